Source: an optimization exercise on an open RTL-to-GDS flow (aim: small area, a short achievable clock period and few clock cycles). Production flows keep margins and buffers that such runs may drop.
Only simulation tests tie the RTL to the original design; equivalence was not proved.
Runs are listed by start time; runs that overlapped did not see each other's results, and the first one shown may already differ from the original design.
The series may have gaps, and a smaller design here may also do less where the tests do not look.
Power and IR drop assume default switching activity.

==> design.v <==
module rs_gf_mul (
    input  wire [9:0] a,
    input  wire [9:0] b,
    output wire [9:0] y
);
    wire [9:0] pa [0:9];
    assign pa[0] = a;
    genvar i;
    generate
        for (i = 1; i < 10; i = i + 1) begin : g_shift
            assign pa[i] = {pa[i-1][8:0], 1'b0} ^ (pa[i-1][9] ? 10'h009 : 10'h000);
        end
    endgenerate
    reg [9:0] acc;
    integer k;
    always @(*) begin
        acc = 10'd0;
        for (k = 0; k < 10; k = k + 1)
            if (b[k]) acc = acc ^ pa[k];
    end
    assign y = acc;
endmodule
module rs_gf_inv (
    input  wire [9:0] a,
    output reg  [9:0] y
);
    always @(*) begin
        case (a)
            10'd0: y = 10'd0;
            10'd1: y = 10'd1;
            10'd2: y = 10'd516;
            10'd3: y = 10'd1016;
            10'd4: y = 10'd258;
            10'd5: y = 10'd687;
            10'd6: y = 10'd508;
            10'd7: y = 10'd734;
            10'd8: y = 10'd129;
            10'd9: y = 10'd589;
            10'd10: y = 10'd851;
            10'd11: y = 10'd184;
            10'd12: y = 10'd254;
            10'd13: y = 10'd232;
            10'd14: y = 10'd367;
            10'd15: y = 10'd610;
            10'd16: y = 10'd580;
            10'd17: y = 10'd478;
            10'd18: y = 10'd802;
            10'd19: y = 10'd214;
            10'd20: y = 10'd941;
            10'd21: y = 10'd242;
            10'd22: y = 10'd92;
            10'd23: y = 10'd88;
            10'd24: y = 10'd127;
            10'd25: y = 10'd977;
            10'd26: y = 10'd116;
            10'd27: y = 10'd572;
            10'd28: y = 10'd691;
            10'd29: y = 10'd104;
            10'd30: y = 10'd305;
            10'd31: y = 10'd399;
            10'd32: y = 10'd290;
            10'd33: y = 10'd133;
            10'd34: y = 10'd239;
            10'd35: y = 10'd765;
            10'd36: y = 10'd401;
            10'd37: y = 10'd632;
            10'd38: y = 10'd107;
            10'd39: y = 10'd991;
            10'd40: y = 10'd978;
            10'd41: y = 10'd423;
            10'd42: y = 10'd121;
            10'd43: y = 10'd335;
            10'd44: y = 10'd46;
            10'd45: y = 10'd531;
            10'd46: y = 10'd44;
            10'd47: y = 10'd530;
            10'd48: y = 10'd571;
            10'd49: y = 10'd395;
            10'd50: y = 10'd1004;
            10'd51: y = 10'd845;
            10'd52: y = 10'd58;
            10'd53: y = 10'd949;
            10'd54: y = 10'd286;
            10'd55: y = 10'd231;
            10'd56: y = 10'd861;
            10'd57: y = 10'd975;
            10'd58: y = 10'd52;
            10'd59: y = 10'd948;
            10'd60: y = 10'd668;
            10'd61: y = 10'd1001;
            10'd62: y = 10'd707;
            10'd63: y = 10'd937;
            10'd64: y = 10'd145;
            10'd65: y = 10'd359;
            10'd66: y = 10'd582;
            10'd67: y = 10'd135;
            10'd68: y = 10'd627;
            10'd69: y = 10'd473;
            10'd70: y = 10'd890;
            10'd71: y = 10'd672;
            10'd72: y = 10'd716;
            10'd73: y = 10'd738;
            10'd74: y = 10'd316;
            10'd75: y = 10'd325;
            10'd76: y = 10'd561;
            10'd77: y = 10'd364;
            10'd78: y = 10'd1003;
            10'd79: y = 10'd296;
            10'd80: y = 10'd489;
            10'd81: y = 10'd253;
            10'd82: y = 10'd727;
            10'd83: y = 10'd894;
            10'd84: y = 10'd568;
            10'd85: y = 10'd315;
            10'd86: y = 10'd675;
            10'd87: y = 10'd563;
            10'd88: y = 10'd23;
            10'd89: y = 10'd93;
            10'd90: y = 10'd781;
            10'd91: y = 10'd308;
            10'd92: y = 10'd22;
            10'd93: y = 10'd89;
            10'd94: y = 10'd265;
            10'd95: y = 10'd660;
            10'd96: y = 10'd793;
            10'd97: y = 10'd629;
            10'd98: y = 10'd705;
            10'd99: y = 10'd900;
            10'd100: y = 10'd502;
            10'd101: y = 10'd427;
            10'd102: y = 10'd930;
            10'd103: y = 10'd310;
            10'd104: y = 10'd29;
            10'd105: y = 10'd690;
            10'd106: y = 10'd990;
            10'd107: y = 10'd38;
            10'd108: y = 10'd143;
            10'd109: y = 10'd337;
            10'd110: y = 10'd631;
            10'd111: y = 10'd559;
            10'd112: y = 10'd938;
            10'd113: y = 10'd521;
            10'd114: y = 10'd995;
            10'd115: y = 10'd574;
            10'd116: y = 10'd26;
            10'd117: y = 10'd573;
            10'd118: y = 10'd474;
            10'd119: y = 10'd497;
            10'd120: y = 10'd334;
            10'd121: y = 10'd42;
            10'd122: y = 10'd1008;
            10'd123: y = 10'd157;
            10'd124: y = 10'd869;
            10'd125: y = 10'd197;
            10'd126: y = 10'd976;
            10'd127: y = 10'd24;
            10'd128: y = 10'd588;
            10'd129: y = 10'd8;
            10'd130: y = 10'd695;
            10'd131: y = 10'd747;
            10'd132: y = 10'd291;
            10'd133: y = 10'd33;
            10'd134: y = 10'd583;
            10'd135: y = 10'd67;
            10'd136: y = 10'd829;
            10'd137: y = 10'd810;
            10'd138: y = 10'd744;
            10'd139: y = 10'd993;
            10'd140: y = 10'd445;
            10'd141: y = 10'd908;
            10'd142: y = 10'd336;
            10'd143: y = 10'd108;
            10'd144: y = 10'd358;
            10'd145: y = 10'd64;
            10'd146: y = 10'd369;
            10'd147: y = 10'd512;
            10'd148: y = 10'd158;
            10'd149: y = 10'd490;
            10'd150: y = 10'd678;
            10'd151: y = 10'd819;
            10'd152: y = 10'd796;
            10'd153: y = 10'd175;
            10'd154: y = 10'd182;
            10'd155: y = 10'd206;
            10'd156: y = 10'd1009;
            10'd157: y = 10'd123;
            10'd158: y = 10'd148;
            10'd159: y = 10'd491;
            10'd160: y = 10'd752;
            10'd161: y = 10'd319;
            10'd162: y = 10'd634;
            10'd163: y = 10'd467;
            10'd164: y = 10'd879;
            10'd165: y = 10'd380;
            10'd166: y = 10'd447;
            10'd167: y = 10'd240;
            10'd168: y = 10'd284;
            10'd169: y = 10'd789;
            10'd170: y = 10'd665;
            10'd171: y = 10'd872;
            10'd172: y = 10'd853;
            10'd173: y = 10'd766;
            10'd174: y = 10'd797;
            10'd175: y = 10'd153;
            10'd176: y = 10'd527;
            10'd177: y = 10'd485;
            10'd178: y = 10'd554;
            10'd179: y = 10'd288;
            10'd180: y = 10'd898;
            10'd181: y = 10'd710;
            10'd182: y = 10'd154;
            10'd183: y = 10'd207;
            10'd184: y = 10'd11;
            10'd185: y = 10'd850;
            10'd186: y = 10'd552;
            10'd187: y = 10'd617;
            10'd188: y = 10'd640;
            10'd189: y = 10'd997;
            10'd190: y = 10'd330;
            10'd191: y = 10'd952;
            10'd192: y = 10'd904;
            10'd193: y = 10'd914;
            10'd194: y = 10'd830;
            10'd195: y = 10'd221;
            10'd196: y = 10'd868;
            10'd197: y = 10'd125;
            10'd198: y = 10'd450;
            10'd199: y = 10'd608;
            10'd200: y = 10'd251;
            10'd201: y = 10'd615;
            10'd202: y = 10'd721;
            10'd203: y = 10'd741;
            10'd204: y = 10'd465;
            10'd205: y = 10'd515;
            10'd206: y = 10'd155;
            10'd207: y = 10'd183;
            10'd208: y = 10'd522;
            10'd209: y = 10'd799;
            10'd210: y = 10'd345;
            10'd211: y = 10'd943;
            10'd212: y = 10'd495;
            10'd213: y = 10'd1006;
            10'd214: y = 10'd19;
            10'd215: y = 10'd803;
            10'd216: y = 10'd579;
            10'd217: y = 10'd784;
            10'd218: y = 10'd684;
            10'd219: y = 10'd601;
            10'd220: y = 10'd831;
            10'd221: y = 10'd195;
            10'd222: y = 10'd787;
            10'd223: y = 10'd482;
            10'd224: y = 10'd469;
            10'd225: y = 10'd396;
            10'd226: y = 10'd768;
            10'd227: y = 10'd564;
            10'd228: y = 10'd1013;
            10'd229: y = 10'd279;
            10'd230: y = 10'd287;
            10'd231: y = 10'd55;
            10'd232: y = 10'd13;
            10'd233: y = 10'd255;
            10'd234: y = 10'd794;
            10'd235: y = 10'd972;
            10'd236: y = 10'd237;
            10'd237: y = 10'd236;
            10'd238: y = 10'd764;
            10'd239: y = 10'd34;
            10'd240: y = 10'd167;
            10'd241: y = 10'd446;
            10'd242: y = 10'd21;
            10'd243: y = 10'd940;
            10'd244: y = 10'd504;
            10'd245: y = 10'd298;
            10'd246: y = 10'd586;
            10'd247: y = 10'd983;
            10'd248: y = 10'd950;
            10'd249: y = 10'd534;
            10'd250: y = 10'd614;
            10'd251: y = 10'd200;
            10'd252: y = 10'd488;
            10'd253: y = 10'd81;
            10'd254: y = 10'd12;
            10'd255: y = 10'd233;
            10'd256: y = 10'd294;
            10'd257: y = 10'd928;
            10'd258: y = 10'd4;
            10'd259: y = 10'd686;
            10'd260: y = 10'd863;
            10'd261: y = 10'd416;
            10'd262: y = 10'd881;
            10'd263: y = 10'd968;
            10'd264: y = 10'd661;
            10'd265: y = 10'd94;
            10'd266: y = 10'd532;
            10'd267: y = 10'd498;
            10'd268: y = 10'd807;
            10'd269: y = 10'd959;
            10'd270: y = 10'd549;
            10'd271: y = 10'd719;
            10'd272: y = 10'd922;
            10'd273: y = 10'd441;
            10'd274: y = 10'd405;
            10'd275: y = 10'd877;
            10'd276: y = 10'd372;
            10'd277: y = 10'd356;
            10'd278: y = 10'd1012;
            10'd279: y = 10'd229;
            10'd280: y = 10'd730;
            10'd281: y = 10'd333;
            10'd282: y = 10'd454;
            10'd283: y = 10'd677;
            10'd284: y = 10'd168;
            10'd285: y = 10'd788;
            10'd286: y = 10'd54;
            10'd287: y = 10'd230;
            10'd288: y = 10'd179;
            10'd289: y = 10'd555;
            10'd290: y = 10'd32;
            10'd291: y = 10'd132;
            10'd292: y = 10'd700;
            10'd293: y = 10'd492;
            10'd294: y = 10'd256;
            10'd295: y = 10'd929;
            10'd296: y = 10'd79;
            10'd297: y = 10'd1002;
            10'd298: y = 10'd245;
            10'd299: y = 10'd505;
            10'd300: y = 10'd339;
            10'd301: y = 10'd911;
            10'd302: y = 10'd925;
            10'd303: y = 10'd778;
            10'd304: y = 10'd398;
            10'd305: y = 10'd30;
            10'd306: y = 10'd595;
            10'd307: y = 10'd500;
            10'd308: y = 10'd91;
            10'd309: y = 10'd780;
            10'd310: y = 10'd103;
            10'd311: y = 10'd931;
            10'd312: y = 10'd1020;
            10'd313: y = 10'd944;
            10'd314: y = 10'd569;
            10'd315: y = 10'd85;
            10'd316: y = 10'd74;
            10'd317: y = 10'd324;
            10'd318: y = 10'd753;
            10'd319: y = 10'd161;
            10'd320: y = 10'd376;
            10'd321: y = 10'd743;
            10'd322: y = 10'd667;
            10'd323: y = 10'd649;
            10'd324: y = 10'd317;
            10'd325: y = 10'd75;
            10'd326: y = 10'd749;
            10'd327: y = 10'd409;
            10'd328: y = 10'd947;
            10'd329: y = 10'd551;
            10'd330: y = 10'd190;
            10'd331: y = 10'd953;
            10'd332: y = 10'd731;
            10'd333: y = 10'd281;
            10'd334: y = 10'd120;
            10'd335: y = 10'd43;
            10'd336: y = 10'd142;
            10'd337: y = 10'd109;
            10'd338: y = 10'd910;
            10'd339: y = 10'd300;
            10'd340: y = 10'd840;
            10'd341: y = 10'd645;
            10'd342: y = 10'd436;
            10'd343: y = 10'd518;
            10'd344: y = 10'd942;
            10'd345: y = 10'd210;
            10'd346: y = 10'd383;
            10'd347: y = 10'd477;
            10'd348: y = 10'd906;
            10'd349: y = 10'd419;
            10'd350: y = 10'd584;
            10'd351: y = 10'd413;
            10'd352: y = 10'd771;
            10'd353: y = 10'd857;
            10'd354: y = 10'd758;
            10'd355: y = 10'd362;
            10'd356: y = 10'd277;
            10'd357: y = 10'd373;
            10'd358: y = 10'd144;
            10'd359: y = 10'd65;
            10'd360: y = 10'd449;
            10'd361: y = 10'd751;
            10'd362: y = 10'd355;
            10'd363: y = 10'd759;
            10'd364: y = 10'd77;
            10'd365: y = 10'd560;
            10'd366: y = 10'd611;
            10'd367: y = 10'd14;
            10'd368: y = 10'd513;
            10'd369: y = 10'd146;
            10'd370: y = 10'd425;
            10'd371: y = 10'd754;
            10'd372: y = 10'd276;
            10'd373: y = 10'd357;
            10'd374: y = 10'd816;
            10'd375: y = 10'd896;
            10'd376: y = 10'd320;
            10'd377: y = 10'd742;
            10'd378: y = 10'd1014;
            10'd379: y = 10'd708;
            10'd380: y = 10'd165;
            10'd381: y = 10'd878;
            10'd382: y = 10'd476;
            10'd383: y = 10'd346;
            10'd384: y = 10'd452;
            10'd385: y = 10'd697;
            10'd386: y = 10'd457;
            10'd387: y = 10'd1023;
            10'd388: y = 10'd415;
            10'd389: y = 10'd606;
            10'd390: y = 10'd618;
            10'd391: y = 10'd965;
            10'd392: y = 10'd434;
            10'd393: y = 10'd966;
            10'd394: y = 10'd570;
            10'd395: y = 10'd49;
            10'd396: y = 10'd225;
            10'd397: y = 10'd468;
            10'd398: y = 10'd304;
            10'd399: y = 10'd31;
            10'd400: y = 10'd633;
            10'd401: y = 10'd36;
            10'd402: y = 10'd823;
            10'd403: y = 10'd885;
            10'd404: y = 10'd876;
            10'd405: y = 10'd274;
            10'd406: y = 10'd886;
            10'd407: y = 10'd643;
            10'd408: y = 10'd748;
            10'd409: y = 10'd327;
            10'd410: y = 10'd773;
            10'd411: y = 10'd737;
            10'd412: y = 10'd585;
            10'd413: y = 10'd351;
            10'd414: y = 10'd607;
            10'd415: y = 10'd388;
            10'd416: y = 10'd261;
            10'd417: y = 10'd862;
            10'd418: y = 10'd907;
            10'd419: y = 10'd349;
            10'd420: y = 10'd680;
            10'd421: y = 10'd955;
            10'd422: y = 10'd979;
            10'd423: y = 10'd41;
            10'd424: y = 10'd755;
            10'd425: y = 10'd370;
            10'd426: y = 10'd503;
            10'd427: y = 10'd101;
            10'd428: y = 10'd525;
            10'd429: y = 10'd957;
            10'd430: y = 10'd917;
            10'd431: y = 10'd834;
            10'd432: y = 10'd805;
            10'd433: y = 10'd926;
            10'd434: y = 10'd392;
            10'd435: y = 10'd967;
            10'd436: y = 10'd342;
            10'd437: y = 10'd519;
            10'd438: y = 10'd808;
            10'd439: y = 10'd762;
            10'd440: y = 10'd923;
            10'd441: y = 10'd273;
            10'd442: y = 10'd613;
            10'd443: y = 10'd812;
            10'd444: y = 10'd909;
            10'd445: y = 10'd140;
            10'd446: y = 10'd241;
            10'd447: y = 10'd166;
            10'd448: y = 10'd750;
            10'd449: y = 10'd360;
            10'd450: y = 10'd198;
            10'd451: y = 10'd609;
            10'd452: y = 10'd384;
            10'd453: y = 10'd696;
            10'd454: y = 10'd282;
            10'd455: y = 10'd676;
            10'd456: y = 10'd1022;
            10'd457: y = 10'd386;
            10'd458: y = 10'd655;
            10'd459: y = 10'd713;
            10'd460: y = 10'd651;
            10'd461: y = 10'd544;
            10'd462: y = 10'd543;
            10'd463: y = 10'd866;
            10'd464: y = 10'd514;
            10'd465: y = 10'd204;
            10'd466: y = 10'd635;
            10'd467: y = 10'd163;
            10'd468: y = 10'd397;
            10'd469: y = 10'd224;
            10'd470: y = 10'd486;
            10'd471: y = 10'd688;
            10'd472: y = 10'd626;
            10'd473: y = 10'd69;
            10'd474: y = 10'd118;
            10'd475: y = 10'd496;
            10'd476: y = 10'd382;
            10'd477: y = 10'd347;
            10'd478: y = 10'd17;
            10'd479: y = 10'd581;
            10'd480: y = 10'd599;
            10'd481: y = 10'd761;
            10'd482: y = 10'd223;
            10'd483: y = 10'd786;
            10'd484: y = 10'd526;
            10'd485: y = 10'd177;
            10'd486: y = 10'd470;
            10'd487: y = 10'd689;
            10'd488: y = 10'd252;
            10'd489: y = 10'd80;
            10'd490: y = 10'd149;
            10'd491: y = 10'd159;
            10'd492: y = 10'd293;
            10'd493: y = 10'd701;
            10'd494: y = 10'd1007;
            10'd495: y = 10'd212;
            10'd496: y = 10'd475;
            10'd497: y = 10'd119;
            10'd498: y = 10'd267;
            10'd499: y = 10'd533;
            10'd500: y = 10'd307;
            10'd501: y = 10'd594;
            10'd502: y = 10'd100;
            10'd503: y = 10'd426;
            10'd504: y = 10'd244;
            10'd505: y = 10'd299;
            10'd506: y = 10'd556;
            10'd507: y = 10'd756;
            10'd508: y = 10'd6;
            10'd509: y = 10'd735;
            10'd510: y = 10'd624;
            10'd511: y = 10'd912;
            10'd512: y = 10'd147;
            10'd513: y = 10'd368;
            10'd514: y = 10'd464;
            10'd515: y = 10'd205;
            10'd516: y = 10'd2;
            10'd517: y = 10'd1017;
            10'd518: y = 10'd343;
            10'd519: y = 10'd437;
            10'd520: y = 10'd939;
            10'd521: y = 10'd113;
            10'd522: y = 10'd208;
            10'd523: y = 10'd798;
            10'd524: y = 10'd956;
            10'd525: y = 10'd428;
            10'd526: y = 10'd484;
            10'd527: y = 10'd176;
            10'd528: y = 10'd846;
            10'd529: y = 10'd670;
            10'd530: y = 10'd47;
            10'd531: y = 10'd45;
            10'd532: y = 10'd266;
            10'd533: y = 10'd499;
            10'd534: y = 10'd249;
            10'd535: y = 10'd951;
            10'd536: y = 10'd919;
            10'd537: y = 10'd865;
            10'd538: y = 10'd987;
            10'd539: y = 10'd859;
            10'd540: y = 10'd790;
            10'd541: y = 10'd659;
            10'd542: y = 10'd867;
            10'd543: y = 10'd462;
            10'd544: y = 10'd461;
            10'd545: y = 10'd650;
            10'd546: y = 10'd728;
            10'd547: y = 10'd592;
            10'd548: y = 10'd718;
            10'd549: y = 10'd270;
            10'd550: y = 10'd946;
            10'd551: y = 10'd329;
            10'd552: y = 10'd186;
            10'd553: y = 10'd616;
            10'd554: y = 10'd178;
            10'd555: y = 10'd289;
            10'd556: y = 10'd506;
            10'd557: y = 10'd757;
            10'd558: y = 10'd630;
            10'd559: y = 10'd111;
            10'd560: y = 10'd365;
            10'd561: y = 10'd76;
            10'd562: y = 10'd674;
            10'd563: y = 10'd87;
            10'd564: y = 10'd227;
            10'd565: y = 10'd769;
            10'd566: y = 10'd854;
            10'd567: y = 10'd620;
            10'd568: y = 10'd84;
            10'd569: y = 10'd314;
            10'd570: y = 10'd394;
            10'd571: y = 10'd48;
            10'd572: y = 10'd27;
            10'd573: y = 10'd117;
            10'd574: y = 10'd115;
            10'd575: y = 10'd994;
            10'd576: y = 10'd605;
            10'd577: y = 10'd971;
            10'd578: y = 10'd785;
            10'd579: y = 10'd216;
            10'd580: y = 10'd16;
            10'd581: y = 10'd479;
            10'd582: y = 10'd66;
            10'd583: y = 10'd134;
            10'd584: y = 10'd350;
            10'd585: y = 10'd412;
            10'd586: y = 10'd246;
            10'd587: y = 10'd982;
            10'd588: y = 10'd128;
            10'd589: y = 10'd9;
            10'd590: y = 10'd980;
            10'd591: y = 10'd623;
            10'd592: y = 10'd547;
            10'd593: y = 10'd729;
            10'd594: y = 10'd501;
            10'd595: y = 10'd306;
            10'd596: y = 10'd638;
            10'd597: y = 10'd934;
            10'd598: y = 10'd760;
            10'd599: y = 10'd480;
            10'd600: y = 10'd685;
            10'd601: y = 10'd219;
            10'd602: y = 10'd963;
            10'd603: y = 10'd889;
            10'd604: y = 10'd970;
            10'd605: y = 10'd576;
            10'd606: y = 10'd389;
            10'd607: y = 10'd414;
            10'd608: y = 10'd199;
            10'd609: y = 10'd451;
            10'd610: y = 10'd15;
            10'd611: y = 10'd366;
            10'd612: y = 10'd813;
            10'd613: y = 10'd442;
            10'd614: y = 10'd250;
            10'd615: y = 10'd201;
            10'd616: y = 10'd553;
            10'd617: y = 10'd187;
            10'd618: y = 10'd390;
            10'd619: y = 10'd964;
            10'd620: y = 10'd567;
            10'd621: y = 10'd855;
            10'd622: y = 10'd981;
            10'd623: y = 10'd591;
            10'd624: y = 10'd510;
            10'd625: y = 10'd913;
            10'd626: y = 10'd472;
            10'd627: y = 10'd68;
            10'd628: y = 10'd792;
            10'd629: y = 10'd97;
            10'd630: y = 10'd558;
            10'd631: y = 10'd110;
            10'd632: y = 10'd37;
            10'd633: y = 10'd400;
            10'd634: y = 10'd162;
            10'd635: y = 10'd466;
            10'd636: y = 10'd892;
            10'd637: y = 10'd849;
            10'd638: y = 10'd596;
            10'd639: y = 10'd935;
            10'd640: y = 10'd188;
            10'd641: y = 10'd996;
            10'd642: y = 10'd887;
            10'd643: y = 10'd407;
            10'd644: y = 10'd841;
            10'd645: y = 10'd341;
            10'd646: y = 10'd832;
            10'd647: y = 10'd921;
            10'd648: y = 10'd666;
            10'd649: y = 10'd323;
            10'd650: y = 10'd545;
            10'd651: y = 10'd460;
            10'd652: y = 10'd882;
            10'd653: y = 10'd723;
            10'd654: y = 10'd712;
            10'd655: y = 10'd458;
            10'd656: y = 10'd989;
            10'd657: y = 10'd1010;
            10'd658: y = 10'd791;
            10'd659: y = 10'd541;
            10'd660: y = 10'd95;
            10'd661: y = 10'd264;
            10'd662: y = 10'd984;
            10'd663: y = 10'd843;
            10'd664: y = 10'd873;
            10'd665: y = 10'd170;
            10'd666: y = 10'd648;
            10'd667: y = 10'd322;
            10'd668: y = 10'd60;
            10'd669: y = 10'd1000;
            10'd670: y = 10'd529;
            10'd671: y = 10'd847;
            10'd672: y = 10'd71;
            10'd673: y = 10'd891;
            10'd674: y = 10'd562;
            10'd675: y = 10'd86;
            10'd676: y = 10'd455;
            10'd677: y = 10'd283;
            10'd678: y = 10'd150;
            10'd679: y = 10'd818;
            10'd680: y = 10'd420;
            10'd681: y = 10'd954;
            10'd682: y = 10'd838;
            10'd683: y = 10'd826;
            10'd684: y = 10'd218;
            10'd685: y = 10'd600;
            10'd686: y = 10'd259;
            10'd687: y = 10'd5;
            10'd688: y = 10'd471;
            10'd689: y = 10'd487;
            10'd690: y = 10'd105;
            10'd691: y = 10'd28;
            10'd692: y = 10'd699;
            10'd693: y = 10'd724;
            10'd694: y = 10'd746;
            10'd695: y = 10'd130;
            10'd696: y = 10'd453;
            10'd697: y = 10'd385;
            10'd698: y = 10'd725;
            10'd699: y = 10'd692;
            10'd700: y = 10'd292;
            10'd701: y = 10'd493;
            10'd702: y = 10'd714;
            10'd703: y = 10'd777;
            10'd704: y = 10'd901;
            10'd705: y = 10'd98;
            10'd706: y = 10'd936;
            10'd707: y = 10'd62;
            10'd708: y = 10'd379;
            10'd709: y = 10'd1015;
            10'd710: y = 10'd181;
            10'd711: y = 10'd899;
            10'd712: y = 10'd654;
            10'd713: y = 10'd459;
            10'd714: y = 10'd702;
            10'd715: y = 10'd776;
            10'd716: y = 10'd72;
            10'd717: y = 10'd739;
            10'd718: y = 10'd548;
            10'd719: y = 10'd271;
            10'd720: y = 10'd740;
            10'd721: y = 10'd202;
            10'd722: y = 10'd883;
            10'd723: y = 10'd653;
            10'd724: y = 10'd693;
            10'd725: y = 10'd698;
            10'd726: y = 10'd895;
            10'd727: y = 10'd82;
            10'd728: y = 10'd546;
            10'd729: y = 10'd593;
            10'd730: y = 10'd280;
            10'd731: y = 10'd332;
            10'd732: y = 10'd821;
            10'd733: y = 10'd903;
            10'd734: y = 10'd7;
            10'd735: y = 10'd509;
            10'd736: y = 10'd772;
            10'd737: y = 10'd411;
            10'd738: y = 10'd73;
            10'd739: y = 10'd717;
            10'd740: y = 10'd720;
            10'd741: y = 10'd203;
            10'd742: y = 10'd377;
            10'd743: y = 10'd321;
            10'd744: y = 10'd138;
            10'd745: y = 10'd992;
            10'd746: y = 10'd694;
            10'd747: y = 10'd131;
            10'd748: y = 10'd408;
            10'd749: y = 10'd326;
            10'd750: y = 10'd448;
            10'd751: y = 10'd361;
            10'd752: y = 10'd160;
            10'd753: y = 10'd318;
            10'd754: y = 10'd371;
            10'd755: y = 10'd424;
            10'd756: y = 10'd507;
            10'd757: y = 10'd557;
            10'd758: y = 10'd354;
            10'd759: y = 10'd363;
            10'd760: y = 10'd598;
            10'd761: y = 10'd481;
            10'd762: y = 10'd439;
            10'd763: y = 10'd809;
            10'd764: y = 10'd238;
            10'd765: y = 10'd35;
            10'd766: y = 10'd173;
            10'd767: y = 10'd852;
            10'd768: y = 10'd226;
            10'd769: y = 10'd565;
            10'd770: y = 10'd856;
            10'd771: y = 10'd352;
            10'd772: y = 10'd736;
            10'd773: y = 10'd410;
            10'd774: y = 10'd1019;
            10'd775: y = 10'd874;
            10'd776: y = 10'd715;
            10'd777: y = 10'd703;
            10'd778: y = 10'd303;
            10'd779: y = 10'd924;
            10'd780: y = 10'd309;
            10'd781: y = 10'd90;
            10'd782: y = 10'd998;
            10'd783: y = 10'd871;
            10'd784: y = 10'd217;
            10'd785: y = 10'd578;
            10'd786: y = 10'd483;
            10'd787: y = 10'd222;
            10'd788: y = 10'd285;
            10'd789: y = 10'd169;
            10'd790: y = 10'd540;
            10'd791: y = 10'd658;
            10'd792: y = 10'd628;
            10'd793: y = 10'd96;
            10'd794: y = 10'd234;
            10'd795: y = 10'd973;
            10'd796: y = 10'd152;
            10'd797: y = 10'd174;
            10'd798: y = 10'd523;
            10'd799: y = 10'd209;
            10'd800: y = 10'd824;
            10'd801: y = 10'd933;
            10'd802: y = 10'd18;
            10'd803: y = 10'd215;
            10'd804: y = 10'd927;
            10'd805: y = 10'd432;
            10'd806: y = 10'd958;
            10'd807: y = 10'd268;
            10'd808: y = 10'd438;
            10'd809: y = 10'd763;
            10'd810: y = 10'd137;
            10'd811: y = 10'd828;
            10'd812: y = 10'd443;
            10'd813: y = 10'd612;
            10'd814: y = 10'd837;
            10'd815: y = 10'd960;
            10'd816: y = 10'd374;
            10'd817: y = 10'd897;
            10'd818: y = 10'd679;
            10'd819: y = 10'd151;
            10'd820: y = 10'd902;
            10'd821: y = 10'd732;
            10'd822: y = 10'd884;
            10'd823: y = 10'd402;
            10'd824: y = 10'd800;
            10'd825: y = 10'd932;
            10'd826: y = 10'd683;
            10'd827: y = 10'd839;
            10'd828: y = 10'd811;
            10'd829: y = 10'd136;
            10'd830: y = 10'd194;
            10'd831: y = 10'd220;
            10'd832: y = 10'd646;
            10'd833: y = 10'd920;
            10'd834: y = 10'd431;
            10'd835: y = 10'd916;
            10'd836: y = 10'd961;
            10'd837: y = 10'd814;
            10'd838: y = 10'd682;
            10'd839: y = 10'd827;
            10'd840: y = 10'd340;
            10'd841: y = 10'd644;
            10'd842: y = 10'd985;
            10'd843: y = 10'd663;
            10'd844: y = 10'd1005;
            10'd845: y = 10'd51;
            10'd846: y = 10'd528;
            10'd847: y = 10'd671;
            10'd848: y = 10'd893;
            10'd849: y = 10'd637;
            10'd850: y = 10'd185;
            10'd851: y = 10'd10;
            10'd852: y = 10'd767;
            10'd853: y = 10'd172;
            10'd854: y = 10'd566;
            10'd855: y = 10'd621;
            10'd856: y = 10'd770;
            10'd857: y = 10'd353;
            10'd858: y = 10'd986;
            10'd859: y = 10'd539;
            10'd860: y = 10'd974;
            10'd861: y = 10'd56;
            10'd862: y = 10'd417;
            10'd863: y = 10'd260;
            10'd864: y = 10'd918;
            10'd865: y = 10'd537;
            10'd866: y = 10'd463;
            10'd867: y = 10'd542;
            10'd868: y = 10'd196;
            10'd869: y = 10'd124;
            10'd870: y = 10'd999;
            10'd871: y = 10'd783;
            10'd872: y = 10'd171;
            10'd873: y = 10'd664;
            10'd874: y = 10'd775;
            10'd875: y = 10'd1018;
            10'd876: y = 10'd404;
            10'd877: y = 10'd275;
            10'd878: y = 10'd381;
            10'd879: y = 10'd164;
            10'd880: y = 10'd969;
            10'd881: y = 10'd262;
            10'd882: y = 10'd652;
            10'd883: y = 10'd722;
            10'd884: y = 10'd822;
            10'd885: y = 10'd403;
            10'd886: y = 10'd406;
            10'd887: y = 10'd642;
            10'd888: y = 10'd962;
            10'd889: y = 10'd603;
            10'd890: y = 10'd70;
            10'd891: y = 10'd673;
            10'd892: y = 10'd636;
            10'd893: y = 10'd848;
            10'd894: y = 10'd83;
            10'd895: y = 10'd726;
            10'd896: y = 10'd375;
            10'd897: y = 10'd817;
            10'd898: y = 10'd180;
            10'd899: y = 10'd711;
            10'd900: y = 10'd99;
            10'd901: y = 10'd704;
            10'd902: y = 10'd820;
            10'd903: y = 10'd733;
            10'd904: y = 10'd192;
            10'd905: y = 10'd915;
            10'd906: y = 10'd348;
            10'd907: y = 10'd418;
            10'd908: y = 10'd141;
            10'd909: y = 10'd444;
            10'd910: y = 10'd338;
            10'd911: y = 10'd301;
            10'd912: y = 10'd511;
            10'd913: y = 10'd625;
            10'd914: y = 10'd193;
            10'd915: y = 10'd905;
            10'd916: y = 10'd835;
            10'd917: y = 10'd430;
            10'd918: y = 10'd864;
            10'd919: y = 10'd536;
            10'd920: y = 10'd833;
            10'd921: y = 10'd647;
            10'd922: y = 10'd272;
            10'd923: y = 10'd440;
            10'd924: y = 10'd779;
            10'd925: y = 10'd302;
            10'd926: y = 10'd433;
            10'd927: y = 10'd804;
            10'd928: y = 10'd257;
            10'd929: y = 10'd295;
            10'd930: y = 10'd102;
            10'd931: y = 10'd311;
            10'd932: y = 10'd825;
            10'd933: y = 10'd801;
            10'd934: y = 10'd597;
            10'd935: y = 10'd639;
            10'd936: y = 10'd706;
            10'd937: y = 10'd63;
            10'd938: y = 10'd112;
            10'd939: y = 10'd520;
            10'd940: y = 10'd243;
            10'd941: y = 10'd20;
            10'd942: y = 10'd344;
            10'd943: y = 10'd211;
            10'd944: y = 10'd313;
            10'd945: y = 10'd1021;
            10'd946: y = 10'd550;
            10'd947: y = 10'd328;
            10'd948: y = 10'd59;
            10'd949: y = 10'd53;
            10'd950: y = 10'd248;
            10'd951: y = 10'd535;
            10'd952: y = 10'd191;
            10'd953: y = 10'd331;
            10'd954: y = 10'd681;
            10'd955: y = 10'd421;
            10'd956: y = 10'd524;
            10'd957: y = 10'd429;
            10'd958: y = 10'd806;
            10'd959: y = 10'd269;
            10'd960: y = 10'd815;
            10'd961: y = 10'd836;
            10'd962: y = 10'd888;
            10'd963: y = 10'd602;
            10'd964: y = 10'd619;
            10'd965: y = 10'd391;
            10'd966: y = 10'd393;
            10'd967: y = 10'd435;
            10'd968: y = 10'd263;
            10'd969: y = 10'd880;
            10'd970: y = 10'd604;
            10'd971: y = 10'd577;
            10'd972: y = 10'd235;
            10'd973: y = 10'd795;
            10'd974: y = 10'd860;
            10'd975: y = 10'd57;
            10'd976: y = 10'd126;
            10'd977: y = 10'd25;
            10'd978: y = 10'd40;
            10'd979: y = 10'd422;
            10'd980: y = 10'd590;
            10'd981: y = 10'd622;
            10'd982: y = 10'd587;
            10'd983: y = 10'd247;
            10'd984: y = 10'd662;
            10'd985: y = 10'd842;
            10'd986: y = 10'd858;
            10'd987: y = 10'd538;
            10'd988: y = 10'd1011;
            10'd989: y = 10'd656;
            10'd990: y = 10'd106;
            10'd991: y = 10'd39;
            10'd992: y = 10'd745;
            10'd993: y = 10'd139;
            10'd994: y = 10'd575;
            10'd995: y = 10'd114;
            10'd996: y = 10'd641;
            10'd997: y = 10'd189;
            10'd998: y = 10'd782;
            10'd999: y = 10'd870;
            10'd1000: y = 10'd669;
            10'd1001: y = 10'd61;
            10'd1002: y = 10'd297;
            10'd1003: y = 10'd78;
            10'd1004: y = 10'd50;
            10'd1005: y = 10'd844;
            10'd1006: y = 10'd213;
            10'd1007: y = 10'd494;
            10'd1008: y = 10'd122;
            10'd1009: y = 10'd156;
            10'd1010: y = 10'd657;
            10'd1011: y = 10'd988;
            10'd1012: y = 10'd278;
            10'd1013: y = 10'd228;
            10'd1014: y = 10'd378;
            10'd1015: y = 10'd709;
            10'd1016: y = 10'd3;
            10'd1017: y = 10'd517;
            10'd1018: y = 10'd875;
            10'd1019: y = 10'd774;
            10'd1020: y = 10'd312;
            10'd1021: y = 10'd945;
            10'd1022: y = 10'd456;
            10'd1023: y = 10'd387;
            default: y = 10'd0;
        endcase
    end
endmodule
module rs544_dec (
    input  wire       clk,
    input  wire       rst,
    input  wire       in_valid,
    input  wire [9:0] in_sym,
    output wire       in_ready,
    output reg        corr_valid,
    output reg  [9:0] corr_pos,
    output reg  [9:0] corr_val,
    output reg        done,
    output reg        fail,
    output reg  [3:0] nerr
);
    localparam NSYM = 544;
    localparam NPAR = 30;
    localparam T    = 15;
    localparam NL   = 16;    
    function [9:0] alpha_pow;
        input integer j;
        integer n;
        reg [9:0] v;
        begin
            v = 10'h001;
            for (n = 0; n < j; n = n + 1)
                v = {v[8:0], 1'b0} ^ (v[9] ? 10'h009 : 10'h000);
            alpha_pow = v;
        end
    endfunction
    function [9:0] chien_start;
        input integer i;
        begin
            chien_start = alpha_pow((1023 - ((543 * i) % 1023)) % 1023);
        end
    endfunction
    integer i;
    genvar gj;
    reg        rdy;
    reg [9:0]  acnt;            
    reg        v1, first1, last1;
    reg [9:0]  d1;
    assign in_ready = rdy;
    wire accept = in_valid && rdy && !rst;
    reg  [9:0] s1 [0:NPAR-1];
    reg        s1full;
    wire [9:0] s1_mul [0:NPAR-1];
    generate
        for (gj = 0; gj < NPAR; gj = gj + 1) begin : g_synd
            rs_gf_mul u_mul (.a(first1 ? 10'd0 : s1[gj]), .b(alpha_pow(gj)), .y(s1_mul[gj]));
        end
    endgenerate
    localparam [1:0] ST2_IDLE = 2'd0, ST2_RUN = 2'd1, ST2_DONE = 2'd2;
    reg [1:0]  st2;
    reg [9:0]  s2   [0:NPAR-1];    
    reg [9:0]  lam  [0:NL-1];
    reg [9:0]  bb   [0:NL-1];
    reg [9:0]  gam, delta, acc;
    reg [4:0]  lreg;
    reg        issue;
    reg        om0;             
    reg [4:0]  r0;
    reg [3:0]  j0;
    reg [4:0]  sa0;             
    reg        v_c1, om_c1, last_c1, lp_c1;
    reg [4:0]  r_c1;
    reg [3:0]  j_c1;
    reg [9:0]  lr, br, sr;
    reg        v_c2, om_c2, last_c2;
    reg [4:0]  r_c2;
    reg [3:0]  j_c2;
    reg [9:0]  ln, lr2, br2, sr2;
    reg        v_c3;
    reg [3:0]  i_c3;
    reg [9:0]  omt;
    wire copy = s1full && (st2 == ST2_IDLE);
    wire last0 = om0 ? (j0 == ((r0 == 5'd14) ? 4'd15 : r0[3:0]))
                     : (j0 == ((r0 >= 5'd15) ? 4'd15 : r0[3:0] + 4'd1));
    wire [9:0] lam_rd = lam[j0];
    wire [9:0] bb_rd  = bb[j0 - 4'd1];
    wire [9:0] s2_rd  = s2[sa0];
    wire       s_zero = (sa0 >= 5'd30) || (om0 && (j0 > r0[3:0]) );
    wire [9:0] bpow [0:NL-1];
    generate
        for (gj = 0; gj < NL; gj = gj + 1) begin : g_bpow
            assign bpow[gj] = chien_start(gj);
        end
    endgenerate
    wire [9:0] bpow_c1 = bpow[j_c1];
    wire [9:0] bpow_c3 = bpow[i_c3];
    wire [9:0] m1_y, m2_y, m3_y;
    wire [9:0] m2_a = om_c1 ? bpow_c1 : gam;
    wire [9:0] m3_a = v_c3  ? omt     : delta;
    wire [9:0] m3_b = v_c3  ? bpow_c3 : br;
    rs_gf_mul u_m1 (.a(ln),   .b(sr2),  .y(m1_y));
    rs_gf_mul u_m2 (.a(m2_a), .b(lr),   .y(m2_y));
    rs_gf_mul u_m3 (.a(m3_a), .b(m3_b), .y(m3_y));
    wire [9:0] lam_new = m2_y ^ m3_y;
    wire [9:0] accv    = acc ^ m1_y;
    wire       swap_c1 = (delta != 10'd0) && ({lreg, 1'b0} <= {1'b0, r_c1});
    wire       swap_c2 = (delta != 10'd0) && ({lreg, 1'b0} <= {1'b0, r_c2});
    reg [9:0]  lterm [0:NL-1];
    reg [9:0]  oterm [0:T-1];
    reg        act3;
    reg [9:0]  k3;
    reg [4:0]  l3;
    reg [4:0]  nroot;
    wire last3   = (k3 == NSYM - 1);
    wire handoff = (st2 == ST2_DONE) && (!act3 || last3);
    wire [9:0] lterm_mul [0:NL-1];
    wire [9:0] oterm_mul [0:T-1];
    generate
        for (gj = 0; gj < NL; gj = gj + 1) begin : g_chl
            rs_gf_mul u_step (.a(lterm[gj]), .b(alpha_pow(gj)), .y(lterm_mul[gj]));
        end
        for (gj = 0; gj < T; gj = gj + 1) begin : g_cho
            rs_gf_mul u_step (.a(oterm[gj]), .b(alpha_pow(gj)), .y(oterm_mul[gj]));
        end
    endgenerate
    reg [9:0] lam_even, lam_odd, om_val;
    always @(*) begin
        lam_even = 10'd0;
        lam_odd  = 10'd0;
        om_val   = 10'd0;
        for (i = 0; i < NL; i = i + 1)
            if (i % 2 == 0) lam_even = lam_even ^ lterm[i];
            else            lam_odd  = lam_odd  ^ lterm[i];
        for (i = 0; i < T; i = i + 1)
            om_val = om_val ^ oterm[i];
    end
    wire is_root = ((lam_even ^ lam_odd) == 10'd0);
    wire [4:0] nroot_new = nroot + {4'd0, is_root};
    reg        p1_v, p1_last, p1_fail;
    reg [3:0]  p1_nerr;
    reg [9:0]  p1_pos, p1_om, p1_lo;
    reg        p2_v, p2_last, p2_fail;
    reg [3:0]  p2_nerr;
    reg [9:0]  p2_pos, p2_om, p2_inv;
    wire [9:0] inv_y, err_val;
    rs_gf_inv u_inv (.a(p1_lo), .y(inv_y));
    rs_gf_mul u_forney (.a(p2_om), .b(p2_inv), .y(err_val));
    wire        st2_idle_n = (st2 == ST2_IDLE) ? !copy : (st2 == ST2_DONE && handoff);
    wire        s1full_n   = (s1full && !copy) || (v1 && last1);
    wire        blk1 = (acnt == NSYM - 1) && !st2_idle_n;
    wire        blk0 = (acnt == 10'd0) && s1full_n && !st2_idle_n;
    always @(posedge clk) begin
        v1     <= accept;
        d1     <= in_sym;
        first1 <= (acnt == 10'd0);
        last1  <= (acnt == NSYM - 1);
        if (rst) begin
            acnt <= 10'd0;
            rdy  <= 1'b1;
        end else begin
            if (accept)
                acnt <= (acnt == NSYM - 1) ? 10'd0 : acnt + 10'd1;
            rdy <= !(accept ? blk1 : blk0);
        end
        if (v1)
            for (i = 0; i < NPAR; i = i + 1)
                s1[i] <= s1_mul[i] ^ d1;
        if (rst)
            s1full <= 1'b0;
        else
            s1full <= s1full_n;
        if (copy)
            for (i = 0; i < NPAR; i = i + 1)
                s2[i] <= s1[i];
        if (copy) begin
            issue <= 1'b1;
            om0   <= 1'b0;
            r0    <= 5'd0;
            j0    <= 4'd0;
            sa0   <= 5'd1;
        end else if (issue) begin
            if (last0) begin
                j0 <= 4'd0;
                if (!om0 && r0 == NPAR - 1) begin
                    om0 <= 1'b1;
                    r0  <= 5'd0;
                    sa0 <= 5'd0;
                end else if (om0 && r0 == 5'd14) begin
                    issue <= 1'b0;
                end else begin
                    r0  <= r0 + 5'd1;
                    sa0 <= om0 ? r0 + 5'd1 : r0 + 5'd2;
                end
            end else begin
                j0  <= j0 + 4'd1;
                sa0 <= sa0 - 5'd1;
            end
        end
        v_c1    <= issue && !copy;
        om_c1   <= om0;
        last_c1 <= last0;
        lp_c1   <= om0 && (r0 == 5'd14);
        r_c1    <= r0;
        j_c1    <= j0;
        lr <= (!om0 && r0 == 5'd0 && j0 == 4'd0) ? 10'd1 :
              (!om0 && {1'b0, j0} == r0 + 5'd1) ? 10'd0 : lam_rd;
        br <= (om0 || j0 == 4'd0) ? 10'd0 :
              (r0 == 5'd0) ? 10'd1 : bb_rd;
        sr <= s_zero ? 10'd0 : s2_rd;
        v_c2    <= v_c1;
        om_c2   <= om_c1;
        last_c2 <= last_c1;
        r_c2    <= r_c1;
        j_c2    <= j_c1;
        lr2     <= lr;
        br2     <= br;
        sr2     <= sr;
        ln      <= om_c1 ? lr : lam_new;
        if (v_c1) begin
            if (!om_c1 || lp_c1)
                lam[j_c1] <= om_c1 ? m2_y : lam_new;
            if (!om_c1 && last_c1 && swap_c1)
                gam <= delta;
        end
        v_c3 <= 1'b0;
        if (v_c2) begin
            if (!om_c2) begin
                bb[j_c2] <= swap_c2 ? lr2 : br2;
                if (last_c2 && swap_c2)
                    lreg <= r_c2 + 5'd1 - lreg;
            end
            if (last_c2) begin
                acc <= 10'd0;
                if (om_c2) begin
                    omt  <= accv;
                    v_c3 <= 1'b1;
                    i_c3 <= r_c2[3:0];
                end else begin
                    delta <= accv;
                end
            end else begin
                acc <= accv;
            end
        end
        if (v_c3)
            s2[15 + i_c3] <= m3_y;
        if (copy) begin
            gam   <= 10'd1;
            delta <= s1[0];
            acc   <= 10'd0;
            lreg  <= 5'd0;
        end
        if (rst) begin
            st2   <= ST2_IDLE;
            issue <= 1'b0;
            v_c1  <= 1'b0;
            v_c2  <= 1'b0;
            v_c3  <= 1'b0;
        end else begin
            case (st2)
                ST2_IDLE: if (copy) st2 <= ST2_RUN;
                ST2_RUN:  if (v_c3 && i_c3 == 4'd14) st2 <= ST2_DONE;
                ST2_DONE: if (handoff) st2 <= ST2_IDLE;
                default:  st2 <= ST2_IDLE;
            endcase
        end
        for (i = 0; i < NL; i = i + 1)
            lterm[i] <= handoff ? lam[i] : lterm_mul[i];
        for (i = 0; i < T; i = i + 1)
            oterm[i] <= handoff ? s2[15 + i] : oterm_mul[i];
        if (handoff) begin
            k3    <= 10'd0;
            l3    <= lreg;
            nroot <= 5'd0;
        end else begin
            k3    <= k3 + 10'd1;
            nroot <= nroot_new;
        end
        if (rst)
            act3 <= 1'b0;
        else if (handoff)
            act3 <= 1'b1;
        else if (last3)
            act3 <= 1'b0;
        p1_v    <= act3 && is_root;
        p1_last <= act3 && last3;
        p1_pos  <= k3;
        p1_om   <= om_val;
        p1_lo   <= lam_odd;
        p1_fail <= (l3 > T) || (nroot_new != l3);
        p1_nerr <= nroot_new[3:0];
        p2_v    <= p1_v;
        p2_last <= p1_last;
        p2_pos  <= p1_pos;
        p2_om   <= p1_om;
        p2_inv  <= inv_y;
        p2_fail <= p1_fail;
        p2_nerr <= p1_nerr;
        corr_valid <= p2_v;
        done       <= p2_last;
        corr_pos   <= p2_pos;
        corr_val   <= err_val;
        fail       <= p2_fail;
        nerr       <= p2_nerr;
        if (rst) begin
            p1_v <= 1'b0; p1_last <= 1'b0;
            p2_v <= 1'b0; p2_last <= 1'b0;
            corr_valid <= 1'b0; done <= 1'b0;
        end
    end
endmodule
==> run.sh <==
#!/bin/bash
# synth_recipe.tcl (not shown) runs the flow's synth.tcl, then flattens the netlist and writes it again
# the make line also repeats each setting of config.mk as NAME=value (left out here)
make -C /OpenROAD-flow-scripts/flow DESIGN_CONFIG=/design/flow/config.mk WORK_HOME=/design/flow/orfs CLKGATE_MAP_FILE= SYNTH_SCRIPT=/design/flow/synth_recipe.tcl finish
==> config.mk <==
export PLATFORM = sky130hd
export DESIGN_NAME = rs544_dec
export DESIGN_NICKNAME = rs544_dec
export VERILOG_FILES = /design/flow/design.v
export SDC_FILE = /design/flow/constraint.sdc
export NUM_CORES = 4
export LEC_CHECK = 0
export CAP_MARGIN = 20
export CORE_MARGIN = 2
export CORE_UTILIZATION = 40
export PLACE_DENSITY = 0.6
export SLEW_MARGIN = 20
export SYNTH_MEMORY_MAX_BITS = 16384
==> constraint.sdc <==
create_clock -name core_clock -period 10.0 [get_ports {clk}]
set_input_delay 2.0000 -clock core_clock [delete_from_list [all_inputs] [get_ports {clk}]]
set_output_delay 2.0000 -clock core_clock [all_outputs]
set_load 0.01 [all_outputs]
==> results.txt, run 1 <==
Die Wd=approximately 470 um; Hold Path Cell Cnt=0; initial drt markers=between 9k and 10k; final WL=393000 um; total number of vias=a little under 70k; worst hold slack=about 0.31 ns; largest net degree at the start of global routing=about 220; met2 wire len=about 170000 um; max layer used=met5; startpoint type of the worst setup path=flop; crit path DAT=between 6 and 7 ns; post-route non-filler standard cell count=approximately 11k; Final Core Density=between 40% and 50%; I/O Buffers=40; commonest non-fill, non-tap cell in the layout=nand2_1; ys async rst share=0%; Max-Cap Viols=0; Post-CTS Setup Inserts=0; Final nets=8261; crit path capture type=flop; global-route wire length before repair=537000 um; Seq/Total Area, Yosys=48.0%; synthesized area=~86000 sq um; worst slack at placement=4.84 ns; minimum clock period=roughly 5.6 ns; Clock Skew=between 0.07 and 0.08 ns; CTS tree=done; syn_area_per_cell=10.1 sq um; Post-CTS Hold Fix Bufs=0; Peak VDD IR=around 0.00027 V; H-Tree Depth=4; # rows=between 150 and 200; area grow syn2layout=10.5%; PD cells=a little under 400 nW/um^2; actual slew at the worst max-slew pin=about 1.3 ns; GRT overflow=0; CTS buffer count=between 150 and 200; fillers=~20k; Synth Warn #=9; DR WL met3=34400 um; wire per inst=35.1 um; CP Data Required Time=~11 ns; final setup TNS=0 ns; initial antenna violation count=44; hpwl dp=277000 um; Period Utilization, post-route=a little under three fifths; Netlist cell types=slightly below 100; Tightest Hold Check Type=flop to flop; Core ar.=214000 sq um; number of global-route vias before repair=around 64k; R2R cell count=12; share of cells above drive strength 1=a little over a tenth; clk root buf=clkbuf_16; RePlAce Congestion=1.09; initial core utilization=roughly 40%; register bit total from synthesis=1564; Crit Path Max Fanout=29; clk buf depth=3; Leak=approximately 0.033 uW; Post-Syn Instances=around 8.5k; cts repair resizes=0; wl on met1=around 160000 um; commonest cells after routing, fill and taps aside=1243 x nand2_1, 1060 x xnor2_1, 989 x edfxtp_1; placed cells=between 10k and 15k; Final ANT Viol Nets=0; drt drc=0; r2r setup slk=about 4.4 ns; die area=219000 sq um; HP Start=p1_om[1]$_DFF_P_; GRT Total Usage=a little over a third; status=complete, no violations; fmax=approximately 180 MHz; Post-synth EDFFs=roughly 990; Clock transition at path regs=approximately 0.060 ns; Vias per Instance=6.04; height of the die=~470 um; fin. max-slew vios=0; RSZ-0062 raised after global routing=no; worst setup path start=p1_lo[1]$_DFF_P_; later-pin clock latency in the skew report=about 0.85 ns; FF-to-FF Start=p1_lo[1]$_DFF_P_; Setup Viol. Count Final=0; Slew HR=11.2%; final setup margin=4.39 ns; final hold vios=0; num ports=between 40 and 50; Post-synth top flop=edfxtp_1; CP Class=flop to flop; drt pass-1 iters=8; clk sinks=1564; Hold EP=p2_om[1]$_DFF_P_; r2r endpoint=p2_inv[2]$_DFF_P_
## Yosys cell counts, types with 14 or more instances
library cell	count	share of area, %
o2111ai_1	16	0.16
mux2_2	51	0.67
nor3b_1	14	0.12
edfxtp_1	989	35
nor2_1	710	3.1
a21oi_1	318	1.9
o311ai_0	33	0.34
buf_2	40	0.23
mux2i_1	53	0.62
o31ai_1	15	0.13
a21o_1	14	0.12
a221oi_1	35	0.36
clkbuf_1	644	2.8
o211ai_1	80	0.70
nand3_1	103	0.60
nand2_1	1247	5.4
xor2_1	509	5.2
mux4_2	213	5.6
ha_1	58	0.84
o32ai_1	17	0.17
buf_1	70	0.31
nor3_1	116	0.68
inv_1	95	0.41
nand2b_1	115	0.84
a211oi_1	120	1.0
dfxtp_1	575	13
a31oi_1	61	0.44
a311oi_1	28	0.29
o21ai_0	614	3.6
nor2b_1	68	0.50
and3_1	20	0.15
o22ai_1	48	0.35
xnor2_1	1068	11
a22oi_1	31	0.27
and2_1	14	0.10
o221ai_1	40	0.41
## critical path, cell delays in order, from the launching register on
cell and delay [ns]:
dfxtp_1 0.32, buf_4 0.42, inv_1 0.35, ha_2 0.77, nand2_1 0.53, nand2_1 0.63, nor2_1 0.21, o311ai_0 0.53
o21ai_0 0.16, o21ai_0 0.74, a21oi_1 0.09, nor3_1 0.53, nor3_1 0.14
## area by class of cell
cell class,count,area [sq um],share of cell area [%]
Clock inverter,76,933,0.983
Antenna cell,24,60.1,0.0633
Clock buffer,239,4730,4.98
Multi-Input combinational cell,6081,41700,44.0
Sequential cell,1564,41300,43.5
Inverter,103,398,0.419
Tap cell,2838,3550,3.74
Timing Repair Buffer,272,2260,2.38
## flip-flops by register name (all words and copies together) (netlist names), 150 cells and up, named ones only
signal	cells
bb	160
lam	160
lterm	160
oterm	150
s1	300
s2	320
## stage by stage
step           area [sq um]  power [uW]
2_1_floorplan         86000       20400
6_report              94900       37600
5_1_grt               94900       38200
3_5_place_dp          89100       30100
4_1_cts               94800       36500
3_3_place_gp          89000       30400
## power breakdown
part	switching (uW)	internal (uW)
Sequential	1590	8290
Clock	2720	3620
Combinational	14800	6520
## how the worst max path moves through the flow
stage,end,slack (ns),cells past startpoint
4_1_cts,p2_inv[2]$_DFF_P_,4.80,13
3_3_place_gp,p2_inv[7]$_DFF_P_,4.22,11
5_1_grt,p2_inv[2]$_DFF_P_,4.55,12
2_1_floorplan,rdy$_SDFF_PP1_,1.90,4
6_report,p2_inv[2]$_DFF_P_,4.39,12
3_5_place_dp,p2_inv[2]$_DFF_P_,4.84,13
## metal layers
layer / track usage, % / vias up
met5: 0 / -
met4: 21.5 / 16
met3: 8.48 / 949
met2: 53.2 / 3547
met1: 46.1 / 34133
li1: - / 29032
## logic make-up after synthesis
logic type / synth area share (%)
simple gates: 12.2
compound gates: 11.7
xor+xnor: 16.4
flops: 48.0
buf+inv: 3.86
mux: 6.94
fa+ha+maj: 0.868
other cells: 0.00436
Testbench counts, summed over its fixed seeds: cycles 112,840.
==> run 2, diff against run 1 <==
==> design.v (replaced) <==
module rs_gf_mul (
    input  wire [9:0] a,
    input  wire [9:0] b,
    output wire [9:0] y
);
    wire [9:0] pa [0:9];
    assign pa[0] = a;
    genvar i;
    generate
        for (i = 1; i < 10; i = i + 1) begin : g_shift
            assign pa[i] = {pa[i-1][8:0], 1'b0} ^ (pa[i-1][9] ? 10'h009 : 10'h000);
        end
    endgenerate
    reg [9:0] acc;
    integer k;
    always @(*) begin
        acc = 10'd0;
        for (k = 0; k < 10; k = k + 1)
            if (b[k]) acc = acc ^ pa[k];
    end
    assign y = acc;
endmodule
module rs_gf_inv_a (
    input  wire [9:0]  a,
    output wire [14:0] h
);
    function [4:0] mul5;
        input [4:0] p, q;
        integer k;
        reg [4:0] acc, s;
        begin
            acc = 5'd0; s = p;
            for (k = 0; k < 5; k = k + 1) begin
                if (q[k]) acc = acc ^ s;
                s = {s[3:0], 1'b0} ^ (s[4] ? 5'h05 : 5'h00);
            end
            mul5 = acc;
        end
    endfunction
    function [9:0] lin;
        input [9:0] v;
        input [99:0] m;
        integer k;
        begin
            for (k = 0; k < 10; k = k + 1)
                lin[k] = ^(v & m[10*k +: 10]);
        end
    endfunction
    localparam [99:0] T  = {10'h146, 10'h06c, 10'h15a, 10'h2fa, 10'h0ec, 10'h342, 10'h38c, 10'h004, 10'h0d0, 10'h191};
    localparam [4:0]  NU = 5'd10;
    wire [9:0] c  = lin(a, T);
    wire [4:0] a1 = c[9:5];
    wire [4:0] s  = c[4:0] ^ a1;
    assign h = {a1, s, mul5(c[4:0], s) ^ mul5(mul5(a1, a1), NU)};
endmodule
module rs_gf_inv_b (
    input  wire [14:0] h,
    output wire [9:0]  y
);
    function [4:0] mul5;
        input [4:0] p, q;
        integer k;
        reg [4:0] acc, s;
        begin
            acc = 5'd0; s = p;
            for (k = 0; k < 5; k = k + 1) begin
                if (q[k]) acc = acc ^ s;
                s = {s[3:0], 1'b0} ^ (s[4] ? 5'h05 : 5'h00);
            end
            mul5 = acc;
        end
    endfunction
    function [9:0] lin;
        input [9:0] v;
        input [99:0] m;
        integer k;
        begin
            for (k = 0; k < 10; k = k + 1)
                lin[k] = ^(v & m[10*k +: 10]);
        end
    endfunction
    localparam [99:0] TI = {10'h214, 10'h156, 10'h120, 10'h1c8, 10'h2a2, 10'h0ea, 10'h26e, 10'h004, 10'h29a, 10'h09d};
    wire [4:0] a1 = h[14:10];
    wire [4:0] s  = h[9:5];
    wire [4:0] dd = h[4:0];
    localparam [159:0] INV5 = {5'd27, 5'd20, 5'd19, 5'd3, 5'd31, 5'd21, 5'd10, 5'd17, 5'd5, 5'd8, 5'd26, 5'd30, 5'd29, 5'd2, 5'd24, 5'd11, 5'd13, 5'd6, 5'd15, 5'd7, 5'd16, 5'd25, 5'd4, 5'd22, 5'd12, 5'd14, 5'd23, 5'd9, 5'd28, 5'd18, 5'd1, 5'd0};
    wire [4:0] di = INV5[5*dd +: 5];
    assign y = lin({mul5(a1, di), mul5(s, di)}, TI);
endmodule
module rs544_dec (
    input  wire       clk,
    input  wire       rst,
    input  wire       in_valid,
    input  wire [9:0] in_sym,
    output wire       in_ready,
    output reg        corr_valid,
    output reg  [9:0] corr_pos,
    output reg  [9:0] corr_val,
    output reg        done,
    output reg        fail,
    output reg  [3:0] nerr
);
    localparam NSYM = 544;
    localparam NPAR = 30;
    localparam T    = 15;
    localparam NL   = 16;    
    function [9:0] alpha_pow;
        input integer j;
        integer n;
        reg [9:0] v;
        begin
            v = 10'h001;
            for (n = 0; n < j; n = n + 1)
                v = {v[8:0], 1'b0} ^ (v[9] ? 10'h009 : 10'h000);
            alpha_pow = v;
        end
    endfunction
    function [9:0] chien_start;
        input integer i;
        begin
            chien_start = alpha_pow((1023 - ((543 * i) % 1023)) % 1023);
        end
    endfunction
    integer i;
    genvar gj;
    reg        rdy;
    reg [9:0]  acnt;            
    reg        v1, first1, last1;
    reg [9:0]  d1;
    assign in_ready = rdy;
    wire accept = in_valid && rdy && !rst;
    reg  [9:0] s1 [0:NPAR-1];
    reg        s1full;
    wire [9:0] s1_mul [0:NPAR-1];
    generate
        for (gj = 0; gj < NPAR; gj = gj + 1) begin : g_synd
            rs_gf_mul u_mul (.a(first1 ? 10'd0 : s1[gj]), .b(alpha_pow(gj)), .y(s1_mul[gj]));
        end
    endgenerate
    localparam [1:0] ST2_IDLE = 2'd0, ST2_RUN = 2'd1, ST2_DONE = 2'd2;
    reg [1:0]  st2;
    reg [9:0]  s2   [0:NPAR-1];    
    reg [9:0]  lam  [0:NL-1];
    reg [9:0]  bb   [0:NL-1];
    reg [9:0]  gam, delta, acc;
    reg [4:0]  lreg;
    reg        issue;
    reg        om0;             
    reg [4:0]  r0;
    reg [3:0]  j0;
    reg [4:0]  sa0;             
    reg        v_c1, om_c1, last_c1, lp_c1;
    reg [4:0]  r_c1;
    reg [3:0]  j_c1;
    reg [9:0]  lr, br, sr;
    reg        v_c2, om_c2, last_c2, lp_c2;
    reg [4:0]  r_c2;
    reg [3:0]  j_c2;
    reg [9:0]  ln, lr2, br2, sr2;
    reg        v_c3, v_c4;
    reg [3:0]  i_c3, i_c4;
    reg [9:0]  omt, bsc, omw;
    reg [9:0]  bp1;             
    reg  copy;                  
    reg        last0;           
    reg [3:0]  rem0;            
    reg [3:0]  len_n;
    always @(*) begin
        if (om0 || r0 == NPAR - 1)
            len_n = (om0 && r0 == 5'd13) ? 4'd15 : (om0 ? r0[3:0] + 4'd1 : 4'd0);
        else
            len_n = (r0 >= 5'd14) ? 4'd15 : r0[3:0] + 4'd2;
    end
    wire [9:0] lam_rd = lam[j0];
    wire [9:0] bb_rd  = bb[j0 - 4'd1];
    wire [9:0] s2_rd  = s2[sa0];
    wire       s_zero = (sa0 >= 5'd30) || (om0 && (j0 > r0[3:0]) );
    wire [9:0] bpow [0:NL-1];
    generate
        for (gj = 0; gj < NL; gj = gj + 1) begin : g_bpow
            assign bpow[gj] = chien_start(gj);
        end
    endgenerate
    wire [9:0] m1_y, m2_y, m3_y;
    wire [9:0] m1_a = om_c2 ? lr2 : ln;
    wire [9:0] m2_a = om_c1 ? bp1 : gam;
    wire [9:0] m3_a = v_c3  ? omt : delta;
    wire [9:0] m3_b = v_c3  ? bsc : br;
    rs_gf_mul u_m1 (.a(m1_a), .b(sr2),  .y(m1_y));
    rs_gf_mul u_m2 (.a(m2_a), .b(lr),   .y(m2_y));
    rs_gf_mul u_m3 (.a(m3_a), .b(m3_b), .y(m3_y));
    wire [9:0] lam_new = m2_y ^ m3_y;
    wire [9:0] accv    = acc ^ m1_y;
    wire       swap_c1 = (delta != 10'd0) && ({lreg, 1'b0} <= {1'b0, r_c1});
    wire       swap_c2 = (delta != 10'd0) && ({lreg, 1'b0} <= {1'b0, r_c2});
    reg [9:0]  lterm [0:NL-1];
    reg [9:0]  oterm [0:T-1];
    reg        act3;
    reg [9:0]  k3;
    reg [4:0]  l3;
    reg [4:0]  nroot;
    reg  last3;                 
    reg  handoff;               
    wire [9:0] lterm_mul [0:NL-1];
    wire [9:0] oterm_mul [0:T-1];
    generate
        for (gj = 0; gj < NL; gj = gj + 1) begin : g_chl
            rs_gf_mul u_step (.a(lterm[gj]), .b(alpha_pow(gj)), .y(lterm_mul[gj]));
        end
        for (gj = 0; gj < T; gj = gj + 1) begin : g_cho
            rs_gf_mul u_step (.a(oterm[gj]), .b(alpha_pow(gj)), .y(oterm_mul[gj]));
        end
    endgenerate
    reg [9:0] lam_even, lam_odd, om_val;
    always @(*) begin
        lam_even = 10'd0;
        lam_odd  = 10'd0;
        om_val   = 10'd0;
        for (i = 0; i < NL; i = i + 1)
            if (i % 2 == 0) lam_even = lam_even ^ lterm[i];
            else            lam_odd  = lam_odd  ^ lterm[i];
        for (i = 0; i < T; i = i + 1)
            om_val = om_val ^ oterm[i];
    end
    wire is_root = ((lam_even ^ lam_odd) == 10'd0);
    wire [4:0] nroot_new = nroot + {4'd0, is_root};
    reg        p1_v, p1_last, p1_fail;
    reg [3:0]  p1_nerr;
    reg [9:0]  p1_pos, p1_om, p1_lo;
    reg        p2_v, p2_last, p2_fail;
    reg [3:0]  p2_nerr;
    reg [9:0]  p2_pos, p2_om, p2_inv;
    reg        pa_v, pa_last, pa_fail;
    reg [3:0]  pa_nerr;
    reg [9:0]  pa_pos, pa_om;
    reg [14:0] pa_h;
    wire [14:0] inv_h;
    wire [9:0] inv_y, err_val;
    rs_gf_inv_a u_inva (.a(p1_lo), .h(inv_h));
    rs_gf_inv_b u_invb (.h(pa_h),  .y(inv_y));
    rs_gf_mul u_forney (.a(p2_om), .b(p2_inv), .y(err_val));
    wire        st2_idle_n = (st2 == ST2_IDLE) ? !copy : (st2 == ST2_DONE && handoff);
    wire        s1full_n   = (s1full && !copy) || (v1 && last1);
    reg  [1:0]  st2_n;
    always @(*) begin
        st2_n = st2;
        case (st2)
            ST2_IDLE: if (copy) st2_n = ST2_RUN;
            ST2_RUN:  if (v_c4 && i_c4 == 4'd14) st2_n = ST2_DONE;
            ST2_DONE: if (handoff) st2_n = ST2_IDLE;
            default:  st2_n = ST2_IDLE;
        endcase
    end
    wire        act3_n  = handoff ? 1'b1 : last3 ? 1'b0 : act3;
    wire        last3_n = !handoff && (k3 == NSYM - 2);
    wire        blk1 = (acnt == NSYM - 1) && !st2_idle_n;
    wire        blk0 = (acnt == 10'd0) && s1full_n && !st2_idle_n;
    always @(posedge clk) begin
        v1     <= accept;
        d1     <= in_sym;
        first1 <= (acnt == 10'd0);
        last1  <= (acnt == NSYM - 1);
        if (rst) begin
            acnt <= 10'd0;
            rdy  <= 1'b1;
        end else begin
            if (accept)
                acnt <= (acnt == NSYM - 1) ? 10'd0 : acnt + 10'd1;
            rdy <= !(accept ? blk1 : blk0);
        end
        if (v1)
            for (i = 0; i < NPAR; i = i + 1)
                s1[i] <= s1_mul[i] ^ d1;
        if (rst)
            s1full <= 1'b0;
        else
            s1full <= s1full_n;
        if (copy)
            for (i = 0; i < NPAR; i = i + 1)
                s2[i] <= s1[i];
        if (copy) begin
            issue <= 1'b1;
            om0   <= 1'b0;
            r0    <= 5'd0;
            j0    <= 4'd0;
            sa0   <= 5'd1;
            rem0  <= 4'd2;
            last0 <= 1'b0;
        end else if (issue) begin
            rem0  <= last0 ? len_n : rem0 - 4'd1;
            last0 <= last0 ? (len_n == 4'd0) : (rem0 == 4'd1);
            if (last0) begin
                j0 <= 4'd0;
                if (!om0 && r0 == NPAR - 1) begin
                    om0 <= 1'b1;
                    r0  <= 5'd0;
                    sa0 <= 5'd0;
                end else if (om0 && r0 == 5'd14) begin
                    issue <= 1'b0;
                end else begin
                    r0  <= r0 + 5'd1;
                    sa0 <= om0 ? r0 + 5'd1 : r0 + 5'd2;
                end
            end else begin
                j0  <= j0 + 4'd1;
                sa0 <= sa0 - 5'd1;
            end
        end
        v_c1    <= issue && !copy;
        om_c1   <= om0;
        last_c1 <= last0;
        lp_c1   <= om0 && (r0 == 5'd14);
        r_c1    <= r0;
        j_c1    <= j0;
        lr <= (!om0 && r0 == 5'd0) ? {9'd0, j0 == 4'd0} :
              (!om0 && {1'b0, j0} > r0) ? 10'd0 : lam_rd;
        br <= (om0 || j0 == 4'd0) ? 10'd0 :
              (r0 == 5'd0) ? {9'd0, j0 == 4'd1} :
              ({1'b0, j0} > r0 + 5'd1) ? 10'd0 : bb_rd;
        bp1 <= bpow[j0];
        sr <= s_zero ? 10'd0 : s2_rd;
        v_c2    <= v_c1;
        om_c2   <= om_c1;
        last_c2 <= last_c1;
        r_c2    <= r_c1;
        j_c2    <= j_c1;
        lr2     <= lr;
        br2     <= br;
        sr2     <= sr;
        lp_c2   <= lp_c1;
        ln      <= om_c1 ? m2_y : lam_new;
        if (v_c1 && !om_c1 && last_c1 && swap_c1)
            gam <= delta;
        v_c3 <= 1'b0;
        if (v_c2 && (!om_c2 || lp_c2))
            lam[j_c2] <= ln;
        if (v_c2) begin
            if (!om_c2) begin
                bb[j_c2] <= swap_c2 ? lr2 : br2;
                if (last_c2 && swap_c2)
                    lreg <= r_c2 + 5'd1 - lreg;
            end
            if (last_c2) begin
                acc <= 10'd0;
                if (om_c2) begin
                    omt  <= accv;
                    bsc  <= bpow[r_c2[3:0]];
                    v_c3 <= 1'b1;
                    i_c3 <= r_c2[3:0];
                end else begin
                    delta <= accv;
                end
            end else begin
                acc <= accv;
            end
        end
        v_c4 <= v_c3;
        i_c4 <= i_c3;
        omw  <= m3_y;
        if (v_c4)
            s2[15 + i_c4] <= omw;
        if (copy) begin
            gam   <= 10'd1;
            delta <= s1[0];
            acc   <= 10'd0;
            lreg  <= 5'd0;
        end
        if (rst) begin
            st2   <= ST2_IDLE;
            issue <= 1'b0;
            v_c1  <= 1'b0;
            v_c2  <= 1'b0;
            v_c3  <= 1'b0;
            v_c4  <= 1'b0;
            copy  <= 1'b0;
            st2   <= ST2_IDLE;
            handoff <= 1'b0;
        end else begin
            st2     <= st2_n;
            copy    <= s1full_n && (st2_n == ST2_IDLE);
            handoff <= (st2_n == ST2_DONE) && (!act3_n || last3_n);
        end
        for (i = 0; i < NL; i = i + 1)
            lterm[i] <= handoff ? lam[i] : lterm_mul[i];
        for (i = 0; i < T; i = i + 1)
            oterm[i] <= handoff ? s2[15 + i] : oterm_mul[i];
        if (handoff) begin
            k3    <= 10'd0;
            l3    <= lreg;
            nroot <= 5'd0;
        end else begin
            k3    <= k3 + 10'd1;
            nroot <= nroot_new;
        end
        last3 <= last3_n;
        if (rst)
            act3 <= 1'b0;
        else
            act3 <= act3_n;
        p1_v    <= act3 && is_root;
        p1_last <= act3 && last3;
        p1_pos  <= k3;
        p1_om   <= om_val;
        p1_lo   <= lam_odd;
        p1_fail <= (l3 > T) || (nroot_new != l3);
        p1_nerr <= nroot_new[3:0];
        pa_v    <= p1_v;
        pa_last <= p1_last;
        pa_pos  <= p1_pos;
        pa_om   <= p1_om;
        pa_h    <= inv_h;
        pa_fail <= p1_fail;
        pa_nerr <= p1_nerr;
        p2_v    <= pa_v;
        p2_last <= pa_last;
        p2_pos  <= pa_pos;
        p2_om   <= pa_om;
        p2_inv  <= inv_y;
        p2_fail <= pa_fail;
        p2_nerr <= pa_nerr;
        corr_valid <= p2_v;
        done       <= p2_last;
        corr_pos   <= p2_pos;
        corr_val   <= err_val;
        fail       <= p2_fail;
        nerr       <= p2_nerr;
        if (rst) begin
            p1_v <= 1'b0; p1_last <= 1'b0;
            pa_v <= 1'b0; pa_last <= 1'b0;
            p2_v <= 1'b0; p2_last <= 1'b0;
            corr_valid <= 1'b0; done <= 1'b0;
        end
    end
endmodule
--- a/config.mk
+++ b/config.mk
@@ -7,3 +7,4 @@
 export LEC_CHECK = 0
-export CAP_MARGIN = 20
+export ABC_CLOCK_PERIOD_IN_PS = 3000
+export CAP_MARGIN = 40
 export CORE_MARGIN = 2
@@ -11,3 +12,4 @@
 export PLACE_DENSITY = 0.6
-export SLEW_MARGIN = 20
+export SETUP_SLACK_MARGIN = 5
+export SLEW_MARGIN = 60
 export SYNTH_MEMORY_MAX_BITS = 16384
==> results.txt, run 2 <==
actual slew at the worst max-slew pin=roughly 0.62 ns; Post-synth EDFFs=about 1000; R2R cell count=10; CTS buffer count=178; sw frac=a little under two fifths; Synth top cells by count=1152 x xnor2_1, 999 x edfxtp_1, 651 x dfxtp_1; clock power share=between 20 and 25%; drt drc=0; Clock transition at path regs=~0.060 ns; Area after DPL=roughly 82000 sq um; # rows=162; Die Wd=between 400 and 500 um; clk sinks=roughly 1.7k; met1 Use GR=about 28%; minimum clock period=around 3.7 ns; area grow syn2layout=12.3%; clk buf depth=3; Hold Path Cell Cnt=0; Seq/Total Area, Yosys=between 50 and 60%; Tightest Hold Check Type=flop to flop; top cell type by total area after synthesis=edfxtp_1; fillers=17.7k; initial core utilization=between 40% and 50%; slowest CP cell=clkdlybuf4s50_1; Switch Pwr=~12000 uW; drt pass-1 iters=5; largest net degree at the start of global routing=101; sequential share of power=around 33%; commonest cells after routing, fill and taps aside=1143 x xnor2_1, 999 x edfxtp_1, 592 x dfxtp_1; GRT met3 Usage=2.96%; fmax=~270 MHz; Synth Warn #=10; Post-synth top flop=edfxtp_1; share of cells above drive strength 1=between 10% and 20%; height of the die=~450 um; fin. max-slew vios=0; later-pin clock latency in the skew report=between 0.8 and 0.9 ns; share of the synthesized area in the top cell type=38.1%; routing usage on met2=33.4%; CTS tree=done; syn_area_per_cell=approximately 12 sq um; CP Data Required Time=8.00 ns; top cells by area, synth=edfxtp_1 38%, dfxtp_1 17%, xnor2_1 13%; total number of vias=~46k; die area=~200000 sq um; final setup TNS=0 ns; register bit total from synthesis=around 1.7k; initial antenna violation count=8; registers with the most flip-flops=s2 x320, s1 x300; cell family contributing the most delay on the critical path=buffers and inverters; Vias per Instance=between 5 and 6; post-route cell area=roughly 88000 sq um; status=complete, no violations; Pint=between 20000 and 25000 uW; Peak VDD IR=around 0.00056 V; cts repair resizes=0; Clock Skew=around 0.038 ns; Worst path max stage delay=about 0.55 ns; ys async rst share=0%; Post-CTS Setup Inserts=0; CP Depth=1; num ports=41; number of global-route vias before repair=around 46k; hpwl dp=roughly 140000 um; GRT Total Usage=about a fifth; most flop-heavy register=s2; commonest non-fill, non-tap cell in the layout=xnor2_1; Final nets=6306; Crit Path Max Fanout=2; PD cells=about 370 nW/um^2; clk root buf=clkbuf_16; max FFs per register=320; Most Used Layer, Global Route=met2; Period Utilization, post-route=a little under two fifths; Slew HR=roughly three fifths; synthesized area=a little under 80000 sq um; final hold vios=0; count leader, synth=xnor2_1; global-route wire length before repair=306000 um; GRT overflow=0; H-Tree Depth=4; Core ar.=slightly below 200000 sq um; Netlist cell types=between 90 and 100; Cell Chain, Critical Path=clkdlybuf4s50_1; multi-input combinational cell area=~34000 sq um; RePlAce Congestion=about 0.9; sequential cell area=43100 sq um; Final ANT Viol Nets=0; startpoint type of the worst setup path=flop; Max-Cap Viols=0; crit path DAT=between 1.5 and 2 ns; crit path capture type=output port; I/O Buffers=40; CP Class=flop to output port; Comb pwr share=between 40% and 50%; initial drt markers=4457; final WL=between 200000 and 250000 um; Leak=0.0302 uW; Worst Path Buf+Inv=1; Post-CTS Hold Fix Bufs=0; Post-Syn Instances=about 6.4k; wire per inst=between 20 and 25 um; RSZ-0062 raised after global routing=no; Setup Viol. Count Final=0
[run 2: final timing paths]
check	start	to	slack, ns
min reg2reg	p2_nerr[2]$_DFF_P_	nerr[2]$_DFF_P_	0.32
max	rdy$_SDFF_PP1_	in_ready	6.28
max reg2reg	pa_h[0]$_DFF_P_	p2_inv[4]$_DFF_P_	6.63
min	p2_nerr[2]$_DFF_P_	nerr[2]$_DFF_P_	0.32
[run 2: cell type report]
| class | instances | share of cell area, % |
|---|---|---|
| diodes | 4 | 0.0113 |
| well taps | 2624 | 3.71 |
| flip-flops and latches | 1650 | 48.8 |
| repair buffers | 132 | 1.75 |
| multi-input cells | 4206 | 38.7 |
| clock inverters | 110 | 1.25 |
| clock buffers | 228 | 5.48 |
| inverters | 70 | 0.297 |
[run 2: metrics by stage]
step           std cells  setup WS (ns)  total power (uW)  hold slack [ns]  utilization [%]
2_1_floorplan       6422           5.01             22500            0.310                -
3_3_place_gp        8657           5.57             26100            0.311             41.6
3_5_place_dp        8678           6.24             26400            0.312             42.1
4_1_cts             9016           6.18             33200            0.324             45.1
5_1_grt             9020           6.20             35100            0.328             45.3
6_report            9024           6.28             33000            0.322             45.3
[run 2: routing by layer]
| layer | vias to the layer above | part of all wire (%) |
|---|---|---|
| met5 | - | 0.0063 |
| met4 | 2 | 2.5 |
| met3 | 290 | 5.1 |
| met2 | 1228 | 48 |
| met1 | 23371 | 45 |
| li1 | 21488 | - |
[run 2: cells by family (layout without fill, tap and decap cells)]
kind of cell / count (synthesis) / after routing / share of synthesized area, %
buf+inv: 566 / 540 / 2.77
fa+ha+maj: 55 / 55 / 0.883
simple gates: 1364 / 1364 / 7.39
xor+xnor: 1742 / 1742 / 20.0
other cells: 1 / 14 / 0.00476
flops: 1650 / 1650 / 54.6
compound gates: 472 / 472 / 3.64
mux: 563 / 563 / 10.7
[run 2: power groups by stage]
stage	sequential (uW)	combinational (uW)	clock, uW
after floorplan	10100	12500	0
after global placement	10900	15200	0
after detailed placement	10900	15500	0
after CTS	10800	15700	6810
after global routing	11000	17000	7070
final	10800	15500	6690
Testbench counts for the RTL of run 2, summed over its fixed seeds: cycles 112,864.
==> run 3, diff against run 2 <==
--- a/design.v
+++ b/design.v
@@ -22,4 +22,33 @@
 endmodule
+module rs_gf_inv_t (
+    input  wire [9:0] a,
+    output wire [9:0] c
+);
+    function [4:0] mul5;
+        input [4:0] p, q;
+        integer k;
+        reg [4:0] acc, s;
+        begin
+            acc = 5'd0; s = p;
+            for (k = 0; k < 5; k = k + 1) begin
+                if (q[k]) acc = acc ^ s;
+                s = {s[3:0], 1'b0} ^ (s[4] ? 5'h05 : 5'h00);
+            end
+            mul5 = acc;
+        end
+    endfunction
+    function [9:0] lin;
+        input [9:0] v;
+        input [99:0] m;
+        integer k;
+        begin
+            for (k = 0; k < 10; k = k + 1)
+                lin[k] = ^(v & m[10*k +: 10]);
+        end
+    endfunction
+    localparam [99:0] T  = {10'h146, 10'h06c, 10'h15a, 10'h2fa, 10'h0ec, 10'h342, 10'h38c, 10'h004, 10'h0d0, 10'h191};
+    assign c = lin(a, T);
+endmodule
 module rs_gf_inv_a (
-    input  wire [9:0]  a,
+    input  wire [9:0]  c,
     output wire [14:0] h
@@ -48,5 +77,3 @@
     endfunction
-    localparam [99:0] T  = {10'h146, 10'h06c, 10'h15a, 10'h2fa, 10'h0ec, 10'h342, 10'h38c, 10'h004, 10'h0d0, 10'h191};
     localparam [4:0]  NU = 5'd10;
-    wire [9:0] c  = lin(a, T);
     wire [4:0] a1 = c[9:5];
@@ -57,3 +84,3 @@
     input  wire [14:0] h,
-    output wire [9:0]  y
+    output wire [9:0]  d
 );
@@ -81,9 +108,34 @@
     endfunction
-    localparam [99:0] TI = {10'h214, 10'h156, 10'h120, 10'h1c8, 10'h2a2, 10'h0ea, 10'h26e, 10'h004, 10'h29a, 10'h09d};
-    wire [4:0] a1 = h[14:10];
-    wire [4:0] s  = h[9:5];
-    wire [4:0] dd = h[4:0];
     localparam [159:0] INV5 = {5'd27, 5'd20, 5'd19, 5'd3, 5'd31, 5'd21, 5'd10, 5'd17, 5'd5, 5'd8, 5'd26, 5'd30, 5'd29, 5'd2, 5'd24, 5'd11, 5'd13, 5'd6, 5'd15, 5'd7, 5'd16, 5'd25, 5'd4, 5'd22, 5'd12, 5'd14, 5'd23, 5'd9, 5'd28, 5'd18, 5'd1, 5'd0};
-    wire [4:0] di = INV5[5*dd +: 5];
-    assign y = lin({mul5(a1, di), mul5(s, di)}, TI);
+    wire [4:0] di = INV5[5*h[4:0] +: 5];
+    assign d = {mul5(h[14:10], di), mul5(h[9:5], di)};
+endmodule
+module rs_gf_inv_i (
+    input  wire [9:0] d,
+    output wire [9:0] y
+);
+    function [4:0] mul5;
+        input [4:0] p, q;
+        integer k;
+        reg [4:0] acc, s;
+        begin
+            acc = 5'd0; s = p;
+            for (k = 0; k < 5; k = k + 1) begin
+                if (q[k]) acc = acc ^ s;
+                s = {s[3:0], 1'b0} ^ (s[4] ? 5'h05 : 5'h00);
+            end
+            mul5 = acc;
+        end
+    endfunction
+    function [9:0] lin;
+        input [9:0] v;
+        input [99:0] m;
+        integer k;
+        begin
+            for (k = 0; k < 10; k = k + 1)
+                lin[k] = ^(v & m[10*k +: 10]);
+        end
+    endfunction
+    localparam [99:0] TI = {10'h214, 10'h156, 10'h120, 10'h1c8, 10'h2a2, 10'h0ea, 10'h26e, 10'h004, 10'h29a, 10'h09d};
+    assign y = lin(d, TI);
 endmodule
@@ -165,2 +217,5 @@
     reg        last0;           
+    reg        first0;          
+    reg        e0;              
+    reg        lo0;             
     reg [3:0]  rem0;            
@@ -176,3 +231,3 @@
     wire [9:0] s2_rd  = s2[sa0];
-    wire       s_zero = (sa0 >= 5'd30) || (om0 && (j0 > r0[3:0]) );
+    wire       s_zero = (sa0[4:1] == 4'b1111);    
     wire [9:0] bpow [0:NL-1];
@@ -199,4 +254,6 @@
     reg [9:0]  k3;
-    reg [4:0]  l3;
-    reg [4:0]  nroot;
+    reg [4:0]  l3;              
+    reg        first3;          
+    reg        fin3;            
+    reg [4:0]  rem3;            
     reg  last3;                 
@@ -225,18 +282,22 @@
     wire is_root = ((lam_even ^ lam_odd) == 10'd0);
-    wire [4:0] nroot_new = nroot + {4'd0, is_root};
-    reg        p1_v, p1_last, p1_fail;
+    wire found3   = (l3 <= T) && (is_root ? (rem3 == 5'd1) : (rem3 == 5'd0));
+    wire verdict3 = act3 && !fin3 && (last3 || l3 > T || found3);
+    reg        p1_v, p1_first, p1_last, p1_fail;
     reg [3:0]  p1_nerr;
-    reg [9:0]  p1_pos, p1_om, p1_lo;
-    reg        p2_v, p2_last, p2_fail;
-    reg [3:0]  p2_nerr;
-    reg [9:0]  p2_pos, p2_om, p2_inv;
-    reg        pa_v, pa_last, pa_fail;
-    reg [3:0]  pa_nerr;
-    reg [9:0]  pa_pos, pa_om;
+    reg        pa_fail, pb_fail;
+    reg [3:0]  pa_nerr, pb_nerr;
+    reg [9:0]  p1_om, p1_lo;
+    reg        pa_v, pa_first, pa_last;
+    reg [9:0]  pa_om;
     reg [14:0] pa_h;
+    reg        pb_v, pb_first, pb_last;
+    reg [9:0]  pb_om, pb_d;
     wire [14:0] inv_h;
-    wire [9:0] inv_y, err_val;
-    rs_gf_inv_a u_inva (.a(p1_lo), .h(inv_h));
-    rs_gf_inv_b u_invb (.h(pa_h),  .y(inv_y));
-    rs_gf_mul u_forney (.a(p2_om), .b(p2_inv), .y(err_val));
+    wire [9:0] inv_d, inv_y, err_val;
+    wire [9:0] lo_c;
+    rs_gf_inv_t u_invt (.a(lam_odd), .c(lo_c));
+    rs_gf_inv_a u_inva (.c(p1_lo), .h(inv_h));
+    rs_gf_inv_b u_invb (.h(pa_h),  .d(inv_d));
+    rs_gf_inv_i u_invi (.d(pb_d),  .y(inv_y));
+    rs_gf_mul u_forney (.a(pb_om), .b(inv_y), .y(err_val));
     wire        st2_idle_n = (st2 == ST2_IDLE) ? !copy : (st2 == ST2_DONE && handoff);
@@ -288,3 +349,11 @@
             last0 <= 1'b0;
+            first0 <= 1'b1;
+            e0    <= 1'b1;
+            lo0   <= 1'b1;
         end else if (issue) begin
+            first0 <= last0;
+            if (last0) begin
+                e0  <= 1'b0;
+                lo0 <= !om0 && r0 < 5'd14;
+            end
             rem0  <= last0 ? len_n : rem0 - 4'd1;
@@ -314,7 +383,6 @@
         j_c1    <= j0;
-        lr <= (!om0 && r0 == 5'd0) ? {9'd0, j0 == 4'd0} :
-              (!om0 && {1'b0, j0} > r0) ? 10'd0 : lam_rd;
-        br <= (om0 || j0 == 4'd0) ? 10'd0 :
-              (r0 == 5'd0) ? {9'd0, j0 == 4'd1} :
-              ({1'b0, j0} > r0 + 5'd1) ? 10'd0 : bb_rd;
+        lr <= (e0 && first0) ? 10'd1 :
+              (!om0 && !first0 && (e0 || (lo0 && last0))) ? 10'd0 : lam_rd;
+        br <= (om0 || first0 || (e0 && last0)) ? 10'd0 :
+              e0 ? 10'd1 : bb_rd;
         bp1 <= bpow[j0];
@@ -386,9 +454,13 @@
             oterm[i] <= handoff ? s2[15 + i] : oterm_mul[i];
+        first3 <= handoff;
         if (handoff) begin
-            k3    <= 10'd0;
-            l3    <= lreg;
-            nroot <= 5'd0;
+            k3   <= 10'd0;
+            l3   <= lreg;
+            rem3 <= lreg;
+            fin3 <= 1'b0;
         end else begin
-            k3    <= k3 + 10'd1;
-            nroot <= nroot_new;
+            k3   <= k3 + 10'd1;
+            rem3 <= rem3 - {4'd0, is_root};
+            if (verdict3)
+                fin3 <= 1'b1;
         end
@@ -399,29 +471,29 @@
             act3 <= act3_n;
-        p1_v    <= act3 && is_root;
-        p1_last <= act3 && last3;
-        p1_pos  <= k3;
-        p1_om   <= om_val;
-        p1_lo   <= lam_odd;
-        p1_fail <= (l3 > T) || (nroot_new != l3);
-        p1_nerr <= nroot_new[3:0];
-        pa_v    <= p1_v;
-        pa_last <= p1_last;
-        pa_pos  <= p1_pos;
-        pa_om   <= p1_om;
-        pa_h    <= inv_h;
-        pa_fail <= p1_fail;
-        pa_nerr <= p1_nerr;
-        p2_v    <= pa_v;
-        p2_last <= pa_last;
-        p2_pos  <= pa_pos;
-        p2_om   <= pa_om;
-        p2_inv  <= inv_y;
-        p2_fail <= pa_fail;
-        p2_nerr <= pa_nerr;
-        corr_valid <= p2_v;
-        done       <= p2_last;
-        corr_pos   <= p2_pos;
+        p1_v     <= act3 && !fin3 && is_root;
+        p1_first <= first3;
+        p1_last  <= verdict3;
+        p1_fail  <= !found3;
+        p1_nerr  <= l3[3:0];
+        p1_om    <= om_val;
+        p1_lo    <= lo_c;
+        pa_v     <= p1_v;
+        pa_first <= p1_first;
+        pa_last  <= p1_last;
+        pa_fail  <= p1_fail;
+        pa_nerr  <= p1_nerr;
+        pa_om    <= p1_om;
+        pa_h     <= inv_h;
+        pb_v     <= pa_v;
+        pb_first <= pa_first;
+        pb_last  <= pa_last;
+        pb_fail  <= pa_fail;
+        pb_nerr  <= pa_nerr;
+        pb_om    <= pa_om;
+        pb_d     <= inv_d;
+        corr_valid <= pb_v;
+        done       <= pb_last;
+        corr_pos   <= pb_first ? 10'd0 : corr_pos + 10'd1;
         corr_val   <= err_val;
-        fail       <= p2_fail;
-        nerr       <= p2_nerr;
+        fail       <= pb_fail;
+        nerr       <= pb_nerr;
         if (rst) begin
@@ -429,3 +501,3 @@
             pa_v <= 1'b0; pa_last <= 1'b0;
-            p2_v <= 1'b0; p2_last <= 1'b0;
+            pb_v <= 1'b0; pb_last <= 1'b0;
             corr_valid <= 1'b0; done <= 1'b0;
==> flow/run.sh (new file) <==
#!/bin/bash
# Layout: the standard flow (standard.sh) unchanged, with two settings it
# reads from the environment: the port buffers are buf_2 cells instead of the
# delay buffers buffer_ports picks by default, and repair_timing aims at a 7 ns
# setup margin. Each tool's output is in the ORFS logs; make's in standard.log.
export BUFFER_PORTS_ARGS="-buffer_cell sky130_fd_sc_hd__buf_2"
export SETUP_SLACK_MARGIN=7.0
bash standard.sh > standard.log 2>&1
==> standard.sh (new file) <==
#!/bin/bash
# synth_recipe.tcl (not shown) runs the flow's synth.tcl, then flattens the netlist and writes it again
# the make line also repeats each setting of config.mk as NAME=value (left out here)
make -C /OpenROAD-flow-scripts/flow DESIGN_CONFIG=/design/flow/config.mk WORK_HOME=/design/flow/orfs CLKGATE_MAP_FILE= SYNTH_SCRIPT=/design/flow/synth_recipe.tcl "${@:-finish}"
--- a/config.mk
+++ b/config.mk
@@ -8,8 +8,9 @@
 export ABC_CLOCK_PERIOD_IN_PS = 3000
-export CAP_MARGIN = 40
+export CAP_MARGIN = 20
 export CORE_MARGIN = 2
-export CORE_UTILIZATION = 40
-export PLACE_DENSITY = 0.6
-export SETUP_SLACK_MARGIN = 5
-export SLEW_MARGIN = 60
+export CORE_UTILIZATION = 70
+export CTS_CLUSTER_DIAMETER = 70
+export CTS_CLUSTER_SIZE = 20
+export PLACE_DENSITY = 0.8
+export SLEW_MARGIN = 20
 export SYNTH_MEMORY_MAX_BITS = 16384
removed: run.sh
==> results.txt, run 3 <==
status=complete, no violations; GRT Total Usage=about a third; commonest non-fill, non-tap cell in the layout=xnor2_1; top cell type by total area after synthesis=edfxtp_1; fin. max-slew vios=0; initial core utilization=between 70% and 80%; crit path capture type=output port; worst hold slack=roughly 0.32 ns; area fraction in compound gates after synthesis=between 3 and 4%; Seq/Total Area, Yosys=54.4%; GRT overflow=0; hpwl dp=131000 um; num ports=41; fillers=7304; Worst Path Buf+Inv=1; final setup TNS=0 ns; final setup margin=a little under 7 ns; total number of vias=around 47k; Tightest Hold Check Type=flop to flop; ys async rst share=0%; slowest CP cell=dfxtp_4; Synth Warn #=12; count leader, synth=xnor2_1; post-route non-filler standard cell count=just under 8k; # rows=roughly 120; worst setup path endpoint=done; RSZ-0062 raised after global routing=yes; r2r endpoint=ln[1]$_DFF_P_; drt drc=0; H-Tree Depth=3; initial drt markers=roughly 5.6k; Cell Chain, Critical Path=buf_6; R2R cell count=8; cell family contributing the most delay on the critical path=flip-flops; Final ANT Viol Nets=0; die area=between 100000 and 150000 sq um; r2r setup slk=7.09 ns; clk root buf=clkbuf_16; clk buf depth=3; commonest cells after routing, fill and taps aside=1149 x xnor2_1, 999 x edfxtp_1, 585 x nand2_1; RePlAce Congestion=1.01; Post-synth EDFFs=approximately 1000; actual slew at the worst max-slew pin=1.14 ns; Leak=0.0285 uW; Crit Path Max Fanout=1; simple-gate portion of the synthesized area=7.48%; Period Utilization, post-route=about a third; Post-synth top flop=edfxtp_1; Worst path max stage delay=~0.42 ns; largest family of logic cells by synthesized area=XOR/XNOR gates; Die Wd=339 um; later-pin clock latency in the skew report=roughly 0.73 ns; Post-Syn Instances=approximately 6.5k; Netlist cell types=79; Synth top cells by count=1162 x xnor2_1, 999 x edfxtp_1, 629 x dfxtp_1; synthesized area=between 70000 and 80000 sq um; final WL=slightly below 200000 um; most flop-heavy register=s2; Area after DPL=roughly 80000 sq um; clk sinks=about 1.6k; Max-Cap Viols=0; Vias per Instance=6.10; number of global-route vias before repair=45.7k; share of cells above drive strength 1=14.4%; register bit total from synthesis=approximately 1.6k; CTS tree=done; registers with the most flip-flops=s2 x320, s1 x300; Clock Skew=0.0307 ns; height of the die=339 um; mux cell area share after synthesis=between 10% and 20%; Setup Viol. Count Final=0; FF-to-FF Start=v_c3$_SDFF_PP0_; share of the synthesized area in the top cell type=roughly two fifths; CTS buffer count=between 100 and 150; CP Class=flop to output port; initial antenna violation count=15; area grow syn2layout=5.87%; Adder-Cell Fraction of Synth Area=less than 1%; post-route cell area=82900 sq um; max FFs per register=between 300 and 400; wire per inst=24.9 um; global-route wire length before repair=slightly below 300000 um; Post-CTS Hold Fix Bufs=0; Clock transition at path regs=about 0.08 ns; placed cells=between 7k and 8k; drt pass-1 iters=6; Core ar.=between 100000 and 150000 sq um; top cells by area, synth=edfxtp_1 38%, dfxtp_1 16%, xnor2_1 13%; final hold vios=0; largest net degree at the start of global routing=258; crit path DAT=roughly 1.3 ns; startpoint type of the worst setup path=flop; minimum clock period=around 3.3 ns; PD cells=between 300 and 400 nW/um^2; fmax=307 MHz; I/O Buffers=40; Slew HR=a little under a quarter; XOR/XNOR Fraction of Synth Area=between 10% and 20%; CP Depth=1; Final nets=6236; worst setup path start=done$_SDFF_PP0_; Peak VDD IR=0.000494 V; syn_area_per_cell=between 10 and 15 sq um; CP Data Required Time=approximately 8.0 ns; worst slack at placement=between 6 and 7 ns
[run 3: cell count changes in the layout (fill, tap and decap cells not counted), moves of 28 or more]
cell             delta
clkbuf_16          -75
clkdlybuf4s50_1    -39
o21ai_0            +36
nor2_1             +34
clkinv_1           -28
[run 3: metal layers]
metal	share of wire, %	vias up	track usage, %
li1	-	21322	-
met1	40	23411	47.6
met2	47	2161	53.4
met3	8.8	390	4.96
met4	3.9	8	12.2
met5	0.036	-	0
[run 3: layout make-up]
| cell class | instances | area [sq um] | area share, % |
|---|---|---|---|
| diodes | 1 | 2.50 | 0.00302 |
| clock buffers | 153 | 2890 | 3.49 |
| clock inverters | 40 | 430 | 0.519 |
| inverters | 64 | 240 | 0.290 |
| multi-input cells | 4261 | 33800 | 40.7 |
| flip-flops and latches | 1628 | 42700 | 51.5 |
| well taps | 1488 | 1860 | 2.25 |
| repair buffers | 120 | 1020 | 1.23 |
[run 3: worst min path at each step]
stage | end | start | depth (start not counted)
2_1_floorplan | fail$_DFF_P_ | pb_fail$_DFF_P_ | 0
3_3_place_gp | pb_om[9]$_DFF_P_ | pa_om[9]$_DFF_P_ | 0
3_5_place_dp | fail$_DFF_P_ | pb_fail$_DFF_P_ | 0
4_1_cts | pb_nerr[1]$_DFF_P_ | pa_nerr[1]$_DFF_P_ | 0
5_1_grt | p1_first$_DFF_P_ | first3$_DFF_P_ | 0
6_report | pb_nerr[1]$_DFF_P_ | pa_nerr[1]$_DFF_P_ | 0
[run 3: kinds of logic after synthesis]
kind of cell	count (synthesis)
AO/OA/AOI/OAI	515
XOR/XNOR	1728
adder cells (fa/ha/maj)	46
buffers and inverters	576
flip-flops	1628
multiplexers	581
other	1
AND/OR/NAND/NOR	1380
[run 3: through the flow]
stage / total power (uW) / util, %
after floorplan: 21600 / -
after global placement: 24700 / 71.2
after detailed placement: 25000 / 71.2
after CTS: 29800 / 74.6
after global routing: 31700 / 74.8
final: 30100 / 74.8
[run 3: power by group]
group	total, uW	internal (uW)	switching, uW
Sequential	10500	8840	1710
Clock	4470	2160	2310
Combinational	15100	7280	7770
[run 3: repair_timing]
item | 4_1_cts | 5_1_grt
gates resized for setup | 68 | 32
pin swaps | 1 | 5
setup endpoints to repair | 240 | 240
setup buffers | 16 | 9
cloned | 1 | 0
Testbench counts for the RTL of run 3, summed over its fixed seeds: cycles 111,146.
==> run 4, diff against run 3 <==
==> run.sh (new file) <==
#!/bin/bash
# synth_recipe.tcl (not shown) runs the flow's synth.tcl, then flattens the netlist and writes it again
# the make line also repeats each setting of config.mk as NAME=value (left out here)
make -C /OpenROAD-flow-scripts/flow DESIGN_CONFIG=/design/flow/config.mk WORK_HOME=/design/flow/orfs CLKGATE_MAP_FILE= SYNTH_SCRIPT=/design/flow/synth_recipe.tcl finish
--- a/config.mk
+++ b/config.mk
@@ -14,2 +14,3 @@
 export PLACE_DENSITY = 0.8
+export SETUP_SLACK_MARGIN = 5
 export SLEW_MARGIN = 20
removed: flow/run.sh
removed: standard.sh
==> results.txt, run 4 <==
status=complete, no violations; clk sinks=between 1.5k and 2k; Peak VDD IR=0.000506 V; area grow syn2layout=5.34%; register bit total from synthesis=around 1.6k; Seq/Total Area, Yosys=a little over half; Leak=between 0.02 and 0.03 uW; crit path DAT=about 1.8 ns; top cells by area, synth=edfxtp_1 38%, dfxtp_1 16%, xnor2_1 13%; Worst path max stage delay=0.62 ns; Clock Skew=about 0.028 ns; Max-Cap Viols=0; I/O Buffers=40; Slew HR=between 10% and 20%; clk root buf=clkbuf_16; fmax=260 MHz; final setup margin=6.16 ns; worst setup path start=done$_SDFF_PP0_; syn_area_per_cell=roughly 12 sq um; initial antenna violation count=12; Setup Viol. Count Final=0; Post-Syn Instances=6455; later-pin clock latency in the skew report=approximately 0.72 ns; GRT overflow=0; R2R cell count=6; RePlAce Congestion=approximately 0.94; commonest non-fill, non-tap cell in the layout=xnor2_1; Post-synth top flop=edfxtp_1; CP Class=flop to output port; r2r endpoint=delta[0]$_DFFE_PP_; GRT Total Usage=roughly 33%; most flop-heavy register=s2; Post-CTS Hold Fix Bufs=0; ys async rst share=0%; share of cells above drive strength 1=12.3%; global-route wire length before repair=around 290000 um; commonest cells after routing, fill and taps aside=1159 x xnor2_1, 999 x edfxtp_1, 607 x dfxtp_1; final WL=around 190000 um; Post-synth EDFFs=roughly 1000; antenna diode count=0; Post-CTS Setup Inserts=0; FF-to-FF Start=ln[4]$_DFF_P_; max FFs per register=320; minimum clock period=about 3.8 ns; drt drc=0; cell family contributing the most delay on the critical path=buffers and inverters; worst slack at placement=roughly 5.5 ns; largest net degree at the start of global routing=approximately 180; PD cells=roughly 360 nW/um^2; Core ar.=~110000 sq um; RSZ-0062 raised after global routing=no; synthesized area=78300 sq um; CTS buffer count=between 100 and 150; final setup TNS=0 ns; Clock transition at path regs=~0.08 ns; count leader, synth=xnor2_1; clk buf depth=3; registers with the most flip-flops=s2 x320, s1 x300; Final ANT Viol Nets=0; die area=115000 sq um; r2r setup slk=6.49 ns; total number of vias=approximately 47k; drt pass-1 iters=8; wire per inst=24.4 um; Netlist cell types=79; final hold vios=0; Period Utilization, post-route=between 30 and 40%; H-Tree Depth=3; actual slew at the worst max-slew pin=around 1.2 ns; Vias per Instance=6.07; initial core utilization=between 70% and 80%; CP Depth=1; Tightest Hold Check Type=flop to flop; worst setup path endpoint=done; Die Wd=339 um; hpwl dp=roughly 130000 um; CTS tree=done; share of the synthesized area in the top cell type=a little under two fifths; top cell type by total area after synthesis=edfxtp_1; Cell Chain, Critical Path=clkdlybuf4s50_1; initial drt markers=5303; cts repair resizes=0; Final nets=approximately 6.2k; number of global-route vias before repair=between 40k and 50k; crit path capture type=output port; fin. max-slew vios=0; Crit Path Max Fanout=1; Worst Path Buf+Inv=1; height of the die=around 340 um; startpoint type of the worst setup path=flop; Synth Warn #=12; Synth top cells by count=1162 x xnor2_1, 999 x edfxtp_1, 629 x dfxtp_1; num ports=between 40 and 50; CP Data Required Time=~8 ns; # rows=122; slowest CP cell=clkdlybuf4s50_1
==> run 4: worst min-delay path by stage <==
stage | depth (start not counted) | from | slack [ns] | end
floorplan | 0 | pb_fail$_DFF_P_ | 0.31 | fail$_DFF_P_
global placement | 0 | j_c1[0]$_DFF_P_ | 0.31 | j_c2[0]$_DFF_P_
detailed placement | 0 | first3$_DFF_P_ | 0.31 | p1_first$_DFF_P_
CTS | 0 | sr[4]$_SDFF_PN0_ | 0.31 | sr2[4]$_DFF_P_
global route | 0 | sr[4]$_SDFF_PN0_ | 0.32 | sr2[4]$_DFF_P_
finish | 0 | pa_om[8]$_DFF_P_ | 0.32 | pb_om[8]$_DFF_P_
==> run 4: final cells by class <==
cell class,count,area (sq um)
Clock buffer,161,3000
Fill cell,7274,28300
Clock inverter,32,325
Inverter,64,240
Multi-Input combinational cell,4260,33600
Timing Repair Buffer,99,882
Tap cell,1488,1860
Sequential cell,1628,42600
==> run 4: power by group <==
group | leakage (uW) | internal, uW | switching (uW)
Combinational | 0.0122 | 7020 | 7730
Clock | 0.00162 | 2160 | 2300
Sequential | 0.0144 | 8830 | 1700
==> run 4: metrics by stage <==
stage	power (uW)	cell area, sq um	hold WS, ns	utilization, %	cells
floorplan	21600	78400	0.310	-	6464
global placement	24800	79100	0.310	71.4	7535
detailed placement	25200	79100	0.312	71.4	7538
CTS	29700	82500	0.314	74.4	7731
global route	31400	82500	0.322	74.5	7732
finish	29700	82500	0.324	74.5	7732
==> run 4: logic make-up (layout without fill, tap and decap cells) <==
family | count (synthesis) | count (layout) | share of synthesized area [%]
xor+xnor | 1728 | 1728 | 19.6
fa+ha+maj | 46 | 46 | 0.744
other cells | 1 | 10 | 0.00479
flops | 1628 | 1628 | 54.4
compound gates | 515 | 515 | 3.83
mux | 581 | 581 | 11.1
simple gates | 1380 | 1380 | 7.48
buf+inv | 576 | 356 | 2.88
==> run 4: metal layers <==
metal / wire length [um] / track usage, % / share of wire (%) / vias up
met1: 76800 / 46.6 / 41 / 23160
met2: 87700 / 51.9 / 46 / 2094
met3: 15900 / 4.38 / 8.4 / 396
met5: 56 / 0 / 0.030 / -
li1: - / - / - / 21248
met4: 8230 / 13.0 / 4.4 / 8
==> run 5, diff against run 4 <==
--- a/design.v
+++ b/design.v
@@ -195,3 +195,3 @@
     reg [9:0]  lam  [0:NL-1];
-    reg [9:0]  bb   [0:NL-1];
+    reg [9:0]  bb   [0:NL-1];      
     reg [9:0]  gam, delta, acc;
@@ -202,2 +202,3 @@
     reg [3:0]  j0;
+    reg [3:0]  jb0;             
     reg [4:0]  sa0;             
@@ -229,3 +230,3 @@
     wire [9:0] lam_rd = lam[j0];
-    wire [9:0] bb_rd  = bb[j0 - 4'd1];
+    wire [9:0] bb_rd  = bb[jb0];
     wire [9:0] s2_rd  = s2[sa0];
@@ -346,2 +347,3 @@
             j0    <= 4'd0;
+            jb0   <= 4'd15;
             sa0   <= 5'd1;
@@ -361,3 +363,4 @@
             if (last0) begin
-                j0 <= 4'd0;
+                j0  <= 4'd0;
+                jb0 <= 4'd15;
                 if (!om0 && r0 == NPAR - 1) begin
@@ -374,2 +377,3 @@
                 j0  <= j0 + 4'd1;
+                jb0 <= j0;
                 sa0 <= sa0 - 5'd1;
@@ -428,3 +432,3 @@
         if (v_c4)
-            s2[15 + i_c4] <= omw;
+            bb[i_c4] <= omw;
         if (copy) begin
@@ -453,3 +457,3 @@
         for (i = 0; i < T; i = i + 1)
-            oterm[i] <= handoff ? s2[15 + i] : oterm_mul[i];
+            oterm[i] <= handoff ? bb[i] : oterm_mul[i];
         first3 <= handoff;
==> flow/run.sh (new file) <==
#!/bin/bash
# Layout: the standard flow (standard.sh) unchanged, with two settings it
# reads from the environment: the port buffers are buf_2 cells instead of the
# delay buffers buffer_ports picks by default, and repair_timing aims at a 7 ns
# setup margin. Each tool's output is in the ORFS logs; make's in standard.log.
export BUFFER_PORTS_ARGS="-buffer_cell sky130_fd_sc_hd__buf_2"
export SETUP_SLACK_MARGIN=7.0
bash standard.sh > standard.log 2>&1
==> standard.sh (new file) <==
#!/bin/bash
# synth_recipe.tcl (not shown) runs the flow's synth.tcl, then flattens the netlist and writes it again
# the make line also repeats each setting of config.mk as NAME=value (left out here)
make -C /OpenROAD-flow-scripts/flow DESIGN_CONFIG=/design/flow/config.mk WORK_HOME=/design/flow/orfs CLKGATE_MAP_FILE= SYNTH_SCRIPT=/design/flow/synth_recipe.tcl "${@:-finish}"
--- a/config.mk
+++ b/config.mk
@@ -14,3 +14,2 @@
 export PLACE_DENSITY = 0.8
-export SETUP_SLACK_MARGIN = 5
 export SLEW_MARGIN = 20
removed: run.sh
==> results.txt, run 5 <==
Slew HR=about a fifth; final hold vios=0; slowest CP cell=dfxtp_2; actual slew at the worst max-slew pin=1.18 ns; cell family contributing the most delay on the critical path=flip-flops; Setup Viol. Count Final=0; FF-to-FF Start=sa0[0]$_SDFFE_PP1P_; Final nets=~6.6k; I/O Buffers=40; RSZ-0062 raised after global routing=yes; GRT Total Usage=between 30% and 40%; CTS tree=done; global-route wire length before repair=308000 um; Final ANT Viol Nets=0; initial antenna violation count=2; RePlAce Congestion=1.03; Synth top cells by count=1151 x xnor2_1, 979 x edfxtp_1, 694 x nor2_1; Peak VDD IR=around 0.00046 V; initial drt markers=6701; syn_area_per_cell=11.6 sq um; ys async rst share=0%; crit path DAT=1.16 ns; final setup TNS=0 ns; share of the synthesized area in the top cell type=about two fifths; count leader, synth=xnor2_1; Netlist cell types=87; worst setup path start=corr_pos[0]$_SDFF_PP0_; Die Wd=around 330 um; startpoint type of the worst setup path=flop; status=complete, no violations; top cell type by total area after synthesis=edfxtp_1; Post-synth EDFFs=slightly below 1k; sw frac=39.7%; clk root buf=clkbuf_16; Worst path max stage delay=between 0.3 and 0.4 ns; registers with the most flip-flops=s1 x300, s2 x300; XOR/XNOR Fraction of Synth Area=around a fifth; Final Core Density=~75%; crit path capture type=output port; Crit Path Max Fanout=2; die area=~110000 sq um; Adder-Cell Fraction of Synth Area=less than 1%; mux cell area share after synthesis=approximately 6.4%; commonest cells after routing, fill and taps aside=1142 x xnor2_1, 979 x edfxtp_1, 683 x nor2_1; hpwl dp=around 150000 um; num ports=between 40 and 50; PD cells=between 300 and 400 nW/um^2; Clock Skew=~0.026 ns; Pint=17800 uW; Post-CTS Hold Fix Bufs=0; Vias per Instance=6.24; R2R cell count=8; final WL=~210000 um; simple-gate portion of the synthesized area=around 9.1%; Seq/Total Area, Yosys=55.0%; area grow syn2layout=6.29%; clock power share=14.5%; Comb pwr share=about half; CP Class=flop to output port; Cell Chain, Critical Path=buf_6; wire per inst=between 20 and 30 um; clk sinks=1616; CP Depth=1; number of global-route vias before repair=47.8k; height of the die=approximately 330 um; # rows=121; drt drc=0; r2r setup slk=6.98 ns; Tightest Hold Check Type=flop to flop; register bit total from synthesis=1616; drt pass-1 iters=8; CTS buffer count=98; Leak=approximately 0.028 uW; CP Data Required Time=8.00 ns; top cells by area, synth=edfxtp_1 38%, dfxtp_1 17%, xnor2_1 13%; commonest non-fill, non-tap cell in the layout=xnor2_1; Switch Pwr=between 10000 and 15000 uW; Worst Path Buf+Inv=1; r2r endpoint=sr[4]$_SDFF_PN0_; total number of vias=between 40k and 50k; later-pin clock latency in the skew report=0.71 ns; Clock transition at path regs=around 0.090 ns; Post-Syn Instances=roughly 6.6k; Post-synth top flop=edfxtp_1; synthesized area=around 77000 sq um; Synth Warn #=14; GRT overflow=0; H-Tree Depth=3; fmax=between 300 and 400 MHz; fillers=7177; Core ar.=between 100000 and 150000 sq um; minimum clock period=3.16 ns; Period Utilization, post-route=about a third; initial core utilization=a little over two thirds; largest family of logic cells by synthesized area=XOR/XNOR gates; area fraction in compound gates after synthesis=~6.4%; clk buf depth=3; worst setup path endpoint=corr_pos[0]; fin. max-slew vios=0; largest net degree at the start of global routing=roughly 240; Max-Cap Viols=0; share of cells above drive strength 1=10.0%; sequential share of power=between 30% and 40%
-- run 5: cell types whose count changed after synthesis, sizes merged, moves of 14 or more --
cell,before,now
mux2,297,147
a22oi,35,87
clkbuf,441,289
nand3,24,52
a22o,3,31
nand2,585,624
a221oi,1,30
nand4,8,26
mux4,194,103
xnor2,1170,1156
a21oi,84,240
edfxtp,999,979
nor2,521,695
-- run 5: cell type report --
class	instances	area [sq um]	share of cell area [%]
clock buffers	149	2750	3.38
multi-input cells	4565	33000	40.5
flip-flops and latches	1616	42200	51.9
well taps	1414	1770	2.17
inverters	72	272	0.334
clock inverters	26	335	0.412
diodes	2	5.00	0.00615
repair buffers	135	1070	1.32
-- run 5: metrics by stage --
stage / hold slack (ns) / cells / total power [uW] / cell area [sq um] / setup slack [ns]
finish: 0.324 / 7979 / 29500 / 81400 / 6.84
global route: 0.325 / 7977 / 31000 / 81400 / 6.81
CTS: 0.325 / 7970 / 29300 / 81100 / 6.81
detailed placement: 0.312 / 7785 / 24900 / 77800 / 6.54
global placement: 0.310 / 7784 / 24500 / 77700 / 6.54
floorplan: 0.310 / 6615 / 21300 / 76600 / 6.65
-- run 5: worst min-delay path by stage --
stage / from / slack [ns] / end / cells after the start
final: pa_om[6]$_DFF_P_ / 0.32 / pb_om[6]$_DFF_P_ / 0
after global routing: sr[1]$_SDFF_PN0_ / 0.32 / sr2[1]$_DFF_P_ / 0
after CTS: pa_om[6]$_DFF_P_ / 0.32 / pb_om[6]$_DFF_P_ / 0
after detailed placement: p1_om[5]$_DFF_P_ / 0.31 / pa_om[5]$_DFF_P_ / 0
after global placement: p1_om[8]$_DFF_P_ / 0.31 / pa_om[8]$_DFF_P_ / 0
after floorplan: pb_fail$_DFF_P_ / 0.31 / fail$_DFF_P_ / 0
-- run 5: kinds of logic after synthesis --
| family | Yosys count |
|---|---|
| AOI/OAI and AO/OA | 806 |
| buffers and inverters | 434 |
| and+or+nand+nor | 1647 |
| muxes | 340 |
| xor gates and xnor gates | 1722 |
| DFF | 1616 |
| adders and majority gates | 50 |
-- run 5: routing by layer --
metal / up-vias / GRT usage, % / wire length, um / share of wire [%]
met4: 4 / 17.7 / 11600 / 5.5
li1: 22324 / - / - / -
met5: - / 0 / 23 / 0.011
met3: 480 / 5.79 / 19000 / 9.1
met1: 24322 / 49.1 / 78800 / 38
met2: 2683 / 60.5 / 100000 / 48
-- run 5: power by group through the flow --
| stage | clock network (uW) | registers (uW) | logic, uW |
|---|---|---|---|
| floorplan | 0 | 9780 | 11600 |
| global placement | 0 | 10600 | 14000 |
| detailed placement | 0 | 10600 | 14300 |
| CTS | 4310 | 10500 | 14400 |
| global route | 4530 | 10700 | 15800 |
| finish | 4290 | 10600 | 14700 |
-- run 5: what timing repair did --
item / CTS / global route
pin swaps: 1 / 1
endpoints found under the hold margin: 0 / 0
resized for setup: 52 / 59
endpoints found under the setup margin: 65 / 132
setup buffers: 10 / 6
Testbench counts for the RTL of run 5, summed over its fixed seeds: cycles 111,146.

## afterwards: timing with drivers on the ports
No port has a modelled driver above. Below, the same layouts with a new extraction and two added sets of constraints. Step 1: set_driving_cell puts a clkbuf_16 on clk and a buf_2 on each other input, an assumption about the parent block. Step 2 moves the port delays by t, midway between the first and last clock arrival at a register: inputs arrive t later, outputs are due t later. That takes back most of the time a late clock gives input paths. a / b / c = ideal / step 1 / step 2; a / b = the first two.
run	shift t [ns]	setup WS [ns]	hold WS [ns]	worst data-port slew with drivers (ns)
run 1	0.904	4.390 / 4.390 / 4.390	0.314 / 0.314 / 0.314	0.03
run 2	0.897	6.282 / 6.195 / 6.246	0.322 / 0.322 / 0.322	0.03
run 3	0.795	6.740 / 6.656 / 6.678	0.322 / 0.322 / 0.322	0.03
run 4	0.784	6.156 / 6.078 / 5.487	0.324 / 0.324 / 0.324	0.04
run 5	0.765	6.840 / 6.768 / 6.636	0.324 / 0.324 / 0.324	0.07
After both steps every run listed still meets setup and hold. The setup slack of run 4, which loses most, moves by -0.078 ns with the drivers and by -0.669 ns with both steps.
